This is an optimization exercise on Yosys and OpenROAD, whose aim is small area, a short achievable clock period and few clock cycles per item, not a production implementation. The RTL was checked by simulation tests, not by an equivalence proof against the original design. Order is by start time. A run may have started before the one above it ended, and the first run may already hold edits. Not every run is shown, and edits may drop behaviour that the tests do not exercise.

===== design/flow/config.mk =====
export PLATFORM = sky130hd
export DESIGN_NAME = fold_compressor
export DESIGN_NICKNAME = fold_compressor
export VERILOG_FILES = /design/flow/design.v
export SDC_FILE = /design/flow/constraint.sdc
export NUM_CORES = 4
export LEC_CHECK = 0
export CAP_MARGIN = 20
export CORE_MARGIN = 2
export CORE_UTILIZATION = 30
export SLEW_MARGIN = 20
export SYNTH_MEMORY_MAX_BITS = 8192

===== design/flow/constraint.sdc =====
create_clock -name core_clock -period 12.0 [get_ports {clk}]
set_input_delay 2.4000 -clock core_clock [delete_from_list [all_inputs] [get_ports {clk}]]
set_output_delay 2.4000 -clock core_clock [all_outputs]
set_load 0.01 [all_outputs]

===== design/flow/design.v =====
module fold_compressor (
    input  wire        clk,
    input  wire        rst,
    input  wire        in_valid,
    output wire        in_ready,
    input  wire [63:0] in_data,
    input  wire        in_compress,
    output reg         out_valid,
    input  wire        out_ready,
    output reg  [63:0] out_data,
    output reg         out_last
);
    localparam [2:0] F_ZERO = 3'd0, F_SP8 = 3'd1, F_SP16 = 3'd2,
                     F_SP32 = 3'd3, F_RAW = 3'd4;
    localparam [2:0] S_IN   = 3'd0,    
                     S_DEC  = 3'd1,    
                     S_HDR  = 3'd2,    
                     S_BMAP = 3'd3,    
                     S_DATA = 3'd4,    
                     S_PAD  = 3'd5,    
                     S_RAW  = 3'd6;    
    reg [2:0] state;
    reg [63:0]  buffer [0:63];
    reg [5:0]   wr_ptr;
    reg         compress;
    reg [9:0]   n8;                
    reg [8:0]   n16;               
    reg [7:0]   n32;               
    reg [511:0] bmap8;
    reg [255:0] bmap16;
    reg [127:0] bmap32;
    reg [2:0]   format;
    reg [3:0]   sectors;
    reg [5:0]   rd_ptr;            
    reg         rd_done;           
    reg [6:0]   wcnt;              
    reg [127:0] queue;             
    reg [4:0]   qcnt;              
    assign in_ready = (state == S_IN);
    wire in_fire = in_valid && in_ready;
    reg [7:0] in_nz8;
    reg [3:0] in_nz16;
    reg [1:0] in_nz32;
    reg [3:0] in_c8;
    reg [2:0] in_c16;
    reg [1:0] in_c32;
    integer i;
    always @(*) begin
        in_c8 = 4'd0; in_c16 = 3'd0; in_c32 = 2'd0;
        for (i = 0; i < 8; i = i + 1) begin
            in_nz8[i] = |in_data[8*i +: 8];
            in_c8 = in_c8 + {3'd0, in_nz8[i]};
        end
        for (i = 0; i < 4; i = i + 1) begin
            in_nz16[i] = |in_data[16*i +: 16];
            in_c16 = in_c16 + {2'd0, in_nz16[i]};
        end
        for (i = 0; i < 2; i = i + 1) begin
            in_nz32[i] = |in_data[32*i +: 32];
            in_c32 = in_c32 + {1'd0, in_nz32[i]};
        end
    end
    wire [3:0] s8  = 4'd1 + n8[9:6]  + {3'd0, |n8[5:0]};                   
    wire [10:0] b16 = 11'd32 + {1'b0, n16, 1'b0};                           
    wire [3:0] s16 = b16[9:6] + {3'd0, |b16[5:0]};
    wire [10:0] b32 = 11'd16 + {1'b0, n32, 2'b0};                           
    wire [3:0] s32 = b32[9:6] + {3'd0, |b32[5:0]};
    reg [2:0] best_f;
    reg [3:0] best_s;
    always @(*) begin
        best_f = F_SP8;
        best_s = s8;
        if (s16 < best_s) begin best_f = F_SP16; best_s = s16; end
        if (s32 < best_s) begin best_f = F_SP32; best_s = s32; end
        if (n8 == 10'd0) begin
            best_f = F_ZERO; best_s = 4'd0;
        end else if (!compress || best_s > 4'd7) begin
            best_f = F_RAW;  best_s = 4'd8;
        end
    end
    wire [63:0] rd_beat = buffer[rd_ptr];
    reg [7:0]  rd_sel;             
    reg [63:0] packed_bytes;
    reg [3:0]  packed_cnt;
    integer k;
    always @(*) begin
        for (k = 0; k < 8; k = k + 1) begin
            case (format)
                F_SP8:   rd_sel[k] = |rd_beat[8*k +: 8];
                F_SP16:  rd_sel[k] = |rd_beat[16*(k/2) +: 16];
                default: rd_sel[k] = |rd_beat[32*(k/4) +: 32];
            endcase
        end
        packed_bytes = 64'd0;
        packed_cnt   = 4'd0;
        for (k = 0; k < 8; k = k + 1) begin
            if (rd_sel[k]) begin
                packed_bytes[8*packed_cnt[2:0] +: 8] = rd_beat[8*k +: 8];
                packed_cnt = packed_cnt + 4'd1;
            end
        end
    end
    wire [6:0] data_beats = {sectors, 3'b000};
    wire       out_fire   = out_valid && out_ready;
    wire        q_send     = (state == S_DATA) && out_fire;
    wire [127:0] q_after   = q_send ? {64'd0, queue[127:64]} : queue;
    wire [4:0]  qcnt_after = q_send ? qcnt - 5'd8 : qcnt;
    wire        q_take     = (state == S_DATA) && !rd_done && (qcnt_after <= 5'd8);
    wire [127:0] q_added   = q_after | ({64'd0, packed_bytes} << {qcnt_after, 3'b000});
    reg [63:0] bmap_beat;
    always @(*) begin
        case (format)
            F_SP8:   bmap_beat = bmap8[64*wcnt[2:0] +: 64];
            F_SP16:  bmap_beat = bmap16[64*wcnt[1:0] +: 64];
            default: bmap_beat = bmap32[64*wcnt[0] +: 64];
        endcase
    end
    wire [6:0] bmap_beats = (format == F_SP8) ? 7'd8 : (format == F_SP16) ? 7'd4 : 7'd2;
    always @(*) begin
        out_valid = 1'b0;
        out_data  = 64'd0;
        out_last  = 1'b0;
        case (state)
            S_HDR: begin
                out_valid = 1'b1;
                out_data  = {57'd0, sectors, format};
                out_last  = (format == F_ZERO);
            end
            S_BMAP: begin
                out_valid = 1'b1;
                out_data  = bmap_beat;
            end
            S_DATA: begin
                out_valid = (qcnt >= 5'd8);
                out_data  = queue[63:0];
                out_last  = (wcnt == data_beats - 7'd1);
            end
            S_PAD: begin
                out_valid = 1'b1;
                out_data  = queue[63:0];
                out_last  = (wcnt == data_beats - 7'd1);
            end
            S_RAW: begin
                out_valid = 1'b1;
                out_data  = rd_beat;
                out_last  = (wcnt == 7'd63);
            end
            default: ;
        endcase
    end
    always @(posedge clk) begin
        if (in_fire)
            buffer[wr_ptr] <= in_data;
    end
    always @(posedge clk) begin
        if (rst) begin
            state   <= S_IN;
            wr_ptr  <= 6'd0;
            rd_ptr  <= 6'd0;
            rd_done <= 1'b0;
            wcnt    <= 7'd0;
            queue   <= 128'd0;
            qcnt    <= 5'd0;
            format  <= F_ZERO;
            sectors <= 4'd0;
            compress <= 1'b0;
            n8      <= 10'd0;
            n16     <= 9'd0;
            n32     <= 8'd0;
            bmap8   <= 512'd0;
            bmap16  <= 256'd0;
            bmap32  <= 128'd0;
        end else begin
            case (state)
                S_IN: begin
                    if (in_fire) begin
                        wr_ptr <= wr_ptr + 6'd1;
                        bmap8[8*wr_ptr +: 8]  <= in_nz8;
                        bmap16[4*wr_ptr +: 4] <= in_nz16;
                        bmap32[2*wr_ptr +: 2] <= in_nz32;
                        if (wr_ptr == 6'd0) begin
                            compress <= in_compress;
                            n8  <= {6'd0, in_c8};
                            n16 <= {6'd0, in_c16};
                            n32 <= {6'd0, in_c32};
                        end else begin
                            n8  <= n8  + {6'd0, in_c8};
                            n16 <= n16 + {6'd0, in_c16};
                            n32 <= n32 + {6'd0, in_c32};
                        end
                        if (wr_ptr == 6'd63)
                            state <= S_DEC;
                    end
                end
                S_DEC: begin
                    format  <= best_f;
                    sectors <= best_s;
                    state   <= S_HDR;
                end
                S_HDR: begin
                    if (out_fire) begin
                        wcnt    <= 7'd0;
                        rd_ptr  <= 6'd0;
                        rd_done <= 1'b0;
                        queue   <= 128'd0;
                        qcnt    <= 5'd0;
                        case (format)
                            F_ZERO:  state <= S_IN;
                            F_RAW:   state <= S_RAW;
                            default: state <= S_BMAP;
                        endcase
                    end
                end
                S_BMAP: begin
                    if (out_fire) begin
                        wcnt <= wcnt + 7'd1;
                        if (wcnt == bmap_beats - 7'd1)
                            state <= S_DATA;
                    end
                end
                S_DATA: begin
                    if (q_send)
                        wcnt <= wcnt + 7'd1;
                    if (q_take) begin
                        queue  <= q_added;
                        qcnt   <= qcnt_after + {1'b0, packed_cnt};
                        rd_ptr <= rd_ptr + 6'd1;
                        if (rd_ptr == 6'd63)
                            rd_done <= 1'b1;
                    end else begin
                        queue <= q_after;
                        qcnt  <= qcnt_after;
                    end
                    if (q_send && out_last)
                        state <= S_IN;
                    else if (rd_done && qcnt_after < 5'd8)
                        state <= S_PAD;
                end
                S_PAD: begin
                    if (out_fire) begin
                        wcnt  <= wcnt + 7'd1;
                        queue <= {64'd0, queue[127:64]};
                        qcnt  <= (qcnt > 5'd8) ? qcnt - 5'd8 : 5'd0;
                        if (out_last)
                            state <= S_IN;
                    end
                end
                S_RAW: begin
                    if (out_fire) begin
                        wcnt   <= wcnt + 7'd1;
                        rd_ptr <= rd_ptr + 6'd1;
                        if (out_last)
                            state <= S_IN;
                    end
                end
                default: state <= S_IN;
            endcase
        end
    end
endmodule

===== design/flow/run.sh =====
#!/bin/bash
# synth_recipe.tcl (not shown) runs the flow's synth.tcl, then flattens the netlist and writes it again
# the make line also repeats each setting of config.mk as NAME=value (left out here)
make -C /OpenROAD-flow-scripts/flow DESIGN_CONFIG=/design/flow/config.mk WORK_HOME=/design/flow/orfs CLKGATE_MAP_FILE= SYNTH_SCRIPT=/design/flow/synth_recipe.tcl finish

==> metrics.md, run 1 <==
| Metric | Value |
|---|---|
| Worst-Margin Slew | `1.25 ns` |
| Port Buf Inserts | `135` |
| Critical Path Source Type | `flop` |
| Grt total ovfl | `0` |
| Commonest non-fill, non-tap cell in the layout | `edfxtp_1` |
| Synth cell types | `115` |
| Final setup vio count | `0` |
| Slew headroom | `16.0%` |
| Syn Std Cell Area | `213000 sq um` |
| Clk slew on worst S/H paths | `0.06 ns` |
| Max Slew Vio Count | `0` |
| Required time worst endpoint | `12.90 ns` |
| Simple-gate share of the synthesized area | `5.34%` |
| All-Layer GR Usage | `21.4%` |
| Final ANT Viol Nets | `0` |
| Mux cell area share after synthesis | `14.3%` |
| Row cnt | `309` |
| Max stage delay cell, worst path | `dfxtp_4` |
| Clk latency of the worst-skew pair | `1.12 ns` |
| Top area cells in the synthesized netlist | `edfxtp_1 58%, mux4_2 11%, dfxtp_1 10%` |
| CTS Hold Bufs | `0` |
| First-pass GRT wire length | `1080000 um` |
| Fin. Hold Viols | `0` |
| Sequential-to-total area share from yosys stat | `67.9%` |
| Die Ht | `847 um` |
| WL final | `798000 um` |
| First-pass iteration count of the detailed router | `9` |
| Core area | `708000 sq um` |
| Slowest cell delay on critical path | `0.77 ns` |
| Clk sinks | `5189` |
| CTS tree | `built` |
| MaxCap Viol Count | `0` |
| Met3 usage | `4.97%` |
| Main combinational cell family by area after synthesis | `multiplexers` |
| RSZ-0062 raised after global routing | `false` |
| DP HPWL | `472000 um` |
| Arr. time, crit path | `12.45 ns` |
| Share of cells above drive strength 1 | `20.5%` |
| Die width | `847 um` |
| Reg2reg path depth | `41` |
| Most frequent cells in the layout | `4096 x edfxtp_1, 1212 x nor2_1, 1081 x dfxtp_1` |
| EDFF count, synth | `4096` |
| Initial DRC count | `21200` |
| Post-route DRC | `0` |
| Setup TNS | `0 ns` |
| YS warnings | `1` |
| TritonCTS Buffers | `531` |
| Max H-tree Level | `6` |
| Number of global-route vias before repair | `128000` |
| Asr flop ratio synth | `0%` |
| Area delta synth->final | `15.4%` |
| Yosys top cell area share | `57.7%` |
| Gate Count Post-Synth | `13600` |
| Crit path time final | `11.54 ns` |
| Kind of end point of the critical path | `flop` |
| M1 GR Usage | `29.2%` |
| IO Count | `136` |
| FF+latch count, synth | `5189` |
| DR vias | `137000` |
| DIE AREA | `718000 sq um` |
| Fmax | `86.6 MHz` |
| Adder-cell area share of the yosys netlist | `0.504%` |
| Initial antenna violation count | `83` |
| Worst-path fanout max | `19` |
| CP most frequent cell | `ha_1` |
| Root Buffer | `clkbuf_16` |
| Avg Vias per Cell | `5.73` |
| Outcome | `no timing/DRC/antenna violations` |
| Postcts setup bufs | `0` |
| Type of the worst min-delay path | `reg -> reg` |
| Met2 global-route usage | `32.8%` |
| Post_cts resized | `0` |
| Fin crit share | `96.2%` |
| Maximum number of pins on one net before global-route repair | `114` |
| Crit path kind | `reg -> reg` |
| Main synth FF type | `edfxtp_1` |
| Most Used Layer, Global Route | `met2` |
| DR WL/cell | `33.5 um` |
| Final net count | `14100` |
| Net count after synthesis | `13700` |
| Post-synth top area cell | `edfxtp_1` |
| Skew final | `0.117 ns` |
| Compound-Gate Fraction of Synth Area | `9.16%` |
| Placer Congestion | `0.987` |
| Starting Density | `30.1%` |
| XOR/XNOR Fraction of Synth Area | `0.317%` |
| Clk buf depth | `4` |
| Hold path depth | `2` |
| Syn Area/Cell | `15.7 sq um` |
-- registers in the layout, indices dropped and copies added (netlist names), named ones only --
name	count
buffer	4096
bmap8	512
bmap16	256
bmap32	128
queue	128
n8	10
n16	9
n32	8
wcnt	7
rd_ptr	6
wr_ptr	6
qcnt	5
sectors	4
format	3
state	3
compress	1
rd_done	1
-- metal layers --
layer  up-vias  part of all wire, %
met5         -                0.038
met4        38                  4.9
met3      1637                   11
met2      8480                   45
met1     71400                   39
li1      55000                    -
-- critical path: cells and delay by family, from the launching register on --
family	cells	cell delay, ns
mux	1	0.39
fa+ha+maj	7	2.00
flops	1	0.77
simple gates	8	2.72
buf+inv	7	1.01
compound gates	18	4.33
-- cell type report --
cell class	count	area (sq um)
Tap cell	9485	11900
Clock inverter	232	2610
Multi-Input combinational cell	7193	64400
Antenna cell	32	80.1
Fill cell	67300	462000
Clock buffer	703	14400
Timing Repair Buffer	869	7380
Inverter	129	499
Sequential cell	5189	145000
-- worst paths after layout --
kind | end | startpoint | slack [ns]
worst max-delay path | queue[80] | flop | 0.46
worst min register to register | queue[14] | queue[14] | 0.46
worst max register to register | queue[80] | flop | 0.46
worst min-delay path | queue[14] | queue[14] | 0.46
-- metrics by stage --
stage / cell area, sq um / setup WS, ns / hold slack, ns / util (%) / instances
floorplan: 213000 / 0.865 / 0.425 / - / 13600
global placement: 229000 / 0.00696 / 0.439 / 32.3 / 22900
detailed placement: 229000 / 0.411 / 0.447 / 32.3 / 22900
CTS: 246000 / 0.377 / 0.457 / 34.7 / 23800
global route: 246000 / 0.0708 / 0.488 / 34.7 / 23800
finish: 246000 / 0.459 / 0.457 / 34.7 / 23800
-- cells by family (layout without fill, tap and decap cells) --
| logic type | after synthesis | in the layout |
|---|---|---|
| muxes | 1740 | 1740 |
| other | 0 | 32 |
| xor gates and xnor gates | 74 | 74 |
| DFF | 5189 | 5189 |
| and+or+nand+nor | 2630 | 2631 |
| buffers and inverters | 1169 | 1933 |
| AOI/OAI and AO/OA | 2668 | 2668 |
| adders and majority gates | 80 | 80 |
-- cell usage after synthesis (28+ instances only) --
library cell / n
nand4_1: 45
ha_1: 70
buf_6: 66
a31oi_1: 51
and3_1: 40
a32oi_1: 50
buf_1: 99
dfxtp_1: 1093
or3_1: 34
a22o_1: 104
nand3_1: 150
and2_1: 58
nor4_1: 28
edfxtp_1: 4096
mux2_2: 79
o221ai_1: 132
nand2_1: 627
buf_4: 56
clkbuf_1: 669
or4_1: 29
nor2_1: 1361
mux4_2: 1029
inv_1: 121
a2bb2oi_1: 28
o22ai_1: 184
mux2i_1: 626
a22oi_1: 196
o21ai_0: 202
a21oi_1: 277
o2bb2ai_1: 33
a221oi_1: 114
xnor2_1: 48
nand2b_1: 31
a211oi_1: 946
o211ai_1: 41
buf_2: 148
nor3_1: 108
Testbench counts, summed over its fixed seeds: cycles 50,566, items 384.
Power of run 1 is not shown: the default activity estimate is doubtful for this run.
==> run 2, diff against run 1 <==
==> design/flow/design.v (replaced) <==
module fold_compressor (
    input  wire        clk,
    input  wire        rst,
    input  wire        in_valid,
    output wire        in_ready,
    input  wire [63:0] in_data,
    input  wire        in_compress,
    output wire        out_valid,
    input  wire        out_ready,
    output wire [63:0] out_data,
    output wire        out_last
);
    localparam integer N = 65;           
    localparam [2:0] F_ZERO = 3'd0, F_SP8 = 3'd1, F_SP16 = 3'd2,
                     F_SP32 = 3'd3, F_RAW = 3'd4;
    function [9:0] add10;
        input [9:0] a, b;
        reg   [9:0] g, p, gg, pp, c;
        integer j, d;
        begin
            g = a & b;
            p = a ^ b;
            gg = g;
            pp = p;
            for (d = 1; d < 10; d = d * 2)
                for (j = 9; j >= d; j = j - 1) begin
                    gg[j] = gg[j] | (pp[j] & gg[j-d]);
                    pp[j] = pp[j] & pp[j-d];
                end
            c = {gg[8:0], 1'b0};
            add10 = p ^ c;
        end
    endfunction
    function [2:0] ones7;
        input [6:0] x;
        reg   [1:0] a, b;
        reg         s0, c0, s1, c1, s2, c2;
        begin
            s0 = x[0] ^ x[1] ^ x[2];  c0 = (x[0] & x[1]) | (x[2] & (x[0] ^ x[1]));
            s1 = x[3] ^ x[4] ^ x[5];  c1 = (x[3] & x[4]) | (x[5] & (x[3] ^ x[4]));
            s2 = s0 ^ s1 ^ x[6];      c2 = (s0 & s1) | (x[6] & (s0 ^ s1));
            ones7 = {(c0 & c1) | (c2 & (c0 ^ c1)), c0 ^ c1 ^ c2, s2};
        end
    endfunction
    reg rst_r;
    always @(posedge clk) rst_r <= rst;
    wire rst_h = rst | rst_r;
    reg  [64*N-1:0] ch_d;
    reg  [N-1:0]    ch_v;
    reg  [6:0]      ch_cnt;              
    reg             in_rdy;
    wire            consume;             
    assign in_ready = in_rdy;
    wire in_fire = in_valid && in_rdy && !rst;
    localparam integer NG = (N + 7) / 8;
    wire [N-1:0]  allv;
    wire [NG:0]   grp_all;               
    genvar g;
    generate
        for (g = 0; g <= NG; g = g + 1) begin : g_grp
            if (g == 0) begin : g_top
                assign grp_all[g] = 1'b1;
            end else begin : g_rest
                localparam integer HI = N-1-8*(g-1);
                localparam integer LO = (HI - 7 < 0) ? 0 : HI - 7;
                assign grp_all[g] = grp_all[g-1] & (&ch_v[HI:LO]);
            end
        end
        for (g = 0; g < N; g = g + 1) begin : g_allv
            localparam integer GI  = (N-1-g) / 8;
            localparam integer TOP = N-1-8*GI;
            assign allv[g] = grp_all[GI] & (&ch_v[TOP:g]);
        end
    endgenerate
    wire [N-1:0] en = {N{consume}} | ~allv;
    wire [64*N-1:0] ch_up = {ch_d[64*(N-1)-1:0], in_data};    
    wire [N-1:0]    cv_up = {ch_v[N-2:0], in_fire};
    always @(posedge clk) begin : p_chain
        integer s;
        for (s = 0; s < N; s = s + 1)
            if (en[s])
                ch_d[64*s +: 64] <= ch_up[64*s +: 64];
    end
    wire [6:0] cnt_keep = ch_cnt - {6'd0, consume};
    wire [6:0] cnt_inc  = ch_cnt + {6'd0, !consume};
    always @(posedge clk) begin : p_valid
        integer s;
        if (rst_r) begin
            ch_v   <= {N{1'b0}};
            ch_cnt <= 7'd0;
        end else begin
            for (s = 0; s < N; s = s + 1)
                if (en[s])
                    ch_v[s] <= cv_up[s];
            ch_cnt <= in_fire ? cnt_inc : cnt_keep;
        end
        if (rst)
            in_rdy <= 1'b0;
        else if (rst_r)
            in_rdy <= 1'b1;
        else
            in_rdy <= in_fire ? (cnt_inc != N) : (cnt_keep != N);
    end
    reg [8*N-1:0] nzb;
    always @(*) begin : p_nzb
        integer s, b;
        for (s = 0; s < N; s = s + 1)
            for (b = 0; b < 8; b = b + 1)
                nzb[8*s+b] = |ch_d[64*s + 8*b +: 8];
    end
    reg        new_v;                    
    reg        new_first, new_last, new_comp;
    reg [7:0]  fl8;
    reg [5:0]  wbeat;                    
    reg [9:0]  n8;
    reg [8:0]  n16;
    reg [7:0]  n32;
    reg        comp_blk;
    reg        dec_go;                   
    wire [3:0] f16 = {fl8[7] | fl8[6], fl8[5] | fl8[4], fl8[3] | fl8[2], fl8[1] | fl8[0]};
    wire [1:0] f32 = {f16[3] | f16[2], f16[1] | f16[0]};
    wire [2:0] c8lo = ones7(fl8[6:0]);
    wire [3:0] c8   = {c8lo == 3'd7 && fl8[7], 3'd0} | {1'b0, c8lo + {2'd0, fl8[7]}};
    wire [2:0] c16  = ones7({3'd0, f16});
    wire [1:0] c32  = {f32[1] & f32[0], f32[1] ^ f32[0]};
    wire [9:0] n8_sum  = add10(new_first ? 10'd0 : n8,  {6'd0, c8});
    wire [9:0] n16_sum = add10(new_first ? 10'd0 : {1'b0, n16}, {7'd0, c16});
    wire [9:0] n32_sum = add10(new_first ? 10'd0 : {2'd0, n32}, {8'd0, c32});
    always @(posedge clk) begin : p_count
        integer b;
        for (b = 0; b < 8; b = b + 1)
            fl8[b] <= |in_data[8*b +: 8];
        new_first <= (wbeat == 6'd0);
        new_last  <= (wbeat == 6'd63);
        new_comp  <= in_compress;
        if (rst_h) begin
            new_v  <= 1'b0;
            dec_go <= 1'b0;
        end else begin
            new_v  <= in_fire;
            dec_go <= new_v && new_last;
        end
        if (rst_r)
            wbeat <= 6'd0;
        else if (in_fire)
            wbeat <= wbeat + 6'd1;
        if (new_v) begin
            n8  <= n8_sum;
            n16 <= n16_sum[8:0];
            n32 <= n32_sum[7:0];
            if (new_first)
                comp_blk <= new_comp;
        end
    end
    wire [9:0] s8w  = add10({6'd0, n8[9:6]}, {9'd0, |n8[5:0]} + 10'd1);        
    wire [9:0] y16  = add10({1'b0, n16}, 10'd16);                            
    wire [9:0] s16w = add10({5'd0, y16[9:5]}, {9'd0, |y16[4:0]});
    wire [9:0] y32  = add10({2'd0, n32}, 10'd4);                             
    wire [9:0] s32w = add10({4'd0, y32[9:4]}, {9'd0, |y32[3:0]});
    wire [3:0] s8 = s8w[3:0], s16 = s16w[3:0], s32 = s32w[3:0];
    reg [2:0] best_f;
    reg [3:0] best_s;
    always @(*) begin
        best_f = F_SP8;
        best_s = s8;
        if (s16 < best_s) begin best_f = F_SP16; best_s = s16; end
        if (s32 < best_s) begin best_f = F_SP32; best_s = s32; end
        if (n8 == 10'd0) begin
            best_f = F_ZERO; best_s = 4'd0;
        end else if (!comp_blk || best_s > 4'd7) begin
            best_f = F_RAW;  best_s = 4'd8;
        end
    end
    reg       pend_v;                    
    reg [2:0] pend_f;
    reg [3:0] pend_s;
    reg        ob0_v, ob1_v;
    reg [63:0] ob0_d, ob1_d;
    reg        ob0_l, ob1_l;
    assign out_valid = ob0_v;
    assign out_data  = ob0_d;
    assign out_last  = ob0_l;
    wire        push_ok = !ob1_v;
    reg         push;
    reg  [63:0] push_d;
    reg         push_l;
    wire        ob0_free = !ob0_v || out_ready;
    always @(posedge clk) begin
        if (rst_h) begin
            ob0_v <= 1'b0;
            ob1_v <= 1'b0;
        end else begin
            if (ob0_free) begin
                ob0_v <= ob1_v || push;
                ob1_v <= 1'b0;
            end else begin
                ob1_v <= ob1_v || push;
            end
        end
        if (ob0_free) begin
            ob0_d <= ob1_v ? ob1_d : push_d;
            ob0_l <= ob1_v ? ob1_l : push_l;
        end
        if (!ob1_v) begin
            ob1_d <= push_d;
            ob1_l <= push_l;
        end
    end
    reg         st_idle, st_bmap, st_data, st_disc;
    reg         cf_sp8, cf_sp16, cf_sp32, cf_raw;    
    reg  [3:0]  cur_s;
    reg  [2:0]  bw;                      
    reg         bw_last;                 
    reg  [6:0]  rcnt;                    
    reg         rc_ne64;                 
    reg  [6:0]  dcnt;                    
    reg         dc_full;                 
    reg         p_v;                     
    reg  [63:0] p_d;
    reg  [3:0]  p_cnt;
    reg [127:0] queue;                   
    reg  [4:0]  q;
    wire top_full = &ch_v[N-1 -: 64];
    wire head_v   = ch_v[N-1];
    reg [511:0] bm8w;                    
    reg [255:0] bm16w;
    reg [127:0] bm32w;
    reg [63:0]  bm_beat;
    always @(*) begin : p_bmap
        integer m, e;
        for (m = 0; m < 64; m = m + 1)
            bm8w[8*m +: 8] = nzb[8*(N-1-m) +: 8];
        for (m = 0; m < 64; m = m + 1)
            for (e = 0; e < 4; e = e + 1)
                bm16w[4*m+e] = nzb[8*(N-1-m)+2*e] | nzb[8*(N-1-m)+2*e+1];
        for (m = 0; m < 64; m = m + 1)
            for (e = 0; e < 2; e = e + 1)
                bm32w[2*m+e] = |nzb[8*(N-1-m)+4*e +: 4];
        bm_beat = ({64{cf_sp8}}  & bm8w[64*bw +: 64]) |
                  ({64{cf_sp16}} & bm16w[64*bw[1:0] +: 64]) |
                  ({64{cf_sp32}} & bm32w[64*bw[0] +: 64]);
    end
    wire [63:0] hd  = ch_d[64*(N-1) +: 64];
    wire [7:0]  hf  = nzb[8*(N-1) +: 8];
    wire [7:0]  sel = ({8{cf_sp8}}  & hf) |
                      ({8{cf_sp16}} & {{2{hf[7] | hf[6]}}, {2{hf[5] | hf[4]}},
                                       {2{hf[3] | hf[2]}}, {2{hf[1] | hf[0]}}}) |
                      ({8{cf_sp32}} & {{4{|hf[7:4]}}, {4{|hf[3:0]}}}) |
                      {8{cf_raw}};
    reg  [23:0] pos;                     
    reg  [63:0] pk_d;
    wire [2:0]  pk_lo  = ones7(sel[6:0]);
    wire [3:0]  pk_cnt = {pk_lo == 3'd7 && sel[7], 3'd0} | {1'b0, pk_lo + {2'd0, sel[7]}};
    always @(*) begin : p_pack
        integer b, o;
        pos[2:0] = 3'd0;
        for (b = 1; b < 8; b = b + 1)
            pos[3*b +: 3] = ones7(sel[6:0] & ((7'd1 << b) - 7'd1));
        pk_d = 64'd0;
        for (o = 0; o < 8; o = o + 1)
            for (b = o; b < 8; b = b + 1)
                pk_d[8*o +: 8] = pk_d[8*o +: 8] |
                                 ({8{sel[b] && pos[3*b +: 3] == o}} & hd[8*b +: 8]);
    end
    wire        q_lt8  = !q[4] && !q[3];
    wire        ins    = st_data && p_v && q_lt8;
    wire [127:0] comb  = queue | (ins ? ({64'd0, p_d} << {q[2:0], 3'b000}) : 128'd0);
    wire [4:0]  tot    = q + (ins ? {1'b0, p_cnt} : 5'd0);
    wire        flush  = st_data && !rc_ne64 && (!p_v || ins);   
    wire        push_q = st_data && push_ok &&
                         (!q_lt8 || tot[3] || (flush && !dc_full));
    wire        data_end = flush && (dc_full || (push_q && push_l));
    wire        hdr_go = st_idle && top_full && push_ok && (pend_v || dec_go);
    wire        bm_end = st_bmap && bw_last && push_ok;
    assign consume = head_v && ((st_data && rc_ne64 && (!p_v || q_lt8)) ||
                                bm_end || (st_disc && rc_ne64));
    wire [2:0]  hdr_f  = pend_v ? pend_f : best_f;
    wire [3:0]  hdr_s  = pend_v ? pend_s : best_s;
    wire [6:0]  s_beats = {cur_s, 3'b000};
    always @(*) begin
        push   = 1'b0;
        push_d = q_lt8 ? comb[63:0] : queue[63:0];
        push_l = (dcnt == s_beats - 7'd1);
        if (st_idle) begin
            push   = hdr_go;
            push_d = {57'd0, hdr_s, hdr_f};
            push_l = (hdr_f == F_ZERO);
        end else if (st_bmap) begin
            push   = push_ok;
            push_d = bm_beat;
        end else begin
            push   = push_q;
        end
    end
    wire [6:0] rcnt_n = rcnt + 7'd1;
    wire [6:0] dcnt_n = dcnt + 7'd1;
    always @(posedge clk) begin
        if (rst_r) begin
            pend_v  <= 1'b0;
            st_idle <= 1'b1;
            st_bmap <= 1'b0;
            st_data <= 1'b0;
            st_disc <= 1'b0;
            p_v     <= 1'b0;
            q       <= 5'd0;
            queue   <= 128'd0;
        end else begin
            pend_v <= (pend_v || dec_go) && !hdr_go;
            if (dec_go) begin
                pend_f <= best_f;
                pend_s <= best_s;
            end
            if (consume && !st_disc)
                p_v <= 1'b1;
            else if (ins)
                p_v <= 1'b0;
            if (push_q) begin
                queue <= q_lt8 ? {64'd0, comb[127:64]} : {64'd0, queue[127:64]};
                q     <= q_lt8 ? (tot[3] ? tot - 5'd8 : 5'd0) : q - 5'd8;
            end else if (ins) begin
                queue <= comb;
                q     <= tot;
            end
            if (hdr_go) begin
                st_idle <= 1'b0;
                st_bmap <= (hdr_f == F_SP8) || (hdr_f == F_SP16) || (hdr_f == F_SP32);
                st_data <= (hdr_f == F_RAW);
                st_disc <= (hdr_f == F_ZERO);
            end
            if (bm_end) begin
                st_bmap <= 1'b0;
                st_data <= 1'b1;
            end
            if (data_end || (st_disc && !rc_ne64)) begin
                st_data <= 1'b0;
                st_disc <= 1'b0;
                st_idle <= 1'b1;
            end
        end
        if (consume && !st_disc) begin
            p_d   <= pk_d;
            p_cnt <= pk_cnt;
        end
        if (hdr_go) begin
            cf_sp8  <= (hdr_f == F_SP8);
            cf_sp16 <= (hdr_f == F_SP16);
            cf_sp32 <= (hdr_f == F_SP32);
            cf_raw  <= (hdr_f == F_RAW);
            cur_s   <= hdr_s;
            rcnt    <= 7'd0;
            rc_ne64 <= 1'b1;
            dcnt    <= 7'd0;
            dc_full <= (hdr_s == 4'd0);
            bw      <= 3'd0;
            bw_last <= 1'b0;
        end else begin
            if (consume) begin
                rcnt    <= rcnt_n;
                rc_ne64 <= (rcnt_n != 7'd64);
            end
            if (push) begin
                dcnt    <= dcnt_n;
                dc_full <= (dcnt_n == s_beats);
            end
            if (st_bmap && push_ok) begin
                bw      <= bw + 3'd1;
                bw_last <= (bw + 3'd1 == (cf_sp8 ? 3'd7 : cf_sp16 ? 3'd3 : 3'd1));
            end
        end
    end
endmodule
==> run 2 against run 1 <==
- still clean on timing, DRC and antenna
- clock skew down 0.064 ns
- sequential share of layout area up 13 points
- fmax up 100%
- critical path type unchanged
- critical endpoint is now p_d[10]
- largest cell class unchanged
- highest routed layer unchanged
==> metrics.md, run 2 <==
| Metric | Value |
|---|---|
| Outcome | `no timing/DRC/antenna violations (unchanged)` |
| Arr. time, crit path | `6.50 ns (was 12.45 ns)` |
| Largest registers | `ch_d (4160), queue (120), ch_v (65) (was buffer (4096), bmap8 (512), bmap16 (256))` |
| Compound-Gate Fraction of Synth Area | `4.77% (was 9.16%)` |
| IO Count | `136 (unchanged)` |
| Grt total ovfl | `0 (unchanged)` |
| Reg-to-Reg End | `p_d[10] (was queue[80])` |
| Placer Congestion | `1.02 (was 0.987)` |
| First-pass iteration count of the detailed router | `7 (was 9)` |
| Kind of end point of the critical path | `flop (unchanged)` |
| DP HPWL | `349000 um (was 472000 um)` |
| Skew final | `0.0531 ns (was 0.117 ns)` |
| Area of the multi-input gates | `28200 sq um (was 64400 sq um)` |
| Register area | `136000 sq um (was 145000 sq um)` |
| Worst R2R Start | `ch_d[4141]` |
| Clk latency of the worst-skew pair | `1.00 ns (was 1.12 ns)` |
| Dominant cell by count in the synthesized netlist | `edfxtp_1 (unchanged)` |
| Top area cells in the synthesized netlist | `edfxtp_1 79%, dfxtp_1 3.7%, nor4_1 3.4% (was edfxtp_1 58%, mux4_2 11%, dfxtp_1 10%)` |
| Adder-cell area share of the yosys netlist | `0.649% (was 0.504%)` |
| Max Slew Vio Count | `0 (unchanged)` |
| YS warnings | `1 (unchanged)` |
| Required time worst endpoint | `12.80 ns (was 12.90 ns)` |
| EDFF count, synth | `4337 (was 4096)` |
| Final ANT Viol Nets | `0 (unchanged)` |
| Fin crit share | `47.5% (was 96.2%)` |
| All-Layer GR Usage | `15.6% (was 21.4%)` |
| Main combinational cell family by area after synthesis | `simple AND/OR/NAND/NOR gates (was multiplexers)` |
| DR vias | `90800 (was 137000)` |
| Share of cells above drive strength 1 | `9.68% (was 20.5%)` |
| Simple-gate share of the synthesized area | `9.51% (was 5.34%)` |
| Most frequent cells in the layout | `4337 x edfxtp_1, 870 x nor4_1, 473 x nor2_1 (was 4096 x edfxtp_1, 1212 x nor2_1, 1081 x dfxtp_1)` |
| Hold path startpoint | `ch_d[1358] (was queue[14])` |
| DR WL/cell | `26.1 um (was 33.5 um)` |
| Gate Count Post-Synth | `9429 (was 13600)` |
| Sequential-to-total area share from yosys stat | `82.3% (was 67.9%)` |
| Initial DRC count | `13000 (was 21200)` |
| Die width | `747 um (was 847 um)` |
| WL final | `457000 um (was 798000 um)` |
| Final hold slack | `0.415 ns (was 0.457 ns)` |
| Main synth FF type | `edfxtp_1 (unchanged)` |
| Postcts setup bufs | `0 (unchanged)` |
| CTS Hold Bufs | `0 (unchanged)` |
| FF+latch count, synth | `4647 (was 5189)` |
| Initial antenna violation count | `55 (was 83)` |
| Final net count | `10000 (was 14100)` |
| Crit path time final | `5.70 ns (was 11.54 ns)` |
| Type of the worst min-delay path | `reg -> reg (unchanged)` |
| Post-synth top area cell | `edfxtp_1 (unchanged)` |
| Fillers | `51400 (was 67300)` |
| Worst-Margin Slew | `1.29 ns (was 1.25 ns)` |
| RSZ-0062 raised after global routing | `false (unchanged)` |
| Slew headroom | `14.2% (was 16.0%)` |
| Largest Register | `ch_d (was buffer)` |
| Reg2Reg Setup Slack | `6.30 ns (was 0.46 ns)` |
| Starting Density | `30.2% (was 30.1%)` |
| Largest register FFs | `4160 (was 4096)` |
| Root Buffer | `clkbuf_16 (unchanged)` |
| Syn Std Cell Area | `166000 sq um (was 213000 sq um)` |
| Commonest non-fill, non-tap cell in the layout | `edfxtp_1 (unchanged)` |
| Asr flop ratio synth | `0% (unchanged)` |
| Crit path kind | `reg -> reg (unchanged)` |
| Reg2reg path depth | `13 (was 41)` |
| Mux cell area share after synthesis | `1.41% (was 14.3%)` |
| Port Buf Inserts | `135 (unchanged)` |
| Worst hold endpoint | `ch_d[1422] (was queue[14])` |
| MaxCap Viol Count | `0 (unchanged)` |
| TritonCTS Buffers | `438 (was 531)` |
| Clk buf depth | `4 (unchanged)` |
| Max H-tree Level | `5 (was 6)` |
| Commonest cells in the netlist | `4337 x edfxtp_1, 890 x nor4_1, 477 x nor2_1, 428 x nand2_1, 360 x nand3_1 (was 4096 x edfxtp_1, 1361 x nor2_1, 1093 x dfxtp_1, 1029 x mux4_2, 946 x a211oi_1)` |
| Setup TNS | `0 ns (unchanged)` |
| Maximum number of pins on one net before global-route repair | `155 (was 114)` |
| Yosys top cell area share | `78.6% (was 57.7%)` |
| Hold path depth | `0 (was 2)` |
| CTS tree | `built (unchanged)` |
| Fin. Hold Viols | `0 (unchanged)` |
| Row cnt | `272 (was 309)` |
| Area delta synth->final | `14.9% (was 15.4%)` |
| Final setup vio count | `0 (unchanged)` |
| Clk slew on worst S/H paths | `0.06 ns (about the same)` |
| Net count after synthesis | `9573 (was 13700)` |
| Number of global-route vias before repair | `88300 (was 128000)` |
| Avg Vias per Cell | `5.19 (was 5.73)` |
| Clk sinks | `4647 (was 5189)` |
| Die Ht | `747 um (was 847 um)` |
| Post_cts resized | `0 (unchanged)` |
| DIE AREA | `558000 sq um (was 718000 sq um)` |
| Fmax | `175 MHz (was 86.6 MHz)` |
| Critical Path Source Type | `flop (unchanged)` |
| Core area | `550000 sq um (was 708000 sq um)` |
| Worst-path fanout max | `10 (was 19)` |
| First-pass GRT wire length | `628000 um (was 1080000 um)` |
| XOR/XNOR Fraction of Synth Area | `0.365% (was 0.317%)` |
| Synth cell types | `101 (was 115)` |
| Post-route DRC | `0 (unchanged)` |
| Syn Area/Cell | `17.6 sq um (was 15.7 sq um)` |
## run 2: changes by cell type after synthesis, sizes merged, moves of 179 or more
| cell | before | now |
|---|---|---|
| a22oi | 196 | 16 |
| nand3 | 150 | 364 |
| mux2i | 628 | 87 |
| buf | 371 | 91 |
| edfxtp | 4096 | 4337 |
| nand2 | 627 | 428 |
| o22ai | 184 | 5 |
| a211oi | 947 | 96 |
| nor4 | 31 | 891 |
| dfxtp | 1093 | 310 |
| clkbuf | 669 | 206 |
| mux4 | 1032 | 40 |
| nor2 | 1361 | 477 |
## run 2: final cells by class
cell class	instances	share of cell area, %
tap	7261	4.77
inverter	118	0.240
multi-input combinational	4367	14.8
timing repair buffer	284	1.32
clock inverter	245	1.13
clock buffer	558	6.09
sequential	4647	71.6
antenna	17	0.0223
## run 2: logic make-up after synthesis
kind of cell / after synthesis
AO/OA/AOI/OAI: 1132
XOR/XNOR: 69
adder cells (fa/ha/maj): 76
buffers and inverters: 415
flip-flops: 4647
multiplexers: 177
AND/OR/NAND/NOR: 2913
## run 2: stage by stage
step | std cells | cell area, sq um | worst slack [ns] | util (%)
detailed placement | 16700 | 177000 | 6.17 | 32.1
global placement | 16700 | 177000 | 6.22 | 32.1
finish | 17500 | 190000 | 6.30 | 34.7
CTS | 17500 | 190000 | 6.47 | 34.6
global route | 17500 | 190000 | 6.03 | 34.7
floorplan | 9429 | 166000 | 6.96 | -
## run 2: worst max-delay path, cell delays in order (launching register included)
cell and delay (ns):
edfxtp_1 0.56, nor4_1 0.66, nand4_1 0.34, or2_4 0.35, a221o_1 0.52, inv_2 0.21
fa_1 0.46, fa_1 0.43, inv_1 0.09, fa_1 0.48, or2_2 0.44, nor2_1 0.65
a221oi_1 0.18, nand3_1 0.15
## run 2: per-layer routing
layer	part of all wire, %	up-vias	track usage (%)
li1	-	39400	-
met4	5.1	20	6.93
met5	0.053	-	0
met2	46	4344	25.3
met3	11	898	4.60
met1	37	46200	19.4
## run 2: worst max-delay path by stage
stage | start | to | slack, ns | depth (start not counted)
after global placement | rst | in_rdy | 6.22 | 14
after CTS | ch_d[4140] | p_d[10] | 6.47 | 12
after global routing | n8[1] | dc_full | 6.03 | 22
after floorplan | ch_v[48] | ch_d[896] | 6.96 | 8
after detailed placement | rst | in_rdy | 6.17 | 14
final | ch_d[4141] | p_d[10] | 6.30 | 13
Testbench counts for the RTL of run 2, summed over its fixed seeds: cycles 28,076, items 384.
Power of run 2 is not shown: the default activity estimate is doubtful for this run.
==> run 3, diff against run 2 <==
==> design/flow/design.v (replaced) <==
module fold_compressor (
    input  wire        clk,
    input  wire        rst,
    input  wire        in_valid,
    output wire        in_ready,
    input  wire [63:0] in_data,
    input  wire        in_compress,
    output wire        out_valid,
    input  wire        out_ready,
    output wire [63:0] out_data,
    output wire        out_last
);
    localparam integer N = 65;
    localparam [2:0] F_ZERO = 3'd0, F_SP8 = 3'd1, F_SP16 = 3'd2,
                     F_SP32 = 3'd3, F_RAW = 3'd4;
    function [8:0] ones_oh;
        input [7:0] x;
        reg   [8:0] e;
        integer j;
        begin
            e = 9'd1;
            for (j = 0; j < 8; j = j + 1)
                if (x[j]) e = {e[7:0], 1'b0};
            ones_oh = e;
        end
    endfunction
    function [3:0] oh2bin;
        input [8:0] e;
        begin
            oh2bin = {e[8], e[4] | e[5] | e[6] | e[7], e[2] | e[3] | e[6] | e[7],
                      e[1] | e[3] | e[5] | e[7]};
        end
    endfunction
    function [34:0] pack4;
        input [3:0]  s;
        input [31:0] d;
        begin
            case (s)
                4'b0000: pack4 = {3'd0, 32'd0};
                4'b0001: pack4 = {3'd1, 24'd0, d[7:0]};
                4'b0010: pack4 = {3'd1, 24'd0, d[15:8]};
                4'b0011: pack4 = {3'd2, 16'd0, d[15:0]};
                4'b0100: pack4 = {3'd1, 24'd0, d[23:16]};
                4'b0101: pack4 = {3'd2, 16'd0, d[23:16], d[7:0]};
                4'b0110: pack4 = {3'd2, 16'd0, d[23:8]};
                4'b0111: pack4 = {3'd3, 8'd0, d[23:0]};
                4'b1000: pack4 = {3'd1, 24'd0, d[31:24]};
                4'b1001: pack4 = {3'd2, 16'd0, d[31:24], d[7:0]};
                4'b1010: pack4 = {3'd2, 16'd0, d[31:24], d[15:8]};
                4'b1011: pack4 = {3'd3, 8'd0, d[31:24], d[15:0]};
                4'b1100: pack4 = {3'd2, 16'd0, d[31:16]};
                4'b1101: pack4 = {3'd3, 8'd0, d[31:16], d[7:0]};
                4'b1110: pack4 = {3'd3, 8'd0, d[31:8]};
                default: pack4 = {3'd4, d};
            endcase
        end
    endfunction
    reg rst_r;
    always @(posedge clk) rst_r <= rst;
    wire rst_h = rst | rst_r;
    reg  [64*N-1:0] ch_d;
    reg  [N-1:0]    ch_v;
    reg  [6:0]      ch_cnt;              
    reg             in_rdy;
    wire            consume;             
    assign in_ready = in_rdy;
    wire in_fire = in_valid && in_rdy && !rst;
    localparam integer NG = (N + 7) / 8;
    wire [N-1:0]  allv;
    wire [NG:0]   grp_all;               
    genvar g;
    generate
        for (g = 0; g <= NG; g = g + 1) begin : g_grp
            if (g == 0) begin : g_top
                assign grp_all[g] = 1'b1;
            end else begin : g_rest
                localparam integer HI = N-1-8*(g-1);
                localparam integer LO = (HI - 7 < 0) ? 0 : HI - 7;
                assign grp_all[g] = grp_all[g-1] & (&ch_v[HI:LO]);
            end
        end
        for (g = 0; g < N; g = g + 1) begin : g_allv
            localparam integer GI  = (N-1-g) / 8;
            localparam integer TOP = N-1-8*GI;
            assign allv[g] = grp_all[GI] & (&ch_v[TOP:g]);
        end
    endgenerate
    wire [N-1:0]    en    = {N{consume}} | ~allv;
    wire [64*N-1:0] ch_up = {ch_d[64*(N-1)-1:0], in_data};    
    wire [N-1:0]    cv_up = {ch_v[N-2:0], in_fire};
    always @(posedge clk) begin : p_chain
        integer s;
        for (s = 0; s < N; s = s + 1)
            if (en[s])
                ch_d[64*s +: 64] <= ch_up[64*s +: 64];
    end
    wire       is_full  = (ch_cnt == N);
    wire       is_nfull = (ch_cnt == N-1);
    wire       full_nx  = !consume && (is_full || (is_nfull && in_fire));
    wire [6:0] cnt_keep = ch_cnt - {6'd0, consume};
    wire [6:0] cnt_inc  = ch_cnt + {6'd0, !consume};
    always @(posedge clk) begin : p_valid
        integer s;
        if (rst_r) begin
            ch_v   <= {N{1'b0}};
            ch_cnt <= 7'd0;
        end else begin
            for (s = 0; s < N; s = s + 1)
                if (en[s])
                    ch_v[s] <= cv_up[s];
            ch_cnt <= in_fire ? cnt_inc : cnt_keep;
        end
        if (rst)
            in_rdy <= 1'b0;
        else if (rst_r)
            in_rdy <= 1'b1;
        else
            in_rdy <= !full_nx;
    end
    reg [8*N-1:0] nzb;
    always @(*) begin : p_nzb
        integer s, b;
        for (s = 0; s < N; s = s + 1)
            for (b = 0; b < 8; b = b + 1)
                nzb[8*s+b] = |ch_d[64*s + 8*b +: 8];
    end
    reg        c_v, c_first, c_last, c_comp;    
    reg [3:0]  c8;
    reg [2:0]  c16;
    reg [1:0]  c32;
    reg [5:0]  wbeat;                    
    reg [9:0]  n8;
    reg [8:0]  n16;
    reg [7:0]  n32;
    reg        comp_blk;
    reg        dec_go;                   
    reg [7:0]  in_f8;
    always @(*) begin : p_inflags
        integer b;
        for (b = 0; b < 8; b = b + 1)
            in_f8[b] = |in_data[8*b +: 8];
    end
    wire [3:0] in_f16 = {in_f8[7] | in_f8[6], in_f8[5] | in_f8[4],
                         in_f8[3] | in_f8[2], in_f8[1] | in_f8[0]};
    wire [1:0] in_f32 = {in_f16[3] | in_f16[2], in_f16[1] | in_f16[0]};
    always @(posedge clk) begin : p_count
        c8      <= oh2bin(ones_oh(in_f8));
        c16     <= oh2bin(ones_oh({4'd0, in_f16}));
        c32     <= {in_f32[1] & in_f32[0], in_f32[1] ^ in_f32[0]};
        c_first <= (wbeat == 6'd0);
        c_last  <= (wbeat == 6'd63);
        c_comp  <= in_compress;
        if (rst_h) begin
            c_v    <= 1'b0;
            dec_go <= 1'b0;
        end else begin
            c_v    <= in_fire;
            dec_go <= c_v && c_last;
        end
        if (rst_r)
            wbeat <= 6'd0;
        else if (in_fire)
            wbeat <= wbeat + 6'd1;
        if (c_v) begin
            n8  <= (c_first ? 10'd0 : n8)  + {6'd0, c8};
            n16 <= (c_first ? 9'd0  : n16) + {6'd0, c16};
            n32 <= (c_first ? 8'd0  : n32) + {6'd0, c32};
            if (c_first)
                comp_blk <= c_comp;
        end
    end
    reg [7:1] fa8, fa16, fa32, any_le, s_oh;
    reg       to8, to16;
    reg [2:0] best_f;
    reg [3:0] best_s;
    always @(*) begin : p_choose
        integer t;
        for (t = 1; t <= 7; t = t + 1) begin
            fa8[t]  = (n8  <= 64*(t-1));
            fa16[t] = (n16 <= 32*t-16);
            fa32[t] = (n32 <= 16*t-4);
            any_le[t] = fa8[t] | fa16[t] | fa32[t];
        end
        s_oh = any_le & ~{any_le[6:1], 1'b0};             
        to8  = |(s_oh & fa8);
        to16 = |(s_oh & fa16);
        best_f = to8 ? F_SP8 : to16 ? F_SP16 : F_SP32;
        best_s = {1'b0, s_oh[4] | s_oh[5] | s_oh[6] | s_oh[7],
                  s_oh[2] | s_oh[3] | s_oh[6] | s_oh[7],
                  s_oh[1] | s_oh[3] | s_oh[5] | s_oh[7]};
        if (n8 == 10'd0) begin
            best_f = F_ZERO; best_s = 4'd0;
        end else if (!comp_blk || !any_le[7]) begin
            best_f = F_RAW;  best_s = 4'd8;
        end
    end
    reg       pend_v;                    
    reg [2:0] pend_f;
    reg [3:0] pend_s;
    reg        ob0_v, ob1_v;
    reg        ob1_free;                 
    reg [63:0] ob0_d, ob1_d;
    reg        ob0_l, ob1_l;
    assign out_valid = ob0_v;
    assign out_data  = ob0_d;
    assign out_last  = ob0_l;
    wire        push_ok = !ob1_v;
    reg         push;
    reg  [63:0] push_d;
    reg         push_l;
    wire        ob0_free = !ob0_v || out_ready;
    always @(posedge clk) begin
        if (rst_h) begin
            ob0_v    <= 1'b0;
            ob1_v    <= 1'b0;
            ob1_free <= 1'b1;
        end else begin
            if (ob0_free) begin
                ob0_v    <= ob1_v || push;
                ob1_v    <= 1'b0;
                ob1_free <= 1'b1;
            end else begin
                ob1_v    <= ob1_v || push;
                ob1_free <= !(ob1_v || push);
            end
        end
        if (ob0_free) begin
            ob0_d <= ob1_v ? ob1_d : push_d;
            ob0_l <= ob1_v ? ob1_l : push_l;
        end
        if (ob1_free) begin
            ob1_d <= push_d;
            ob1_l <= push_l;
        end
    end
    reg         st_idle, st_bmap, st_data, st_disc;
    reg         rd_data;                 
    reg         rd_disc;                 
    reg         bm_lastr;                
    reg         bm_early;                
    reg         cf_sp8, cf_sp16, cf_sp32, cf_raw;    
    reg  [3:0]  cur_s;
    reg  [2:0]  bw;                      
    reg  [6:0]  rcnt;                    
    reg  [6:0]  dcnt;                    
    reg         dc_full;                 
    reg         p_v;                     
    reg  [63:0] p_d;
    reg  [3:0]  p_cnt;
    reg [127:0] queue;                   
    reg  [4:0]  q;
    wire top_full = &ch_v[N-1 -: 64];
    wire head_v   = ch_v[N-1];
    reg [511:0] bm8w;                    
    reg [255:0] bm16w;
    reg [127:0] bm32w;
    reg [63:0]  bm_beat;
    always @(*) begin : p_bmap
        integer w, j, e, st;
        for (w = 0; w < 8; w = w + 1)
            for (j = 0; j < 8; j = j + 1) begin
                st = N-1-(8*w+j)+((w < 2) ? w : 2);
                bm8w[64*w + 8*j +: 8] = nzb[8*st +: 8];
            end
        for (w = 0; w < 4; w = w + 1)
            for (j = 0; j < 16; j = j + 1) begin
                st = N-1-(16*w+j)+((w < 2) ? w : 2);
                for (e = 0; e < 4; e = e + 1)
                    bm16w[64*w + 4*j + e] = nzb[8*st+2*e] | nzb[8*st+2*e+1];
            end
        for (w = 0; w < 2; w = w + 1)
            for (j = 0; j < 32; j = j + 1) begin
                st = N-1-(32*w+j)+w;
                for (e = 0; e < 2; e = e + 1)
                    bm32w[64*w + 2*j + e] = |nzb[8*st+4*e +: 4];
            end
        bm_beat = ({64{cf_sp8}}  & bm8w[64*bw +: 64]) |
                  ({64{cf_sp16}} & bm16w[64*bw[1:0] +: 64]) |
                  ({64{cf_sp32}} & bm32w[64*bw[0] +: 64]);
    end
    wire [63:0] hd  = ch_d[64*(N-1) +: 64];
    wire [7:0]  hf  = nzb[8*(N-1) +: 8];
    wire [7:0]  sel = ({8{cf_sp8}}  & hf) |
                      ({8{cf_sp16}} & {{2{hf[7] | hf[6]}}, {2{hf[5] | hf[4]}},
                                       {2{hf[3] | hf[2]}}, {2{hf[1] | hf[0]}}}) |
                      ({8{cf_sp32}} & {{4{|hf[7:4]}}, {4{|hf[3:0]}}}) |
                      {8{cf_raw}};
    wire [34:0] pk_lo = pack4(sel[3:0], hd[31:0]);
    wire [34:0] pk_hi = pack4(sel[7:4], hd[63:32]);
    reg  [63:0] pk_d;
    always @(*) begin
        case (pk_lo[34:32])
            3'd0:    pk_d = {32'd0, pk_hi[31:0]};
            3'd1:    pk_d = {24'd0, pk_hi[31:0], pk_lo[7:0]};
            3'd2:    pk_d = {16'd0, pk_hi[31:0], pk_lo[15:0]};
            3'd3:    pk_d = {8'd0,  pk_hi[31:0], pk_lo[23:0]};
            default: pk_d = {pk_hi[31:0], pk_lo[31:0]};
        endcase
    end
    wire [3:0]  pk_cnt = {1'b0, pk_lo[34:32]} + {1'b0, pk_hi[34:32]};
    wire        q_lt8  = !q[4] && !q[3];
    wire        ins    = (st_data || st_bmap) && p_v && q_lt8;
    wire [127:0] comb  = queue | (ins ? ({64'd0, p_d} << {q[2:0], 3'b000}) : 128'd0);
    wire [4:0]  tot    = q + (ins ? {1'b0, p_cnt} : 5'd0);
    wire        flush  = st_data && !rd_data && (!p_v || ins);   
    wire        push_q = st_data && push_ok &&
                         (!q_lt8 || tot[3] || (flush && !dc_full));
    wire        data_end = flush && (dc_full || (push_q && push_l));
    wire        hdr_go = st_idle && top_full && push_ok && (pend_v || dec_go);
    wire        bm_end = bm_lastr && push_ok;
    assign consume = head_v && ((rd_data && (!p_v || q_lt8)) || rd_disc ||
                                (st_bmap && push_ok &&
                                 (bm_early || (bm_lastr && (!p_v || q_lt8)))));
    wire [2:0]  hdr_f  = pend_v ? pend_f : best_f;
    wire [3:0]  hdr_s  = pend_v ? pend_s : best_s;
    wire [6:0]  s_beats = {cur_s, 3'b000};
    always @(*) begin
        push   = 1'b0;
        push_d = q_lt8 ? comb[63:0] : queue[63:0];
        push_l = (dcnt == s_beats - 7'd1);
        if (st_idle) begin
            push   = hdr_go;
            push_d = {57'd0, hdr_s, hdr_f};
            push_l = (hdr_f == F_ZERO);
        end else if (st_bmap) begin
            push   = push_ok;
            push_d = bm_beat;
        end else begin
            push   = push_q;
        end
    end
    wire [6:0] rcnt_n   = rcnt + 7'd1;
    wire [6:0] dcnt_n   = dcnt + 7'd1;
    wire       rc_last  = (rcnt == 7'd63);   
    wire       disc_end = st_disc && !rd_disc;
    always @(posedge clk) begin
        if (rst_r) begin
            pend_v   <= 1'b0;
            st_idle  <= 1'b1;
            st_bmap  <= 1'b0;
            st_data  <= 1'b0;
            st_disc  <= 1'b0;
            rd_data  <= 1'b0;
            rd_disc  <= 1'b0;
            bm_lastr <= 1'b0;
            bm_early <= 1'b0;
            p_v      <= 1'b0;
            q        <= 5'd0;
            queue    <= 128'd0;
        end else begin
            pend_v <= (pend_v || dec_go) && !hdr_go;
            if (dec_go) begin
                pend_f <= best_f;
                pend_s <= best_s;
            end
            if (consume && !st_disc)
                p_v <= 1'b1;
            else if (ins)
                p_v <= 1'b0;
            if (push_q) begin
                queue <= q_lt8 ? {64'd0, comb[127:64]} : {64'd0, queue[127:64]};
                q     <= q_lt8 ? (tot[3] ? tot - 5'd8 : 5'd0) : q - 5'd8;
            end else if (ins) begin
                queue <= comb;
                q     <= tot;
            end
            if (hdr_go) begin
                st_idle  <= 1'b0;
                st_bmap  <= (hdr_f == F_SP8) || (hdr_f == F_SP16) || (hdr_f == F_SP32);
                st_data  <= (hdr_f == F_RAW);
                rd_data  <= (hdr_f == F_RAW);
                st_disc  <= (hdr_f == F_ZERO);
                rd_disc  <= (hdr_f == F_ZERO);
                bm_lastr <= 1'b0;
                bm_early <= (hdr_f == F_SP8) || (hdr_f == F_SP16) || (hdr_f == F_SP32);
            end
            if (st_bmap && push_ok) begin
                bm_lastr <= (bw + 3'd1 == (cf_sp8 ? 3'd7 : cf_sp16 ? 3'd3 : 3'd1));
                bm_early <= (bw == 3'd0);
            end
            if (bm_end) begin
                st_bmap  <= 1'b0;
                bm_lastr <= 1'b0;
                bm_early <= 1'b0;
                st_data  <= 1'b1;
                rd_data  <= 1'b1;
            end
            if (consume && rc_last) begin
                rd_data <= 1'b0;
                rd_disc <= 1'b0;
            end
            if (data_end || disc_end) begin
                st_data <= 1'b0;
                st_disc <= 1'b0;
                st_idle <= 1'b1;
            end
        end
        if (consume && !st_disc) begin
            p_d   <= pk_d;
            p_cnt <= pk_cnt;
        end
        if (hdr_go) begin
            cf_sp8  <= (hdr_f == F_SP8);
            cf_sp16 <= (hdr_f == F_SP16);
            cf_sp32 <= (hdr_f == F_SP32);
            cf_raw  <= (hdr_f == F_RAW);
            cur_s   <= hdr_s;
            rcnt    <= 7'd0;
            dcnt    <= 7'd0;
            dc_full <= (hdr_s == 4'd0);
            bw      <= 3'd0;
        end else begin
            if (consume)
                rcnt <= rcnt_n;
            if (push) begin
                dcnt    <= dcnt_n;
                dc_full <= (dcnt_n == s_beats);
            end
            if (st_bmap && push_ok)
                bw <= bw + 3'd1;
        end
    end
endmodule
==> design/flow/flow/run.sh (new file) <==
#!/bin/bash
# Layout: the standard ORFS flow (standard.sh, unchanged synthesis and
# steps), with the resizer's setup repair aimed at a shorter clock period
# than the 12 ns constraint, so that the layout's slack, not only its
# legality, is optimised. The constraint file itself is not changed.
set -o pipefail
export SETUP_SLACK_MARGIN=7.8
bash standard.sh > standard.log 2>&1
==> design/flow/standard.sh (new file) <==
#!/bin/bash
# synth_recipe.tcl (not shown) runs the flow's synth.tcl, then flattens the netlist and writes it again
# the make line also repeats each setting of config.mk as NAME=value (left out here)
make -C /OpenROAD-flow-scripts/flow DESIGN_CONFIG=/design/flow/config.mk WORK_HOME=/design/flow/orfs CLKGATE_MAP_FILE= SYNTH_SCRIPT=/design/flow/synth_recipe.tcl "${@:-finish}"
--- a/design/flow/config.mk
+++ b/design/flow/config.mk
@@ -9,3 +9,5 @@
 export CORE_MARGIN = 2
-export CORE_UTILIZATION = 30
+export CORE_UTILIZATION = 60
+export CTS_CLUSTER_DIAMETER = 100
+export CTS_CLUSTER_SIZE = 24
 export SLEW_MARGIN = 20
removed: design/flow/run.sh
==> run 3 against run 2 <==
- still clean
- largest cell class unchanged
- sequential share of layout area rose by 4.4 points
- synthesized cell count rose by 1.4%
- critical path type is now reg -> out
- count of clock-buffer cells in the layout fell by 279
- fmax rose by 30%
- flip-flop and latch count rose by 3
- critical path depth fell by 12
==> metrics.md, run 3 <==
| Metric | Value |
|---|---|
| Outcome | `no timing/DRC/antenna violations (unchanged)` |
| Clk buf depth | `4 (unchanged)` |
| Required time worst endpoint | `9.60 ns (was 12.80 ns)` |
| Reg2reg path depth | `7 (was 13)` |
| Post-route DRC | `0 (unchanged)` |
| WL met3 | `47300 um (was 50600 um)` |
| Root Buffer | `clkbuf_16 (unchanged)` |
| Commonest cells in the netlist | `4401 x edfxtp_1, 983 x nor4_1, 577 x nand2_1, 570 x nor2_1, 267 x a21oi_1 (was 4337 x edfxtp_1, 890 x nor4_1, 477 x nor2_1, 428 x nand2_1, 360 x nand3_1)` |
| Placement Cell Area | `174000 sq um (was 177000 sq um)` |
| CTS Hold Bufs | `0 (unchanged)` |
| Port Buf Inserts | `135 (unchanged)` |
| Slowest cell delay on critical path | `0.86 ns (was 0.66 ns)` |
| TritonCTS Buffers | `220 (was 438)` |
| Crit path kind | `reg -> out (was reg -> reg)` |
| Initial DRC count | `12800 (was 13000)` |
| Top Layer Used | `met5 (unchanged)` |
| YS warnings | `1 (unchanged)` |
| Yosys top cell area share | `79.1% (was 78.6%)` |
| M1 WL | `164000 um (was 171000 um)` |
| Grt total ovfl | `0 (unchanged)` |
| Final ANT Viol Nets | `0 (unchanged)` |
| Net count after synthesis | `9671 (was 9573)` |
| Core area | `277000 sq um (was 550000 sq um)` |
| All-Layer GR Usage | `31.5% (was 15.6%)` |
| MaxCap Viol Count | `0 (unchanged)` |
| Sequential-to-total area share from yosys stat | `82.1% (was 82.3%)` |
| Fin crit share | `36.6% (was 47.5%)` |
| DR vias | `90800 (about the same)` |
| Clk latency of the worst-skew pair | `0.96 ns (was 1.00 ns)` |
| WL final | `451000 um (was 457000 um)` |
| Asr flop ratio synth | `0% (unchanged)` |
| Arr. time, crit path | `1.99 ns (was 6.50 ns)` |
| IO Count | `136 (unchanged)` |
| Final setup vio count | `0 (unchanged)` |
| Stages on worst setup path | `1 (was 13)` |
| Syn Area/Cell | `17.5 sq um (was 17.6 sq um)` |
| Worst path top cell family by delay | `flip-flops (was simple AND/OR/NAND/NOR gates)` |
| Max Slew Vio Count | `0 (unchanged)` |
| Initial antenna violation count | `31 (was 55)` |
| Dominant cell by count in the synthesized netlist | `edfxtp_1 (unchanged)` |
| Commonest non-fill, non-tap cell in the layout | `edfxtp_1 (unchanged)` |
| Worst-Margin Slew | `1.38 ns (was 1.29 ns)` |
| Worst R2R Start | `bw[1] (was ch_d[4141])` |
| Syn Std Cell Area | `167000 sq um (was 166000 sq um)` |
| Area delta synth->final | `8.10% (was 14.9%)` |
| Synth cell types | `94 (was 101)` |
| Most frequent cells in the layout | `4401 x edfxtp_1, 953 x nor4_1, 564 x nor2_1 (was 4337 x edfxtp_1, 870 x nor4_1, 473 x nor2_1)` |
| Kind of end point of the critical path | `primary output (was flop)` |
| Final net count | `9902 (was 10000)` |
| Avg Vias per Cell | `6.68 (was 5.19)` |
| Row cnt | `193 (was 272)` |
| Skew final | `0.0635 ns (was 0.0531 ns)` |
| DR WL/cell | `33.2 um (was 26.1 um)` |
| RSZ-0062 raised after global routing | `true (was false)` |
| Placer Congestion | `1.05 (was 1.02)` |
| Metal2 WL | `211000 um (was 212000 um)` |
| Die width | `532 um (was 747 um)` |
| Post-synth top area cell | `edfxtp_1 (unchanged)` |
| Worst hold endpoint | `ch_d[2350] (was ch_d[1422])` |
| First-pass iteration count of the detailed router | `11 (was 7)` |
| Gate Count Post-Synth | `9561 (was 9429)` |
| Clk slew on worst S/H paths | `0.10 ns (was 0.06 ns)` |
| Maximum number of pins on one net before global-route repair | `119 (was 155)` |
| Final hold slack | `0.415 ns (about the same)` |
| Slew headroom | `7.35% (was 14.2%)` |
| Fin. Hold Viols | `0 (unchanged)` |
| CTS tree | `built (unchanged)` |
| Clk sinks | `4650 (was 4647)` |
| Hold path depth | `0 (unchanged)` |
| Fin cells | `13600 (was 17500)` |
| Largest Register | `ch_d (unchanged)` |
| Max stage delay cell, worst path | `edfxtp_1 (was nor4_1)` |
| Worst-path fanout max | `1 (was 10)` |
| Critical Path Source Type | `flop (unchanged)` |
| FF+latch count, synth | `4650 (was 4647)` |
| Share of cells above drive strength 1 | `8.60% (was 9.68%)` |
| Main synth FF type | `edfxtp_1 (unchanged)` |
| Reg-to-Reg End | `ob0_d[24] (was p_d[10])` |
| Max H-tree Level | `4 (was 5)` |
| Type of the worst min-delay path | `reg -> reg (unchanged)` |
| Reg2Reg Setup Slack | `7.67 ns (was 6.30 ns)` |
| DIE AREA | `283000 sq um (was 558000 sq um)` |
| Crit-path cells | `buf_6 (was nor4_1 > nand4_1 > or2_4 > a221o_1 > inv_2 > fa_1 > fa_1 > inv_1 > fa_1 > or2_2 > nor2_1 > a221oi_1 > nand3_1)` |
| Starting Density | `60.3% (was 30.2%)` |
| Placed insts | `13200 (was 16700)` |
| Largest register FFs | `4160 (unchanged)` |
| Crit path time final | `4.39 ns (was 5.70 ns)` |
| Setup TNS | `0 ns (unchanged)` |
| EDFF count, synth | `4401 (was 4337)` |
| First-pass GRT wire length | `624000 um (was 628000 um)` |
| Die Ht | `532 um (was 747 um)` |
| Fmax | `228 MHz (was 175 MHz)` |
| Hold path startpoint | `ch_d[2286] (was ch_d[1358])` |
| Number of global-route vias before repair | `87700 (was 88300)` |
| Top area cells in the synthesized netlist | `edfxtp_1 79%, nor4_1 3.7%, dfxtp_1 3.0% (was edfxtp_1 79%, dfxtp_1 3.7%, nor4_1 3.4%)` |
| Post-route cell area | `181000 sq um (was 190000 sq um)` |
| Buf/Inv on CP | `1 (was 2)` |
| Largest registers | `ch_d (4160), queue (120), ch_v (65) (unchanged)` |
| DP HPWL | `342000 um (was 349000 um)` |
-- run 3: worst max-delay path by stage --
stage | startpoint | endpoint | slack (ns)
floorplan | q[3] | ch_d[2816] | 5.30
global placement | in_data[33] | c8[0] | 6.10
detailed placement | in_data[33] | c8[2] | 6.11
CTS | ob0_d[25] | out_data[25] | 7.70
global route | ob0_d[25] | out_data[25] | 7.68
finish | ob0_d[25] | out_data[25] | 7.61
-- run 3: cells by family (layout without fill, tap and decap cells) --
kind of cell / count (synthesis) / after routing / synth area share, %
XOR/XNOR: 53 / 53 / 0.278
other: 0 / 14 / 0
buffers and inverters: 427 / 732 / 0.993
multiplexers: 254 / 254 / 2.08
adder cells (fa/ha/maj): 43 / 43 / 0.346
AND/OR/NAND/NOR: 2898 / 2903 / 9.02
flip-flops: 4650 / 4650 / 82.1
AO/OA/AOI/OAI: 1236 / 1236 / 5.15
-- run 3: timing repair --
action	in CTS	in global routing
gates cloned	6	0
endpoints found under the setup margin	701	686
gates resized for setup	177	74
pin swaps	14	33
setup buffers	9	25
-- run 3: routing by layer --
layer  up-vias  global-route usage (%)
li1      39100                       -
met1     46200                    40.4
met2      4540                    49.6
met3       934                    8.29
met4        10                    16.7
met5         -                       0
-- run 3: area by class of cell --
| class | instances | area, sq um |
|---|---|---|
| fillers | 19300 | 96200 |
| inverters | 113 | 464 |
| well taps | 3705 | 4640 |
| flip-flops and latches | 4650 | 137000 |
| clock buffers | 279 | 5820 |
| clock inverters | 22 | 279 |
| diodes | 14 | 35.0 |
| multi-input cells | 4489 | 29300 |
| repair buffers | 318 | 2820 |
-- run 3: metrics by stage --
step | util (%) | setup slack [ns]
after floorplan | - | 5.30
after global placement | 62.7 | 6.10
after detailed placement | 62.7 | 6.11
after CTS | 65.0 | 7.70
after global routing | 65.2 | 7.68
final | 65.2 | 7.61
Testbench counts for the RTL of run 3, summed over its fixed seeds: cycles 27,607, items 384.
Power of run 3 is not shown: the default activity estimate is doubtful for this run.
==> run 4, diff against run 3 <==
--- a/design/flow/design.v
+++ b/design/flow/design.v
@@ -201,4 +201,4 @@
     reg        ob1_free;                 
-    reg [63:0] ob0_d, ob1_d;
-    reg        ob0_l, ob1_l;
+    reg [63:0] ob0_d, oh_d, ob1_d;
+    reg        ob0_l, oh_l, ob1_l;
     assign out_valid = ob0_v;
@@ -211,2 +211,4 @@
     wire        ob0_free = !ob0_v || out_ready;
+    wire [63:0] ob_nd    = ob1_v ? ob1_d : push_d;
+    wire        ob_nl    = ob1_v ? ob1_l : push_l;
     always @(posedge clk) begin
@@ -226,6 +228,6 @@
         end
-        if (ob0_free) begin
-            ob0_d <= ob1_v ? ob1_d : push_d;
-            ob0_l <= ob1_v ? ob1_l : push_l;
-        end
+        ob0_d <= ob0_free ? ob_nd : oh_d;
+        ob0_l <= ob0_free ? ob_nl : oh_l;
+        oh_d  <= ob0_free ? ob_nd : ob0_d;
+        oh_l  <= ob0_free ? ob_nl : ob0_l;
         if (ob1_free) begin
--- a/design/flow/flow/run.sh
+++ b/design/flow/flow/run.sh
@@ -6,3 +6,3 @@
 set -o pipefail
-export SETUP_SLACK_MARGIN=7.8
+export SETUP_SLACK_MARGIN=8.3
 bash standard.sh > standard.log 2>&1
--- a/design/flow/config.mk
+++ b/design/flow/config.mk
@@ -7,3 +7,3 @@
 export LEC_CHECK = 0
-export CAP_MARGIN = 20
+export CAP_MARGIN = 50
 export CORE_MARGIN = 2
@@ -12,3 +12,3 @@
 export CTS_CLUSTER_SIZE = 24
-export SLEW_MARGIN = 20
+export SLEW_MARGIN = 30
 export SYNTH_MEMORY_MAX_BITS = 8192
==> run 4 against run 3 <==
- still clean
- register-to-register slack improved by 0.54 ns
- synthesized cell count increased by 3.4%
- clock skew fell by 0.013 ns
- critical path depth unchanged
- final area grew 4.2%
- highest routed layer unchanged
==> metrics.md, run 4 <==
| Metric | Value |
|---|---|
| Outcome | `no timing/DRC/antenna violations (unchanged)` |
| Row cnt | `194 (was 193)` |
| First-pass iteration count of the detailed router | `10 (was 11)` |
| Commonest non-fill, non-tap cell in the layout | `edfxtp_1 (unchanged)` |
| Clk sinks | `4715 (was 4650)` |
| Asr flop ratio synth | `0% (unchanged)` |
| Max stage delay cell, worst path | `dfxtp_4 (was edfxtp_1)` |
| DR WL/cell | `32.8 um (was 33.2 um)` |
| Synth cell types | `102 (was 94)` |
| First-pass GRT wire length | `650000 um (was 624000 um)` |
| Fin crit share | `33.2% (was 36.6%)` |
| Largest Register | `ch_d (unchanged)` |
| Sequential-to-total area share from yosys stat | `81.6% (was 82.1%)` |
| Kind of end point of the critical path | `primary output (unchanged)` |
| EDFF count, synth | `4336 (was 4401)` |
| TritonCTS Buffers | `222 (was 220)` |
| Crit-path cells | `buf_6 (unchanged)` |
| CTS Hold Bufs | `0 (unchanged)` |
| FF+latch count, synth | `4715 (was 4650)` |
| Max H-tree Level | `4 (unchanged)` |
| Post-synth top area cell | `edfxtp_1 (unchanged)` |
| Worst path top cell family by delay | `flip-flops (unchanged)` |
| DIE AREA | `286000 sq um (was 283000 sq um)` |
| Root Buffer | `clkbuf_16 (unchanged)` |
| Initial antenna violation count | `33 (was 31)` |
| Area delta synth->final | `11.4% (was 8.10%)` |
| Slew headroom | `33.7% (was 7.35%)` |
| Maximum number of pins on one net before global-route repair | `73 (was 119)` |
| Final ANT Viol Nets | `0 (unchanged)` |
| DR vias | `95000 (was 90800)` |
| Avg Vias per Cell | `6.63 (was 6.68)` |
| Most frequent cells in the layout | `4336 x edfxtp_1, 851 x nor4_1, 710 x nor2_1 (was 4401 x edfxtp_1, 953 x nor4_1, 564 x nor2_1)` |
| Port Buf Inserts | `135 (unchanged)` |
| Dominant cell by count in the synthesized netlist | `edfxtp_1 (unchanged)` |
| MaxCap Viol Count | `0 (unchanged)` |
| Critical Path Source Type | `flop (unchanged)` |
| Core area | `280000 sq um (was 277000 sq um)` |
| YS warnings | `1 (unchanged)` |
| Syn Std Cell Area | `169000 sq um (was 167000 sq um)` |
| Reg2Reg Setup Slack | `8.21 ns (was 7.67 ns)` |
| Top area cells in the synthesized netlist | `edfxtp_1 77%, dfxtp_1 4.5%, nor4_1 3.3% (was edfxtp_1 79%, nor4_1 3.7%, dfxtp_1 3.0%)` |
| Final setup vio count | `0 (unchanged)` |
| Skew final | `0.0508 ns (was 0.0635 ns)` |
| Share of cells above drive strength 1 | `13.6% (was 8.60%)` |
| Yosys top cell area share | `77.1% (was 79.1%)` |
| Register area | `138000 sq um (was 137000 sq um)` |
| Arr. time, crit path | `1.59 ns (was 1.99 ns)` |
| IO Count | `136 (unchanged)` |
| Die width | `535 um (was 532 um)` |
| Placer Congestion | `1.06 (was 1.05)` |
| Slowest cell delay on critical path | `0.52 ns (was 0.86 ns)` |
| Max Slew Vio Count | `0 (unchanged)` |
| Fmax | `251 MHz (was 228 MHz)` |
| Worst-Margin Slew | `0.994 ns (was 1.38 ns)` |
| Die Ht | `535 um (was 532 um)` |
| Largest registers | `ch_d (4160), queue (120), ch_v (65) (unchanged)` |
| Net count after synthesis | `9994 (was 9671)` |
| Required time worst endpoint | `9.60 ns (about the same)` |
| Gate Count Post-Synth | `9884 (was 9561)` |
| Fin. Hold Viols | `0 (unchanged)` |
| Crit path time final | `3.99 ns (was 4.39 ns)` |
| Final net count | `10600 (was 9902)` |
| Setup TNS | `0 ns (unchanged)` |
| Crit path kind | `reg -> out (unchanged)` |
| Starting Density | `60.4% (was 60.3%)` |
| Area of the multi-input gates | `31300 sq um (was 29300 sq um)` |
| Clk slew on worst S/H paths | `0.10 ns (about the same)` |
| Grt total ovfl | `0 (unchanged)` |
| Clk latency of the worst-skew pair | `0.96 ns (about the same)` |
| Worst-path fanout max | `2 (was 1)` |
| Initial DRC count | `13100 (was 12800)` |
| CTS tree | `built (unchanged)` |
| WL final | `471000 um (was 451000 um)` |
| Main synth FF type | `edfxtp_1 (unchanged)` |
| RSZ-0062 raised after global routing | `true (unchanged)` |
| Buf/Inv on CP | `1 (unchanged)` |
| DP HPWL | `357000 um (was 342000 um)` |
| Post-route DRC | `0 (unchanged)` |
| Clk buf depth | `4 (unchanged)` |
| Largest register FFs | `4160 (unchanged)` |
| Commonest cells in the netlist | `4336 x edfxtp_1, 896 x nor4_1, 735 x nor2_1, 556 x nand2_1, 379 x dfxtp_1 (was 4401 x edfxtp_1, 983 x nor4_1, 577 x nand2_1, 570 x nor2_1, 267 x a21oi_1)` |
| Fillers | `18900 (was 19300)` |
| Syn Area/Cell | `17.1 sq um (was 17.5 sq um)` |
| All-Layer GR Usage | `32.5% (was 31.5%)` |
| Number of global-route vias before repair | `91400 (was 87700)` |
| Type of the worst min-delay path | `reg -> reg (unchanged)` |
==> run 4: cell types whose count changed in the layout (fill, tap and decap cells not counted), sizes merged, moves of 65 or more <==
cell,before,now
nor4,996,903
edfxtp,4401,4336
buf,198,619
or4,71,139
dfxtp,249,379
nor2,570,735
==> run 4: per-stage QoR <==
stage	hold slack (ns)	setup slack (ns)	std cells	util, %	area (sq um)
floorplan	0.386	6.59	9884	-	169000
global placement	0.390	6.31	13600	62.7	175000
detailed placement	0.390	6.53	13800	63.8	178000
CTS	0.412	7.98	14200	66.6	186000
global route	0.426	7.97	14300	67.3	188000
finish	0.410	8.01	14300	67.3	188000
==> run 4: cells by family after synthesis <==
family                     count (synthesis)  synth area share, %
adders and majority gates                 41                0.330
DFF                                     4715                 81.6
xor gates and xnor gates                  51                0.264
and+or+nand+nor                         3044                 9.29
AOI/OAI and AO/OA                       1332                 5.49
buffers and inverters                    455                 1.02
muxes                                    246                 2.02
==> run 4: worst register-to-register path, stage by stage (launching register included) <==
cell and delay, ns:
dfxtp_4 0.55, clkinv_16 0.27, buf_6 0.40, nor4_2 0.80, o21ai_0 0.37, a31oi_1 0.55, a311oi_1 0.22, mux2i_1 0.40
a21oi_1 0.13
==> run 4: timing repair <==
item / CTS / global route
gates cloned: 5 / 7
setup buffers: 80 / 96
pin swaps: 57 / 57
endpoints found under the setup margin: 3589 / 1219
gates resized for setup: 686 / 147
==> run 4: worst paths after layout <==
kind                                 from           end  cells past startpoint
worst min register to register     c_comp      comp_blk                      0
worst min-delay path               c_comp      comp_blk                      0
worst max-delay path            ob0_d[55]  out_data[55]                      1
worst max register to register      bw[1]     ob0_d[45]                      8
==> run 4: routing by layer <==
layer / part of all wire [%] / global-route usage (%) / vias up
met5: 0.020 / 0 / -
met4: 6.7 / 17.5 / 14
met3: 11 / 8.50 / 1043
met2: 47 / 51.5 / 4852
met1: 36 / 41.5 / 48400
li1: - / - / 40800
==> run 4: layout make-up <==
type / count / area share (%)
sequential: 4715 / 73.4
multi-input combinational: 4721 / 16.6
timing repair buffer: 715 / 3.92
clock buffer: 310 / 3.15
tap: 3724 / 2.48
inverter: 117 / 0.287
clock inverter: 22 / 0.150
antenna: 9 / 0.0120
Testbench counts for the RTL of run 4, summed over its fixed seeds: cycles 27,607, items 384.
Power of run 4 is not shown: the default activity estimate is doubtful for this run.
==> run 5, diff against run 4 <==
--- a/design/flow/design.v
+++ b/design/flow/design.v
@@ -263,3 +263,3 @@
             for (j = 0; j < 8; j = j + 1) begin
-                st = N-1-(8*w+j)+((w < 2) ? w : 2);
+                st = N-1-(8*w+j)+((w < 3) ? w : 3);
                 bm8w[64*w + 8*j +: 8] = nzb[8*st +: 8];
@@ -268,3 +268,3 @@
             for (j = 0; j < 16; j = j + 1) begin
-                st = N-1-(16*w+j)+((w < 2) ? w : 2);
+                st = N-1-(16*w+j)+((w < 3) ? w : 3);
                 for (e = 0; e < 4; e = e + 1)
@@ -302,15 +302,15 @@
     wire [3:0]  pk_cnt = {1'b0, pk_lo[34:32]} + {1'b0, pk_hi[34:32]};
-    wire        q_lt8  = !q[4] && !q[3];
-    wire        ins    = (st_data || st_bmap) && p_v && q_lt8;
-    wire [127:0] comb  = queue | (ins ? ({64'd0, p_d} << {q[2:0], 3'b000}) : 128'd0);
-    wire [4:0]  tot    = q + (ins ? {1'b0, p_cnt} : 5'd0);
+    wire [4:0]  q_room = q + {1'b0, p_cnt};
+    wire        ins    = (st_data || st_bmap) && p_v && !(q_room[4] && |q_room[3:0]);
+    wire [127:0] comb  = queue | (ins ? ({64'd0, p_d} << {q[3:0], 3'b000}) : 128'd0);
+    wire [4:0]  tot    = ins ? q_room : q;
+    wire        tot8   = tot[4] || tot[3];
     wire        flush  = st_data && !rd_data && (!p_v || ins);   
-    wire        push_q = st_data && push_ok &&
-                         (!q_lt8 || tot[3] || (flush && !dc_full));
+    wire        push_q = st_data && push_ok && (tot8 || (flush && !dc_full));
     wire        data_end = flush && (dc_full || (push_q && push_l));
+    wire        p_free = !p_v || ins;
     wire        hdr_go = st_idle && top_full && push_ok && (pend_v || dec_go);
     wire        bm_end = bm_lastr && push_ok;
-    assign consume = head_v && ((rd_data && (!p_v || q_lt8)) || rd_disc ||
-                                (st_bmap && push_ok &&
-                                 (bm_early || (bm_lastr && (!p_v || q_lt8)))));
+    assign consume = head_v && ((rd_data && p_free) || rd_disc ||
+                                (st_bmap && push_ok && (bm_early || (bm_lastr && p_free))));
     wire [2:0]  hdr_f  = pend_v ? pend_f : best_f;
@@ -320,3 +320,3 @@
         push   = 1'b0;
-        push_d = q_lt8 ? comb[63:0] : queue[63:0];
+        push_d = comb[63:0];
         push_l = (dcnt == s_beats - 7'd1);
@@ -362,4 +362,4 @@
             if (push_q) begin
-                queue <= q_lt8 ? {64'd0, comb[127:64]} : {64'd0, queue[127:64]};
-                q     <= q_lt8 ? (tot[3] ? tot - 5'd8 : 5'd0) : q - 5'd8;
+                queue <= {64'd0, comb[127:64]};
+                q     <= tot8 ? tot - 5'd8 : 5'd0;
             end else if (ins) begin
@@ -380,3 +380,3 @@
                 bm_lastr <= (bw + 3'd1 == (cf_sp8 ? 3'd7 : cf_sp16 ? 3'd3 : 3'd1));
-                bm_early <= (bw == 3'd0);
+                bm_early <= (bw < 3'd2);
             end
--- a/design/flow/config.mk
+++ b/design/flow/config.mk
@@ -7,3 +7,3 @@
 export LEC_CHECK = 0
-export CAP_MARGIN = 50
+export CAP_MARGIN = 20
 export CORE_MARGIN = 2
@@ -12,3 +12,3 @@
 export CTS_CLUSTER_SIZE = 24
-export SLEW_MARGIN = 30
+export SLEW_MARGIN = 20
 export SYNTH_MEMORY_MAX_BITS = 8192
==> run 5 against run 4 <==
- the layout now fails its checks (max-capacitance violations, max-slew violations)
- global-route usage up 2.7 points
- setup slack worse by 0.17 ns
- utilization up 2.0 points
- area after synthesis up 0.65%
- via count up 7.3%
- worst hold slack better by 0.0069 ns
- final cell count up 2.2%
- non-clock buffer count up 101
- final area up 3.9%
- routed wire length up 18%
- die area up 0.64%
- critical path type is now reg -> reg
- critical endpoint is now ch_d[2703]
==> metrics.md, run 5 <==
| Metric | Value |
|---|---|
| Outcome | `complete, but fails checks (was no timing/DRC/antenna violations)` |
| Failed layout checks | `max-capacitance violations, max-slew violations` |
| Crit path kind | `reg -> reg (was reg -> out)` |
| Maximum number of pins on one net before global-route repair | `96 (was 73)` |
| Root Buffer | `clkbuf_16 (unchanged)` |
| Area delta synth->final | `15.0% (was 11.4%)` |
| Avg Vias per Cell | `6.96 (was 6.63)` |
| DR WL/cell | `37.9 um (was 32.8 um)` |
| Clk slew on worst S/H paths | `0.10 ns (about the same)` |
| RSZ-0062 raised after global routing | `true (unchanged)` |
| Most Used Layer, Global Route | `met2 (unchanged)` |
| Top area cells in the synthesized netlist | `edfxtp_1 77%, dfxtp_1 4.6%, nor4_1 3.2% (was edfxtp_1 77%, dfxtp_1 4.5%, nor4_1 3.3%)` |
| FF+latch count, synth | `4723 (was 4715)` |
| Yosys top cell area share | `76.6% (was 77.1%)` |
| Placer Congestion | `1.07 (was 1.06)` |
| Final net count | `10900 (was 10600)` |
| CTS tree | `built (unchanged)` |
| Fmax | `240 MHz (was 251 MHz)` |
| Worst-path fanout max | `10 (was 2)` |
| Setup TNS | `0 ns (unchanged)` |
| Required time worst endpoint | `12.72 ns (was 9.60 ns)` |
| Die width | `536 um (was 535 um)` |
| Initial DRC count | `16000 (was 13100)` |
| Largest register FFs | `4160 (unchanged)` |
| TritonCTS Buffers | `222 (unchanged)` |
| Clk sinks | `4723 (was 4715)` |
| CTS Hold Bufs | `0 (unchanged)` |
| Largest Register | `ch_d (unchanged)` |
| Kind of end point of the critical path | `flop (was primary output)` |
| Largest registers | `ch_d (4160), queue (128), ch_v (65) (was ch_d (4160), queue (120), ch_v (65))` |
| Dominant cell by count in the synthesized netlist | `edfxtp_1 (unchanged)` |
| Area of the multi-input gates | `35000 sq um (was 31300 sq um)` |
| Max stage delay cell, worst path | `nor2_2 (was dfxtp_4)` |
| Starting Density | `60.3% (was 60.4%)` |
| Fin. Hold Viols | `0 (unchanged)` |
| Clk latency of the worst-skew pair | `0.98 ns (was 0.96 ns)` |
| Worst path top cell family by delay | `simple AND/OR/NAND/NOR gates (was flip-flops)` |
| Grt total ovfl | `0 (unchanged)` |
| Port Buf Inserts | `135 (unchanged)` |
| Synth cell types | `92 (was 102)` |
| Share of cells above drive strength 1 | `15.9% (was 13.6%)` |
| First-pass GRT wire length | `694000 um (was 650000 um)` |
| Post-synth top area cell | `edfxtp_1 (unchanged)` |
| Final ANT Viol Nets | `0 (unchanged)` |
| Most frequent cells in the layout | `4336 x edfxtp_1, 777 x nor4_1, 540 x nand2_1 (was 4336 x edfxtp_1, 851 x nor4_1, 710 x nor2_1)` |
| DIE AREA | `288000 sq um (was 286000 sq um)` |
| EDFF count, synth | `4336 (unchanged)` |
| MaxCap Viol Count | `2 (was 0)` |
| WL final | `555000 um (was 471000 um)` |
| Commonest cells in the netlist | `4336 x edfxtp_1, 860 x nor4_1, 567 x nand2_1, 518 x nor2_1, 387 x dfxtp_1 (was 4336 x edfxtp_1, 896 x nor4_1, 735 x nor2_1, 556 x nand2_1, 379 x dfxtp_1)` |
| Met2 global-route usage | `56.6% (was 51.5%)` |
| CP most frequent cell | `clkbuf_16` |
| Die Ht | `536 um (was 535 um)` |
| YS warnings | `1 (unchanged)` |
| DP HPWL | `354000 um (was 357000 um)` |
| Fillers | `18400 (was 18900)` |
| Arr. time, crit path | `4.88 ns (was 1.59 ns)` |
| Sequential-to-total area share from yosys stat | `81.1% (was 81.6%)` |
| Row cnt | `195 (was 194)` |
| M1 GR Usage | `43.1% (was 41.5%)` |
| Type of the worst min-delay path | `reg -> reg (unchanged)` |
| Fin crit share | `34.7% (was 33.2%)` |
| Core area | `282000 sq um (was 280000 sq um)` |
| Syn Std Cell Area | `170000 sq um (was 169000 sq um)` |
| Syn Area/Cell | `17.0 sq um (was 17.1 sq um)` |
| Buf/Inv on CP | `5 (was 1)` |
| Max H-tree Level | `4 (unchanged)` |
| Number of global-route vias before repair | `94100 (was 91400)` |
| Crit-path cells | `nand3_1 > or4_4 > nor2_2 > inv_1 > nor4_4 > clkbuf_16 > buf_8 > nand4_1 > buf_12 > clkbuf_16 (was buf_6)` |
| DR vias | `102000 (was 95000)` |
| Initial antenna violation count | `51 (was 33)` |
| Main synth FF type | `edfxtp_1 (unchanged)` |
| First-pass iteration count of the detailed router | `10 (unchanged)` |
| Slowest cell delay on critical path | `0.72 ns (was 0.52 ns)` |
| Critical Path Source Type | `flop (unchanged)` |
| Post-route DRC | `0 (unchanged)` |
| Commonest non-fill, non-tap cell in the layout | `edfxtp_1 (unchanged)` |
| Clk buf depth | `4 (unchanged)` |
| Met3 usage | `9.34% (was 8.50%)` |
| Skew final | `0.0591 ns (was 0.0508 ns)` |
| IO Count | `136 (unchanged)` |
| Worst-Margin Slew | `1.69 ns (was 0.994 ns)` |
| Final setup vio count | `0 (unchanged)` |
| Max Slew Vio Count | `8 (was 0)` |
| Slew headroom | `-13.1% (was 33.7%)` |
| Asr flop ratio synth | `0% (unchanged)` |
| Gate Count Post-Synth | `9984 (was 9884)` |
| Register area | `138000 sq um (about the same)` |
| Net count after synthesis | `10100 (was 9994)` |
| Crit path time final | `4.16 ns (was 3.99 ns)` |
| All-Layer GR Usage | `35.2% (was 32.5%)` |
## run 5: layout make-up
type | count | area share (%)
clock buffer | 296 | 3.02
sequential | 4723 | 70.7
multi-input combinational | 4903 | 17.9
timing repair inverter | 1 | 0.0102
timing repair buffer | 816 | 5.56
tap | 3743 | 2.40
inverter | 117 | 0.271
clock inverter | 19 | 0.130
antenna | 33 | 0.0422
## run 5: path summary, 6_finish.rpt
| kind | startpoint | to | slack (ns) | cells after the start |
|---|---|---|---|---|
| max reg2reg | ch_v[60] | ch_d[2703] | 7.84 | 10 |
| min reg2reg | c_comp | comp_blk | 0.42 | 0 |
| max | ch_v[60] | ch_d[2703] | 7.84 | 10 |
| min | c_comp | comp_blk | 0.42 | 0 |
## run 5: timing repair
item,CTS,global route
pin swaps,106,108
cloned,77,157
gates resized for setup,895,477
setup buffers,188,201
endpoints found under the setup margin,4778,4003
## run 5: routing by layer
metal | vias up | part of all wire, %
li1 | 42300 | -
met1 | 51600 | 32
met2 | 6400 | 48
met3 | 1590 | 11
met4 | 20 | 9.3
met5 | - | 0.024
## run 5: logic make-up (layout without fill, tap and decap cells)
kind of cell,count (synthesis),in the layout,synth area share (%)
compound gates,1456,1457,5.97
xor+xnor,58,58,0.299
fa+ha+maj,38,38,0.300
buf+inv,471,1249,1.06
flops,4723,4723,81.1
mux,208,208,1.77
other cells,0,33,0
simple gates,3030,3142,9.45
## run 5: per-stage QoR
stage          utilization (%)  hold WS, ns  std cells  worst slack (ns)  cell area, sq um
2_1_floorplan                -        0.386       9984              5.99            171000
3_3_place_gp              62.7        0.391      13700              6.37            177000
3_5_place_dp              62.8        0.391      13700              6.27            177000
4_1_cts                   67.0        0.419      14300              7.90            189000
5_1_grt                   69.3        0.428      14600              7.77            195000
6_report                  69.3        0.417      14700              7.84            196000
Testbench counts for the RTL of run 5, summed over its fixed seeds: cycles 27,352, items 384.
Power of run 5 is not shown: the default activity estimate is doubtful for this run.
==> run 6, diff against run 5 <==
--- a/design/flow/config.mk
+++ b/design/flow/config.mk
@@ -7,3 +7,3 @@
 export LEC_CHECK = 0
-export CAP_MARGIN = 20
+export CAP_MARGIN = 30
 export CORE_MARGIN = 2
==> run 6 against run 5 <==
- worst hold slack is essentially flat
- highest routed layer unchanged
- non-clock buffer count decreased by 194
- now clean on timing, DRC and antenna
- register-to-register slack better by 0.15 ns
==> metrics.md, run 6 <==
| Metric | Value |
|---|---|
| Stages on worst setup path | `20 (was 10)` |
| Die width | `536 um (unchanged)` |
| MaxCap Viol Count | `0 (was 2)` |
| Worst-Margin Slew | `1.29 ns (was 1.69 ns)` |
| Syn Std Cell Area | `170000 sq um (unchanged)` |
| Critical Path Source Type | `flop (unchanged)` |
| Grt total ovfl | `0 (unchanged)` |
| Gate Count Post-Synth | `9984 (unchanged)` |
| Synth cell types | `92 (unchanged)` |
| Clk latency of the worst-skew pair | `0.99 ns (was 0.98 ns)` |
| Clk sinks | `4723 (unchanged)` |
| Core area | `282000 sq um (unchanged)` |
| Asr flop ratio synth | `0% (unchanged)` |
| Root Buffer | `clkbuf_16 (unchanged)` |
| Final setup vio count | `0 (unchanged)` |
| Row cnt | `195 (unchanged)` |
| Starting Density | `60.3% (unchanged)` |
| Largest registers | `ch_d (4160), queue (128), ch_v (65) (unchanged)` |
| Max Slew Vio Count | `0 (was 8)` |
| Syn Area/Cell | `17.0 sq um (unchanged)` |
| Final net count | `10600 (was 10900)` |
| Post-synth top area cell | `edfxtp_1 (unchanged)` |
| Commonest cells in the netlist | `4336 x edfxtp_1, 860 x nor4_1, 567 x nand2_1, 518 x nor2_1, 387 x dfxtp_1 (unchanged)` |
| Reg-to-Reg End | `ch_d[2736] (was ch_d[2703])` |
| Largest Register | `ch_d (unchanged)` |
| Fmax | `249 MHz (was 240 MHz)` |
| Worst R2R Start | `p_cnt[0] (was ch_v[60])` |
| Max H-tree Level | `4 (unchanged)` |
| RSZ-0062 raised after global routing | `true (unchanged)` |
| Crit-path cells | `ha_2 > inv_2 > fa_2 > xnor2_4 > nor3b_2 > mux2i_2 > a31o_4 > a21oi_4 > buf_12 > o21ai_4 > clkinv_4 > buf_4 > buf_12 > nor4_4 > buf_6 > buf_12 > buf_8 > nand4_1 > buf_6 > clkbuf_16 (was nand3_1 > or4_4 > nor2_2 > inv_1 > nor4_4 > clkbuf_16 > buf_8 > nand4_1 > buf_12 > clkbuf_16)` |
| Number of global-route vias before repair | `93600 (was 94100)` |
| Port Buf Inserts | `135 (unchanged)` |
| Max stage delay cell, worst path | `fa_2 (was nor2_2)` |
| TritonCTS Buffers | `222 (unchanged)` |
| Worst path top cell family by delay | `buffers and inverters (was simple AND/OR/NAND/NOR gates)` |
| Placer Congestion | `1.07 (unchanged)` |
| YS warnings | `1 (unchanged)` |
| EDFF count, synth | `4336 (unchanged)` |
| First-pass iteration count of the detailed router | `10 (unchanged)` |
| Initial DRC count | `14900 (was 16000)` |
| Crit path time final | `4.01 ns (was 4.16 ns)` |
| Avg Vias per Cell | `6.87 (was 6.96)` |
| Worst hold endpoint | `comp_blk (unchanged)` |
| Fin crit share | `33.5% (was 34.7%)` |
| Clk buf depth | `4 (unchanged)` |
| DR vias | `98800 (was 102000)` |
| Reg2reg path depth | `20 (was 10)` |
| Clk slew on worst S/H paths | `0.09 ns (was 0.10 ns)` |
| Share of cells above drive strength 1 | `13.6% (was 15.9%)` |
| DIE AREA | `288000 sq um (unchanged)` |
| WL final | `509000 um (was 555000 um)` |
| First-pass GRT wire length | `678000 um (was 694000 um)` |
| All-Layer GR Usage | `34.1% (was 35.2%)` |
| Final ANT Viol Nets | `0 (unchanged)` |
| Setup WS pre-CTS | `6.29 ns (was 6.27 ns)` |
| Hold path startpoint | `c_comp (unchanged)` |
| Post-route DRC | `0 (unchanged)` |
| Setup TNS | `0 ns (unchanged)` |
| Crit path kind | `reg -> reg (unchanged)` |
| DR WL/cell | `35.4 um (was 37.9 um)` |
| Required time worst endpoint | `12.68 ns (was 12.72 ns)` |
| Final Util | `67.5% (was 69.3%)` |
| Main synth FF type | `edfxtp_1 (unchanged)` |
| CTS tree | `built (unchanged)` |
| Outcome | `no timing/DRC/antenna violations (was complete, but fails checks)` |
| Top area cells in the synthesized netlist | `edfxtp_1 77%, dfxtp_1 4.6%, nor4_1 3.2% (unchanged)` |
| Type of the worst min-delay path | `reg -> reg (unchanged)` |
| Skew final | `0.0701 ns (was 0.0591 ns)` |
| Start point of the critical path | `p_cnt[0] (was ch_v[60])` |
| Dominant cell by count in the synthesized netlist | `edfxtp_1 (unchanged)` |
| Post-route cell area | `190000 sq um (was 196000 sq um)` |
| Worst-path fanout max | `32 (was 10)` |
| FF+latch count, synth | `4723 (unchanged)` |
| Kind of end point of the critical path | `flop (unchanged)` |
| Commonest non-fill, non-tap cell in the layout | `edfxtp_1 (unchanged)` |
| Area delta synth->final | `12.0% (was 15.0%)` |
| Maximum number of pins on one net before global-route repair | `96 (unchanged)` |
| Buf/Inv on CP | `10 (was 5)` |
| Final WS setup | `7.99 ns (was 7.84 ns)` |
| Yosys top cell area share | `76.6% (unchanged)` |
| CTS Hold Bufs | `0 (unchanged)` |
| Fin. Hold Viols | `0 (unchanged)` |
| Largest register FFs | `4160 (unchanged)` |
| DP HPWL | `354000 um (about the same)` |
| Most frequent cells in the layout | `4336 x edfxtp_1, 784 x nor4_1, 539 x nand2_1 (was 4336 x edfxtp_1, 777 x nor4_1, 540 x nand2_1)` |
| IO Count | `136 (unchanged)` |
| Sequential-to-total area share from yosys stat | `81.1% (unchanged)` |
| Placement Cell Area | `177000 sq um (about the same)` |
| CP most frequent cell | `buf_12 (was clkbuf_16)` |
| Net count after synthesis | `10100 (unchanged)` |
| Die Ht | `536 um (unchanged)` |
| Reg2Reg Setup Slack | `7.99 ns (was 7.84 ns)` |
| Slew headroom | `13.9% (was -13.1%)` |
| Initial antenna violation count | `47 (was 51)` |
| Arr. time, crit path | `4.69 ns (was 4.88 ns)` |
| Hold path depth | `0 (unchanged)` |
| Slowest cell delay on critical path | `0.42 ns (was 0.72 ns)` |
[run 6: cell types whose count changed in the layout (fill, tap and decap cells not counted), moves of 8 or more]
cell	change
nand3_4	-31
buf_2	+20
buf_8	-28
buf_12	-76
buf_4	-27
dfxtp_2	-8
clkbuf_16	-41
diode_2	-16
or2_4	-10
buf_6	-36
nand2_8	-18
buf_16	-15
clkdlybuf4s50_1	+10
[run 6: cells by family after synthesis]
family                     synth area share (%)
DFF                                        81.1
and+or+nand+nor                            9.45
AOI/OAI and AO/OA                          5.97
buffers and inverters                      1.06
muxes                                      1.77
xor gates and xnor gates                  0.299
adders and majority gates                 0.300
[run 6: metal layers]
layer | up-vias | wire length, um | track usage, %
met5 | - | 612 | 0.905
met4 | 26 | 37200 | 19.5
met3 | 1257 | 54200 | 8.61
met2 | 5628 | 242000 | 54.3
met1 | 50300 | 175000 | 42.9
li1 | 41600 | - | -
[run 6: what timing repair did]
item	CTS	global route
resized for setup	810	257
setup buffers	132	102
hold endpoints to repair	0	0
pin swaps	95	98
gates cloned	53	46
endpoints found under the setup margin	4767	3752
[run 6: final cells by class]
type                    instances  area, sq um
flip-flops and latches       4723       138000
fillers                     18900        91600
multi-input cells            4843        33700
repair buffers                622         7110
clock buffers                 294         5930
well taps                    3743         4680
inverters                     117          531
clock inverters                17          208
repair inverters                3         52.6
diodes                         17         42.5
[run 6: through the flow]
step,hold slack (ns),std cells
after global placement,0.391,13700
final,0.417,14400
after floorplan,0.386,9984
after global routing,0.425,14400
after detailed placement,0.392,13700
after CTS,0.413,14200
[run 6: worst max-delay path by stage]
stage | end
after floorplan | ch_d[1664]
after CTS | ch_cnt[6]
final | ch_d[2736]
after global placement | ch_d[1712]
after detailed placement | ch_d[1712]
after global routing | ch_d[2789]
Power of run 6 is not shown: the default activity estimate is doubtful for this run.
==> run 7, diff against run 6 <==
--- a/design/flow/config.mk
+++ b/design/flow/config.mk
@@ -7,3 +7,3 @@
 export LEC_CHECK = 0
-export CAP_MARGIN = 30
+export CAP_MARGIN = 50
 export CORE_MARGIN = 2
@@ -12,3 +12,3 @@
 export CTS_CLUSTER_SIZE = 24
-export SLEW_MARGIN = 20
+export SLEW_MARGIN = 30
 export SYNTH_MEMORY_MAX_BITS = 8192
==> run 7 against run 6 <==
- still clean on timing, DRC and antenna
- area after synthesis unchanged
- routed wire length up 5.1%
- final cell count up 4.8%
- register-to-register slack about the same
- global-route usage down 0.25 points
- synthesized cell count unchanged
- critical path type unchanged
- largest cell class unchanged
==> metrics.md, run 7 <==
| Metric | Value |
|---|---|
| Outcome | `no timing/DRC/antenna violations (unchanged)` |
| DIE AREA | `288000 sq um (unchanged)` |
| Start point of the critical path | `ch_v[44] (was p_cnt[0])` |
| YS warnings | `1 (unchanged)` |
| Largest register FFs | `4160 (unchanged)` |
| Largest Register | `ch_d (unchanged)` |
| Avg Vias per Cell | `6.81 (was 6.87)` |
| Clk slew on worst S/H paths | `0.10 ns (was 0.09 ns)` |
| Post-synth top area cell | `edfxtp_1 (unchanged)` |
| Placer Congestion | `1.07 (unchanged)` |
| Type of the worst min-delay path | `reg -> reg (unchanged)` |
| Worst hold endpoint | `ch_d[110] (was comp_blk)` |
| Maximum number of pins on one net before global-route repair | `96 (unchanged)` |
| Initial DRC count | `15400 (was 14900)` |
| Largest registers | `ch_d (4160), queue (128), ch_v (65) (unchanged)` |
| Commonest non-fill, non-tap cell in the layout | `edfxtp_1 (unchanged)` |
| Asr flop ratio synth | `0% (unchanged)` |
| All-Layer GR Usage | `33.9% (was 34.1%)` |
| WL final | `535000 um (was 509000 um)` |
| Share of cells above drive strength 1 | `18.2% (was 13.6%)` |
| Hold path depth | `0 (unchanged)` |
| Final ANT Viol Nets | `0 (unchanged)` |
| Crit path time final | `4.00 ns (was 4.01 ns)` |
| MaxCap Viol Count | `0 (unchanged)` |
| Port Buf Inserts | `135 (unchanged)` |
| Required time worst endpoint | `12.72 ns (was 12.68 ns)` |
| Syn Area/Cell | `17.0 sq um (unchanged)` |
| Reg-to-Reg End | `ch_d[19] (was ch_d[2736])` |
| Grt total ovfl | `0 (unchanged)` |
| Row cnt | `195 (unchanged)` |
| M1 GR Usage | `42.6% (was 42.9%)` |
| First-pass iteration count of the detailed router | `11 (was 10)` |
| DR WL/cell | `35.5 um (was 35.4 um)` |
| Die Ht | `536 um (unchanged)` |
| Max Slew Vio Count | `0 (unchanged)` |
| Top area cells in the synthesized netlist | `edfxtp_1 77%, dfxtp_1 4.6%, nor4_1 3.2% (unchanged)` |
| Root Buffer | `clkbuf_16 (unchanged)` |
| Slew headroom | `34.4% (was 13.9%)` |
| FF+latch count, synth | `4723 (unchanged)` |
| Synth cell types | `92 (unchanged)` |
| Final net count | `11300 (was 10600)` |
| Reg2Reg Setup Slack | `8.00 ns (was 7.99 ns)` |
| Fin. Hold Viols | `0 (unchanged)` |
| Area delta synth->final | `17.6% (was 12.0%)` |
| Dominant cell by count in the synthesized netlist | `edfxtp_1 (unchanged)` |
| Initial antenna violation count | `41 (was 47)` |
| Die width | `536 um (unchanged)` |
| Clk sinks | `4723 (unchanged)` |
| Final setup vio count | `0 (unchanged)` |
| Clk buf depth | `4 (unchanged)` |
| Fmax | `250 MHz (was 249 MHz)` |
| EDFF count, synth | `4336 (unchanged)` |
| Number of global-route vias before repair | `94700 (was 93600)` |
| Worst R2R Start | `ch_v[44] (was p_cnt[0])` |
| Most Used Layer, Global Route | `met2 (unchanged)` |
| DR vias | `103000 (was 98800)` |
| Yosys top cell area share | `76.6% (unchanged)` |
| Post-route DRC | `0 (unchanged)` |
| Commonest cells in the netlist | `4336 x edfxtp_1, 860 x nor4_1, 567 x nand2_1, 518 x nor2_1, 387 x dfxtp_1 (unchanged)` |
| Met2 global-route usage | `54.4% (was 54.3%)` |
| Skew final | `0.0731 ns (was 0.0701 ns)` |
| Syn Std Cell Area | `170000 sq um (unchanged)` |
| CTS Hold Bufs | `0 (unchanged)` |
| Met3 usage | `8.52% (was 8.61%)` |
| Worst-Margin Slew | `0.972 ns (was 1.29 ns)` |
| Net count after synthesis | `10100 (unchanged)` |
| Fillers | `17900 (was 18900)` |
| Setup TNS | `0 ns (unchanged)` |
| Arr. time, crit path | `4.72 ns (was 4.69 ns)` |
| Fin crit share | `33.4% (was 33.5%)` |
| Sequential-to-total area share from yosys stat | `81.1% (unchanged)` |
| Core area | `282000 sq um (unchanged)` |
| Reg2reg path depth | `12 (was 20)` |
| Clk latency of the worst-skew pair | `0.98 ns (was 0.99 ns)` |
| DP HPWL | `358000 um (was 354000 um)` |
| Hold path startpoint | `ch_d[46] (was c_comp)` |
| Main synth FF type | `edfxtp_1 (unchanged)` |
| Gate Count Post-Synth | `9984 (unchanged)` |
| TritonCTS Buffers | `222 (unchanged)` |
| Most frequent cells in the layout | `4336 x edfxtp_1, 799 x nor4_1, 540 x nand2_1 (was 4336 x edfxtp_1, 784 x nor4_1, 539 x nand2_1)` |
| Kind of end point of the critical path | `flop (unchanged)` |
| Crit path kind | `reg -> reg (unchanged)` |
| IO Count | `136 (unchanged)` |
| RSZ-0062 raised after global routing | `true (unchanged)` |
| Worst-path fanout max | `14 (was 32)` |
| Max H-tree Level | `4 (unchanged)` |
| First-pass GRT wire length | `676000 um (was 678000 um)` |
| Critical Path Source Type | `flop (unchanged)` |
| CTS tree | `built (unchanged)` |
| Starting Density | `60.3% (unchanged)` |
run 7: cell count changes in the layout (fill, tap and decap cells not counted), sizes merged, moves of 2 or more:
| cell | previous run | this run |
|---|---|---|
| clkdlybuf4s50 | 42 | 35 |
| clkdlybuf4s15 | 2 | 23 |
| inv | 116 | 121 |
| or2 | 15 | 12 |
| buf | 517 | 1056 |
| bufbuf | 6 | 10 |
| nand3 | 332 | 310 |
| clkdlybuf4s18 | 0 | 4 |
| diode | 17 | 19 |
| dlygate4sd2 | 4 | 11 |
| clkinv | 17 | 12 |
| clkinvlp | 4 | 6 |
| clkbuf | 330 | 470 |
run 7: area by class of cell:
type | instances | area (sq um) | share of cell area (%)
Sequential cell | 4723 | 138000 | 69.1
Multi-Input combinational cell | 4817 | 32900 | 16.5
Timing Repair Buffer | 1331 | 17400 | 8.70
Clock buffer | 294 | 5970 | 2.99
Tap cell | 3743 | 4680 | 2.34
Inverter | 117 | 514 | 0.257
Clock inverter | 19 | 234 | 0.117
Timing Repair inverter | 3 | 50.0 | 0.0250
Antenna cell | 19 | 47.5 | 0.0238
run 7: worst max path at each step:
stage,to,slack [ns],cells after the start
floorplan,ch_d[1664],5.99,13
global placement,ch_d[1712],6.37,12
detailed placement,ch_cnt[6],6.74,15
CTS,ch_cnt[6],7.99,22
global route,ch_cnt[6],7.91,23
finish,ch_d[19],8.00,12
run 7: layer usage:
| layer | part of all wire, % | vias up | wire length (um) |
|---|---|---|---|
| met2 | 48 | 5993 | 258000 |
| met1 | 33 | 52100 | 178000 |
| met3 | 10 | 1446 | 55900 |
| met4 | 7.9 | 16 | 42400 |
| li1 | - | 43000 | - |
| met5 | 0.055 | - | 296 |
run 7: stage by stage:
step	instances	instance area [sq um]	utilization, %	worst slack, ns	hold slack (ns)
after floorplan	9984	171000	-	5.99	0.386
after global routing	15100	200000	70.9	7.91	0.422
after CTS	14500	191000	67.7	7.99	0.418
after global placement	13700	177000	62.7	6.37	0.391
final	15100	200000	70.9	8.00	0.419
after detailed placement	13900	180000	63.8	6.74	0.400
run 7: worst max-delay path, stage by stage, from the launching register on:
cell and delay (ns):
dfxtp_1 0.55, and4_4 0.39, nand4_1 0.38, nor4_2 0.46
clkbuf_8 0.29, and4_4 0.32, buf_8 0.23, and3_4 0.25
buf_12 0.12, nand4_1 0.21, buf_4 0.27, clkbuf_16 0.15
buf_16 0.14
run 7: what timing repair did:
item                                    4_1_cts  5_1_grt
pin swaps                                    66       87
setup buffers                               186      326
cloned                                       71      225
endpoints found under the setup margin     4442     3464
resized for setup                           725      368
run 7: cells by family (layout without fill, tap and decap cells):
kind of cell / Yosys count / in the layout / synth area share, %
other: 0 / 19 / 0
and+or+nand+nor: 3030 / 3057 / 9.45
DFF: 4723 / 4723 / 81.1
adders and majority gates: 38 / 38 / 0.300
AOI/OAI and AO/OA: 1456 / 1456 / 5.97
xor gates and xnor gates: 58 / 58 / 0.299
buffers and inverters: 471 / 1764 / 1.06
muxes: 208 / 208 / 1.77
Power of run 7 is not shown: the default activity estimate is doubtful for this run.

-- re-timing with driven ports --
How much do the figures lean on ideal ports? The routed layouts below were timed once more, with nothing changed but the port constraints.
Step 1, drivers: a clkbuf_16 drives clk and a buf_2 each remaining input, both assumed.
Step 2 also shifts input and output timing later by t, the mid clock arrival at the registers, as if the neighbouring blocks saw the same clock.
Slacks: no drivers / after step 1 / after step 2; pairs: no drivers / after step 1.
| run | t, ns | slack for setup (ns) | worst data-port slew with drivers (ns) |
|---|---|---|---|
| run 1 | 1.190 | 0.459 / 0.459 / 0.459 | 0.34 |
| run 2 | 1.066 | 6.298 / 6.298 / 6.115 | 0.19 |
| run 3 | 1.028 | 7.610 / 7.511 / 6.973 | 0.09 |
| run 4 | 1.033 | 8.011 / 7.914 / 7.234 | 0.04 |
| run 5 | 1.058 | 7.840 / 7.840 / 7.014 | 0.04 |
| run 6 | 1.051 | 7.986 / 7.986 / 7.128 | 0.04 |
| run 7 | 1.046 | 7.998 / 7.998 / 7.056 | 0.04 |
The setup slack of run 7, which loses most, moves by 0.000 ns with the drivers and by -0.942 ns with both steps.
